Context: an optimization exercise on an open-source flow, tuned for small area, a short achievable clock period and few clock cycles per item. The choices shown serve that exercise and are no tape-out recipe.
Function was checked by simulation only, so behaviour that the tests miss may differ from the original.
Order is by start time. A run may have started before the one above it ended, and the first run may already hold edits.
Not every run is shown, and edits may drop behaviour that the tests do not exercise.

## design/flow/design.v

```verilog
module sx48_delta_engine (
    input  wire         clk,
    input  wire         rst,
    input  wire         in_valid,
    output wire         in_ready,
    input  wire [127:0] in_old,
    input  wire [127:0] in_new,
    input  wire [4:0]   in_n,         
    input  wire [3:0]   in_k,         
    input  wire [2:0]   in_m,         
    input  wire [3:0]   in_member,    
    input  wire [23:0]  in_unit,      
    output reg          out_valid,
    input  wire         out_ready,
    output reg          out_last,
    output reg  [511:0] out_delta,    
    output reg  [27:0]  out_stripe,
    output reg  [3:0]   out_pos,
    output reg  [15:0]  out_holder,   
    output reg  [103:0] out_punit     
);
    function automatic [7:0] gf_mul(input [7:0] a, input [7:0] b);
        integer t;
        reg [7:0] r, x;
        begin
            r = 8'h00;
            x = a;
            for (t = 0; t < 8; t = t + 1) begin
                if (b[t])
                    r = r ^ x;
                x = {x[6:0], 1'b0} ^ (x[7] ? 8'h1D : 8'h00);
            end
            gf_mul = r;
        end
    endfunction
    function automatic [7:0] gf_inv(input [7:0] a);
        integer t;
        reg [7:0] r, sq;
        begin
            r  = 8'h01;
            sq = a;
            for (t = 1; t < 8; t = t + 1) begin
                sq = gf_mul(sq, sq);
                r  = gf_mul(r, sq);
            end
            gf_inv = r;
        end
    endfunction
    reg  [1:0] beat;
    wire       accept = in_valid && in_ready;
    wire       first  = (beat == 2'd0);
    assign in_ready = !out_valid || out_ready;
    always @(posedge clk) begin
        if (rst)
            beat <= 2'd0;
        else if (accept)
            beat <= beat + 2'd1;
    end
    wire [23:0] q_c   = in_unit / in_k;
    wire [3:0]  j_c   = in_unit % in_k;
    wire [6:0]  bsum  = {3'd0, in_member} + 7'd5 * {2'd0, in_n} - {3'd0, j_c};
    wire [4:0]  b_c   = bsum % in_n;
    wire [27:0] s_c   = q_c * in_n + b_c;
    wire [4:0]  y_c   = {1'b0, j_c} + 5'd4;
    reg  [7:0]  coef_c   [0:3];
    reg  [3:0]  holder_c [0:3];
    reg  [25:0] punit_c  [0:3];
    reg  [5:0]  hsum;
    integer p;
    always @(*) begin
        for (p = 0; p < 4; p = p + 1) begin
            hsum = {1'b0, b_c} + {2'd0, in_k} + p;
            if (p < in_m) begin
                coef_c[p]   = gf_mul({3'd0, y_c}, gf_inv({3'd0, y_c ^ p[4:0]}));
                holder_c[p] = hsum % in_n;
                punit_c[p]  = q_c * in_m + p;
            end else begin
                coef_c[p]   = 8'h00;
                holder_c[p] = 4'd0;
                punit_c[p]  = 26'd0;
            end
        end
    end
    reg  [7:0]  coef_r   [0:3];
    reg  [3:0]  holder_r [0:3];
    reg  [25:0] punit_r  [0:3];
    reg  [27:0] stripe_r;
    reg  [3:0]  pos_r;
    always @(posedge clk) begin
        if (accept && first) begin
            for (p = 0; p < 4; p = p + 1) begin
                coef_r[p]   <= coef_c[p];
                holder_r[p] <= holder_c[p];
                punit_r[p]  <= punit_c[p];
            end
            stripe_r <= s_c;
            pos_r    <= j_c;
        end
    end
    wire [127:0] delta = in_old ^ in_new;
    reg  [7:0]   coef_use [0:3];
    reg  [511:0] scaled;
    integer n;
    always @(*) begin
        for (p = 0; p < 4; p = p + 1) begin
            coef_use[p] = first ? coef_c[p] : coef_r[p];
            for (n = 0; n < 16; n = n + 1)
                scaled[128*p + 8*n +: 8] = gf_mul(coef_use[p], delta[8*n +: 8]);
        end
    end
    always @(posedge clk) begin
        if (rst)
            out_valid <= 1'b0;
        else if (accept)
            out_valid <= 1'b1;
        else if (out_ready)
            out_valid <= 1'b0;
    end
    always @(posedge clk) begin
        if (accept) begin
            out_last  <= (beat == 2'd3);
            out_delta <= scaled;
            for (p = 0; p < 4; p = p + 1) begin
                out_holder[4*p +: 4]  <= first ? holder_c[p] : holder_r[p];
                out_punit[26*p +: 26] <= first ? punit_c[p]  : punit_r[p];
            end
            out_stripe <= first ? s_c : stripe_r;
            out_pos    <= first ? j_c : pos_r;
        end
    end
endmodule
```

## design/flow/run.sh

```bash
#!/bin/bash
# synth_recipe.tcl (not shown) runs the flow's synth.tcl, then flattens the netlist and writes it again
# the make line also repeats each setting of config.mk as NAME=value (left out here)
make -C /OpenROAD-flow-scripts/flow DESIGN_CONFIG=/design/flow/config.mk WORK_HOME=/design/flow/orfs CLKGATE_MAP_FILE= SYNTH_SCRIPT=/design/flow/synth_recipe.tcl finish
```

## design/flow/config.mk

```make
export PLATFORM = sky130hd
export DESIGN_NAME = sx48_delta_engine
export DESIGN_NICKNAME = sx48_delta_engine
export VERILOG_FILES = /design/flow/design.v
export SDC_FILE = /design/flow/constraint.sdc
export NUM_CORES = 8
export LEC_CHECK = 0
export CAP_MARGIN = 20
export CORE_MARGIN = 2
export CORE_UTILIZATION = 25
export PLACE_DENSITY = 0.45
export SLEW_MARGIN = 20
```

## design/flow/constraint.sdc

```tcl
create_clock -name core_clock -period 90.0 [get_ports {clk}]
set_input_delay 18.0000 -clock core_clock [delete_from_list [all_inputs] [get_ports {clk}]]
set_output_delay 18.0000 -clock core_clock [all_outputs]
set_load 0.01 [all_outputs]
```

==> flow_results.org, run 1 <==
** Placement
- At the end of routability-driven placement, the weighted congestion stood at 1.01.
- The placed instances occupy a cell area of 187000 um^2.
- Placed wire-length estimate after detailed placement :: just over 700000 um
- Buffers placed on the I/O ports in this run total a little under 1000.
- After detailed placement, the design holds a cell count of between 20000 and 30000.

** STA
- Post-route clock period utilization :: 95.2%
- Setup violations remaining at the end of the flow were counted as 0.
- At the pin with the least slew margin, the transition time is around 1.4 ns.
- For the final database, setup skew stands at 0.143 ns.
- Crit path time final :: 85.67 ns
- Worst hold-check slack :: between 0.5 and 0.6 ns
- Final Hold Violating Endpoints :: 0
- Number of pins with negative max-slew slack in the final report :: 0
- Worst rel slew slack :: 7.17%
- Peak clock frequency supported by timing :: around 0.012 GHz

** Yosys
- Syn_area_per_cell :: between 7 and 8 um^2
- Count of yosys warnings during synthesis :: 8
- Of all flip-flops after synthesis, the portion carrying an async set or reset was 0%.
- Yosys reg bits :: 852
- After synthesis, flip-flops and latches occupy 15.4% of the total area.
- Syn_nets :: between 20000 and 25000
- Synthesized netlist cell count :: 21095
- Total standard cell area after synthesis :: 166000 um^2
- Number of library cell types mapped by synthesis :: 204
- Counting flops with a built-in enable in the synthesized netlist gives around 850.
- Most used DFF post-synth :: sky130_fd_sc_hd__edfxtp_1

** Global route
- Global routing finished with a remaining overflow of 0.
- The number of global-route vias before repair is 153799.
- Largest net degree at the start of global routing :: 140
- The first global-routing pass estimated 1340000 um of wire.
- The initial antenna violation count came to 181.
- Global routing used 28.3% of the available tracks.

** Drt
- After detailed routing, the number of remaining DRC violations is 0.
- After detailed routing, the average wire length per cell comes to 32.7 um.
- The routed layout has 169099 vias.
- Residual antenna-violating net count after detailed routing :: 0
- The first detailed-routing pass took 10 iterations.
- Iteration-0 DRC Markers :: ~25000
- Dividing the detail-routed via count by the number of cells gives 5.55.
- Overall routed net length :: 997000 um

** Layout
- Synthesis-to-finish area growth :: 16.3%
- Proportion of layout cells with a drive suffix above 1 :: 11.3%
- Registers take 25600 um^2.
- The multi-input combinational cells in the finished layout cover a total of around 130000 um^2.
- The finished layout holds approximately 30000 standard cells, fillers aside.
- After routing the design area is 193000 um^2.
- For this run, the post-layout net count is approximately 22000.
- Cells fill between 20 and 30% of the core in the end.
- Fillcell total :: 70173

** Clocking
- For this design, the sink count on the clock tree is 852.
- No sink is reached through more buffers than the 4 on the longest clock path.
- After clock tree synthesis, the clock-pin slew on the worst setup and hold paths is 0.06 ns.
- CTS tree :: done
- Total CTS buffers :: 134
- For the worst-skew pair, the clock arrives at the later sink with an insertion delay of 1.01 ns.
- # H-tree levels :: 4
- Library cell used as clock root buffer :: sky130_fd_sc_hd__clkbuf_16

** Worst setup path
- STA classifies the critical path endpoint as a flip-flop.
- Stage delay of the slowest cell on the critical path :: 0.95 ns
- CP max-delay cell :: sky130_fd_sc_hd__and2_1
- In this run the critical register-to-register path is launched from beat[0].
- The worst register-to-register path ends at out_delta[189].
- Critical-path maximum fanout :: 51
- The worst setup path is of the in2reg kind.
- In this run the register-to-register setup slack is ~83 ns.
- Kind of launch point of the worst setup path :: input pin
- For the worst setup path, the data arrival time is 86.24 ns.
- R2R cell count :: 13
- Crit path required time :: 90.57 ns
- The cell that appears most often on the critical path is sky130_fd_sc_hd__ha_1.

** Die
- Row generation in the floorplan step produced 298 rows.
- The region available for standard cell placement spans 659000 um^2.
- Die width :: approximately 800 um
- In this run the count of I/O pins placed on the die edge is 967.
- The initial utilization of the core area, before any placement, comes to 25.1%.
- The floorplan step defined a die boundary enclosing 669000 um^2.
- Chip Height :: roughly 820 um

** Job
- Max-cap violations in this run came to 0.

** Min path
- The worst hold path begins at out_valid.
- Worst Hold Depth :: 2
- The min-delay analysis places its worst path in the category reg2reg.
- Worst Hold Path EP :: out_valid

** Status
- The run finished with no timing, DRC or antenna violations.
==> metal layers <==
metal  GRT usage (%)  vias to the layer above  wire [um]
met5          0.0926                        -        565
met4            17.0                       50      73500
met3            10.0                     2463     125000
met2            38.8                    11514     389000
met1            37.6                    82342     409000
li1                -                    72730          -
==> cells in the mapped netlist, drive strengths merged, types with 350 or more instances <==
master  instances  area (um^2)
a21oi        1347         6880
buf           360         2120
clkbuf       1248         6160
edfxtp        849        25500
ha            368         4600
nand2        1458         5560
nor2         4768        18100
nor3          350         1890
o21ai         676         3480
o22ai         354         2350
xnor2        4063        36600
xnor3         539        12200
xor2          876         8040
==> stage by stage <==
step / TNS (ns) / setup WS, ns
CTS: 0 / 0.739
global placement: -2.98 / -0.368
global route: -0.221 / -0.0635
finish: 0 / 4.33
floorplan: 0 / 1.10
detailed placement: -0.00458 / -0.00392
==> state kept, by name (all words and copies together) (netlist names) <==
signal	count
pos_r	4
stripe_r	28
out_holder	16
beat	2
out_delta	512
out_pos	4
out_last	1
holder_r	16
out_valid	1
out_punit	104
punit_r	104
coef_r	32
out_stripe	28
==> timing repair <==
item | 4_1_cts | 5_1_grt
gates resized for setup | 0 | 78
endpoints found under the setup margin | 0 | 563
hold buffers | 0 | 0
endpoints found under the hold margin | 0 | 0
setup buffers | 0 | 15
==> final cells by class <==
class / count / area share (%)
Antenna cell: 253 / 0.329
Clock buffer: 159 / 1.83
Clock inverter: 79 / 0.459
Inverter: 347 / 0.687
Multi-Input combinational cell: 18282 / 69.5
Sequential cell: 852 / 13.3
Tap cell: 8700 / 5.65
Timing Repair Buffer: 1797 / 8.31
==> placed cells by master (no fill, tap or decap), drive strengths merged, types with 75 or more instances in the layout <==
| cell | Yosys | layout |
|---|---|---|
| mux2 | 224 | 224 |
| a22oi | 81 | 81 |
| inv | 337 | 341 |
| and3 | 135 | 135 |
| o21ai | 676 | 676 |
| or2 | 76 | 76 |
| nand4 | 75 | 75 |
| edfxtp | 849 | 849 |
| nor3 | 350 | 350 |
| clkbuf | 1248 | 160 |
| mux2i | 207 | 207 |
| diode | 0 | 253 |
| ha | 368 | 368 |
| buf | 360 | 834 |
| xnor2 | 4063 | 4063 |
| xor2 | 876 | 876 |
| a21oi | 1347 | 1347 |
| fa | 108 | 108 |
| o21a | 126 | 126 |
| and2 | 136 | 136 |
| o22ai | 354 | 354 |
| a211oi | 196 | 196 |
| o211ai | 171 | 171 |
| nand3 | 314 | 314 |
| nor4 | 92 | 92 |
| o21bai | 76 | 76 |
| xnor3 | 539 | 539 |
| or3 | 101 | 101 |
| a31oi | 124 | 124 |
| a21o | 102 | 102 |
| nor2 | 4768 | 4768 |
| nand2 | 1458 | 1458 |
| clkdlybuf4s50 | 2 | 959 |
==> worst max path at each step <==
stage,startpoint,endpoint,slack [ns],depth (start not counted)
after floorplan,in_k[0],out_holder[11],1.10,358
after global placement,in_k[0],out_holder[11],-0.37,316
after detailed placement,in_k[0],out_holder[11],-0.004,314
after CTS,in_k[0],out_holder[11],0.74,314
after global routing,in_unit[23],out_holder[11],-0.06,323
final,in_unit[23],out_delta[283],4.33,273
==> worst max-delay path, delay by kind of cell <==
kind,cells,cell delay [ns]
AND/OR/NAND/NOR,92,19.98
adder cells (fa/ha/maj),27,8.77
XOR/XNOR,28,13.15
buffers and inverters,19,5.22
AO/OA/AOI/OAI,98,18.16
multiplexers,9,2.78
==> cell families (layout without fill, tap and decap cells) <==
kind of cell,after synthesis,after routing,share of synthesized area (%)
xor gates and xnor gates,5534,5534,35.1
muxes,432,432,2.82
and+or+nand+nor,7817,7817,20.4
AOI/OAI and AO/OA,4021,4021,16.3
DFF,852,852,15.4
adders and majority gates,478,478,4.10
other,0,253,0
buffers and inverters,1961,2382,5.82
Testbench counts, summed over its fixed seeds: cycles 9,608, lines 2,400.
Power of run 1 is not shown: default switching activity piles up to over one toggle a cycle in this logic, so the estimate is an artifact.
==> inputs of run 2 (changes only) <==
==> design/flow/design.v (replaced) <==
module sx48_delta_engine (
    input  wire         clk,
    input  wire         rst,
    input  wire         in_valid,
    output wire         in_ready,
    input  wire [127:0] in_old,
    input  wire [127:0] in_new,
    input  wire [4:0]   in_n,         
    input  wire [3:0]   in_k,         
    input  wire [2:0]   in_m,         
    input  wire [3:0]   in_member,    
    input  wire [23:0]  in_unit,      
    output wire         out_valid,
    input  wire         out_ready,
    output wire         out_last,
    output wire [511:0] out_delta,    
    output wire [27:0]  out_stripe,
    output wire [3:0]   out_pos,
    output wire [15:0]  out_holder,   
    output wire [103:0] out_punit     
);
    reg        v0, v1, v2, v3;        
    reg        f1, f2, f3;            
    reg  [1:0] ibeat;                 
    reg  [1:0] obeat;                 
    wire accept  = in_valid & ~v3;
    wire ifirst  = (ibeat == 2'd0);
    wire r0_load = ~v0 | out_ready;   
    wire r1_load = ~v1 | r0_load;
    wire r2_load = ~v2 | r1_load;
    wire r3_load = ~v3 | r2_load;
    assign in_ready  = ~v3;
    assign out_valid = v0;
    assign out_last  = (obeat == 2'd3);
    always @(posedge clk) begin
        if (rst) begin
            v0    <= 1'b0;
            v1    <= 1'b0;
            v2    <= 1'b0;
            v3    <= 1'b0;
            ibeat <= 2'd0;
            obeat <= 2'd0;
        end else begin
            if (r0_load)
                v0 <= v1;
            if (r1_load)
                v1 <= v2;
            v2 <= r2_load ? (v3 | accept) : 1'b1;
            v3 <= ~r2_load & (v3 | accept);
            if (accept)
                ibeat <= ibeat + 2'd1;
            if (v0 & out_ready)
                obeat <= obeat + 2'd1;
        end
    end
    always @(posedge clk) begin
        if (r1_load)
            f1 <= f2;
        if (r2_load)
            f2 <= v3 ? f3 : ifirst;
        if (r3_load)
            f3 <= ifirst;
    end
    wire [127:0] din = in_old ^ in_new;
    reg  [127:0] r0, r1, r2, r3;
    always @(posedge clk) begin
        if (r0_load)
            r0 <= r1;
        if (r1_load)
            r1 <= r2;
        if (r2_load)
            r2 <= v3 ? r3 : din;
        if (r3_load)
            r3 <= din;
    end
    reg [23:0] hdr_u;
    reg [3:0]  hdr_k;
    reg [4:0]  hdr_n;
    reg [2:0]  hdr_m;
    reg [3:0]  hdr_i;
    always @(posedge clk) begin
        if (ifirst) begin
            hdr_u <= in_unit;
            hdr_k <= in_k;
            hdr_n <= in_n;
            hdr_m <= in_m;
            hdr_i <= in_member;
        end
    end
    task automatic div4(input [3:0] r, input [1:0] b, input [3:0] k,
                        output [1:0] d, output [3:0] rn);
        reg [5:0] t, k1, k2, k3;
        reg c1, c2, c3;
        begin
            t  = {r, b};
            k1 = {2'd0, k};
            k2 = {1'b0, k, 1'b0};
            k3 = k1 + k2;
            c1 = t >= k1;
            c2 = t >= k2;
            c3 = t >= k3;
            d  = {c2, c3 | (c1 & ~c2)};
            rn = c2 ? (c3 ? t - k3 : t - k2) : (c1 ? t - k1 : t);
        end
    endtask
    reg  [15:0] da_q;
    reg  [3:0]  da_r;
    integer st;
    always @(*) begin
        da_r = 4'd0;
        for (st = 11; st >= 4; st = st - 1)
            div4(da_r, hdr_u[2*st +: 2], hdr_k, da_q[2*st-8 +: 2], da_r);
    end
    reg [15:0] mid_q;
    reg [3:0]  mid_r;
    reg [7:0]  mid_u;
    reg [3:0]  mid_k;
    reg [4:0]  mid_n;
    reg [2:0]  mid_m;
    reg [3:0]  mid_i;
    always @(posedge clk) begin
        if (r1_load & v2 & f2) begin
            mid_q <= da_q;
            mid_r <= da_r;
            mid_u <= hdr_u[7:0];
            mid_k <= hdr_k;
            mid_n <= hdr_n;
            mid_m <= hdr_m;
            mid_i <= hdr_i;
        end
    end
    reg  [7:0]  db_q;
    reg  [3:0]  pl_j;
    always @(*) begin
        pl_j = mid_r;
        for (st = 3; st >= 0; st = st - 1)
            div4(pl_j, mid_u[2*st +: 2], mid_k, db_q[2*st +: 2], pl_j);
    end
    wire [23:0] pl_q  = {mid_q, db_q};
    wire [4:0]  pl_d  = {1'b0, mid_i} - {1'b0, pl_j};
    wire [4:0]  pl_b  = pl_d[4] ? pl_d + mid_n : pl_d;
    wire [27:0] pl_s  = pl_q * mid_n + pl_b;
    wire [25:0] pl_q3 = {2'd0, pl_q} + {1'b0, pl_q, 1'b0};
    wire [25:0] pl_qm = mid_m[2]        ? {pl_q, 2'b00} :
                        mid_m[1:0] == 2'd3 ? pl_q3 :
                        mid_m[1]        ? {1'b0, pl_q, 1'b0} : {2'd0, pl_q};
    reg  [3:0]  pl_h [0:3];
    reg  [5:0]  pl_t;
    integer p;
    always @(*) begin
        for (p = 0; p < 4; p = p + 1) begin
            pl_t = pl_b + mid_k + p;
            pl_h[p] = (pl_t >= mid_n) ? pl_t - mid_n : pl_t;
        end
    end
    reg [27:0] res_s;
    reg [3:0]  res_j;
    reg [13:0] res_jh;                
    reg [15:0] res_h;
    reg [25:0] res_qm;
    reg [3:1]  res_e;                 
    always @(posedge clk) begin
        if (r0_load & v1 & f1) begin
            res_s  <= pl_s;
            res_j  <= pl_j;
            for (p = 0; p < 14; p = p + 1)
                res_jh[p] <= (pl_j == p);
            res_qm <= pl_qm;
            res_e  <= {mid_m > 3'd3, mid_m > 3'd2, mid_m > 3'd1};
            res_h  <= {mid_m > 3'd3 ? pl_h[3] : 4'd0,
                       mid_m > 3'd2 ? pl_h[2] : 4'd0,
                       mid_m > 3'd1 ? pl_h[1] : 4'd0,
                       pl_h[0]};
        end
    end
    assign out_stripe = res_s;
    assign out_pos    = res_j;
    assign out_holder = res_h;
    assign out_punit  = {res_e[3] ? {res_qm[25:2], 2'd3} : 26'd0,
                         res_e[2] ? res_qm + 26'd2 : 26'd0,
                         res_e[1] ? res_qm + 26'd1 : 26'd0,
                         res_qm};
    wire [383:0] sel;                 
    sx48_gf_sel u_sel (.jh(res_jh), .e(res_e), .sel(sel));
    assign out_delta[127:0] = r0;
    wire [63:0] pxor;
    sx48_pair_xor u_pxor (.d(r0), .x(pxor));
    genvar gp, gc, gr, gh;
    generate
        for (gp = 1; gp < 4; gp = gp + 1) begin : lane
            for (gc = 0; gc < 16; gc = gc + 1) begin : byte_
                wire [7:0] d = r0[8*gc +: 8];
                wire [3:0] dx = pxor[4*gc +: 4];
                for (gr = 0; gr < 8; gr = gr + 1) begin : bit_
                    wire [3:0] term;
                    for (gh = 0; gh < 4; gh = gh + 1) begin : pair
                        wire [2:0] s = sel[96*gp + 12*gr + 3*gh +: 3];
                        assign term[gh] = (s[0] & d[2*gh])
                                        | (s[1] & d[2*gh+1])
                                        | (s[2] & dx[gh]);
                    end
                    assign out_delta[128*gp + 8*gc + gr] = ^term;
                end
            end
        end
    endgenerate
endmodule
module sx48_gf_sel (
    input  wire [13:0]  jh,
    input  wire [3:1]   e,
    output wire [383:0] sel
);
    localparam [64*42-1:0] MATS = {
        64'h5a2d964b7f6568b4,  
        64'hc763b158ebb21e8f,  
        64'h8241a0502a170904,  
        64'h178b452206945d2e,  
        64'h379bcde6c4d5dd6e,  
        64'hd5eaf5faa80155aa,  
        64'h8743a1d06f301f0f,  
        64'hedf67bbdb3b4b7db,  
        64'h7ebf5f2fe90afbfd,  
        64'h1d0e07039cd3743a,  
        64'h83c1e0703b1e0c06,  
        64'h7f3f1f0ff803feff,  
        64'h81c06030190d0703,  
        64'h5badd66b6e6c6db6,  
        64'hbd5eafd75696f67b,  
        64'hc964b2d925db2492,  
        64'hf2f9fcfe0d74c8e4,  
        64'h7ebf5f2fe90afbfd,  
        64'h4c26934968f83098,  
        64'hedf67bbdb3b4b7db,  
        64'ha4d2e9749e6b9148,  
        64'h8241a0502a170904,  
        64'hf47a3d1e7b49d0e8,  
        64'hd5eaf5faa80155aa,  
        64'h2a95cae55806a954,  
        64'h81c06030190d0703,  
        64'h361b8dc6d5dcd86c,  
        64'h7f3f1f0ff803feff,  
        64'h8b452211834a2e17,  
        64'h6e379bcd88aabbdd,  
        64'h5a2d964b7f6568b4,  
        64'h198c46a3c8fd6733,  
        64'h7cbedf6fcb19f0f8,  
        64'h653299cc03e497cb,  
        64'h2b158ac5490fac56,  
        64'h69341a0def9ea6d3,  
        64'h854221904d23140a,  
        64'hc964b2d925db2492,  
        64'h7ebf5f2fe90afbfd,  
        64'hedf67bbdb3b4b7db,  
        64'h8241a0502a170904,  
        64'hd5eaf5faa80155aa   
    };
    assign sel[95:0] = 96'd0;
    genvar gp, gr, gh;
    generate
        for (gp = 1; gp < 4; gp = gp + 1) begin : lane
            for (gr = 0; gr < 8; gr = gr + 1) begin : bit_
                for (gh = 0; gh < 4; gh = gh + 1) begin : pair
                    reg [2:0] s;
                    integer jj;
                    always @(*) begin
                        s = 3'd0;
                        for (jj = 0; jj < 14; jj = jj + 1)
                            if (jh[jj])
                                s = s | {MATS[64*(14*(gp-1) + jj) + 8*gr + 2*gh] & MATS[64*(14*(gp-1) + jj) + 8*gr + 2*gh + 1],
                                         ~MATS[64*(14*(gp-1) + jj) + 8*gr + 2*gh] & MATS[64*(14*(gp-1) + jj) + 8*gr + 2*gh + 1],
                                         MATS[64*(14*(gp-1) + jj) + 8*gr + 2*gh] & ~MATS[64*(14*(gp-1) + jj) + 8*gr + 2*gh + 1]};
                    end
                    assign sel[96*gp + 12*gr + 3*gh +: 3] = e[gp] ? s : 3'd0;
                end
            end
        end
    endgenerate
endmodule
module sx48_pair_xor (
    input  wire [127:0] d,
    output wire [63:0]  x
);
    genvar g;
    generate
        for (g = 0; g < 64; g = g + 1) begin : pair
            assign x[g] = d[2*g] ^ d[2*g+1];
        end
    endgenerate
endmodule
==> design/flow/flow/run.sh (new file) <==
#!/bin/bash
# Layout flow: the standard layout (standard.sh, unchanged synthesis) with
# two changes in how the layout is made:
#  - the port buffers are sky130_fd_sc_hd__buf_2 cells (BUFFER_PORTS_ARGS);
#  - timing repair aims for a setup slack margin of 69 ns at the design's
#    90 ns clock, so it sizes and buffers the logic as for a ~21 ns period.
# The constraints (constraint.sdc) and the clock period are the design's.
# make's full output goes to flow_make.log here; ORFS writes each step's log
# under orfs/logs/.
set -euo pipefail
bash standard.sh \
  SETUP_SLACK_MARGIN=69 \
  "BUFFER_PORTS_ARGS=-buffer_cell sky130_fd_sc_hd__buf_2" \
  finish > flow_make.log 2>&1
==> design/flow/standard.sh (new file) <==
#!/bin/bash
# synth_recipe.tcl (not shown) runs the flow's synth.tcl, then flattens the netlist and writes it again
# the make line also repeats each setting of config.mk as NAME=value (left out here)
make -C /OpenROAD-flow-scripts/flow DESIGN_CONFIG=/design/flow/config.mk WORK_HOME=/design/flow/orfs CLKGATE_MAP_FILE= SYNTH_SCRIPT=/design/flow/synth_recipe.tcl "${@:-finish}"
--- a/design/flow/config.mk
+++ b/design/flow/config.mk
@@ -9,4 +9,6 @@
 export CORE_MARGIN = 2
-export CORE_UTILIZATION = 25
-export PLACE_DENSITY = 0.45
+export CORE_UTILIZATION = 55
+export PLACE_DENSITY = 0.65
 export SLEW_MARGIN = 20
+export SYNTH_HIERARCHICAL = 1
+export SYNTH_MINIMUM_KEEP_SIZE = 0
removed: design/flow/run.sh
==> run 2 against run 1 <==
- synthesized area fell by 57%
- synthesized cell count fell by 67%
- the run now fails in global routing (5_1_grt)
==> flow_results.org, run 2 <==
** Yosys
- The count of mapped cells out of synthesis was 6981 (-67%).
- The post-synth design cell area came to 70400 um^2 (-57%).
- The yosys synthesis warning count is 9 (+1).
- Syn_area_per_cell :: 10.1 um^2 (+28%)
- Syn_nets :: 7672 (-65%)

** Placement
- Global placer's final weighted congestion :: 1.14 (+13%)
- Total instance count after detailed placement :: 9003 (-70%)
- The setup slack at placement was 67.98 ns (+67.98 ns).
- The placed wire-length estimate was 257000 um (-64%).
- The number of I/O port buffers is 966 (unchanged).

** Global route
- GRT Overall Usage :: 72.4%
- Largest net degree at the start of global routing :: 68
- After global routing the overflow that remains totals 1.

** Status
- Result of the run :: stopped before the end
- The flow stopped in global routing (5_1_grt).
- The tool reported: "[ERROR GRT-0232] Routing congestion too high. Check the congestion heatmap in the GUI".

** Clocking
- The total CTS buffers came to 75 (-44%).
- Clock tree synthesis selected as its root buffer the cell sky130_fd_sc_hd__clkbuf_16.
- The H-tree depth is 3 (-1).
- CTS Buffer Depth :: 3 (-1)

** Die
- The initial core utilization came to 55.3% (+30 points).
- The die boundary width is 362 um (-56%).
- The number of ports placed on the die boundary is 967 (unchanged).
- Floorplan row count :: 131 (-56%)
- Chip Height :: 362 um (-56%)
-- run 2: worst max-delay path by stage --
stage | start | to | cells past startpoint
2_1_floorplan | out_ready | res_e[1] | 3
3_3_place_gp | res_e[2] | out_delta[299] | 7
3_5_place_dp | res_e[2] | out_delta[291] | 6
4_1_cts | res_jh[6] | out_delta[255] | 8
-- run 2: repair_timing --
item | CTS
gates resized for setup | 907
hold endpoints to repair | 0
pin swaps | 790
gates cloned | 91
setup buffers | 285
endpoints found under the setup margin | 398
hold buffers | 0
-- run 2: metal layers --
metal	GRT overflow	GRT usage, %
met5	0	48.0
met4	1	63.5
met3	0	61.2
met2	0	82.6
met1	0	76.6
-- run 2: metrics by stage --
stage / utilization (%) / hold slack [ns] / instance area [um^2]
4_1_cts: 69.9 / 0.409 / 88800
3_3_place_gp: 60.7 / 0.400 / 77200
2_1_floorplan: - / 0.400 / 70400
3_5_place_dp: 60.7 / 0.405 / 77300
Testbench counts for the RTL of run 2, summed over its fixed seeds: cycles 9,624, lines 2,400.
==> inputs of run 3 (changes only) <==
--- a/design/flow/design.v
+++ b/design/flow/design.v
@@ -64,6 +64,7 @@
     wire [127:0] din = in_old ^ in_new;
-    reg  [127:0] r0, r1, r2, r3;
+    reg  [127:0] r1, r2, r3;
+    reg  [511:0] r0;                  
     always @(posedge clk) begin
         if (r0_load)
-            r0 <= r1;
+            r0 <= scaled;
         if (r1_load)
@@ -155,8 +156,11 @@
     end
+    wire [3:1]   pl_e  = {mid_m > 3'd3, mid_m > 3'd2, mid_m > 3'd1};
+    wire [103:0] pl_pu = {pl_e[3] ? {pl_qm[25:2], 2'd3} : 26'd0,
+                          pl_e[2] ? pl_qm + 26'd2 : 26'd0,
+                          pl_e[1] ? pl_qm + 26'd1 : 26'd0,
+                          pl_qm};
     reg [27:0] res_s;
     reg [3:0]  res_j;
-    reg [13:0] res_jh;                
     reg [15:0] res_h;
-    reg [25:0] res_qm;
-    reg [3:1]  res_e;                 
+    reg [103:0] res_pu;
     always @(posedge clk) begin
@@ -165,6 +169,3 @@
             res_j  <= pl_j;
-            for (p = 0; p < 14; p = p + 1)
-                res_jh[p] <= (pl_j == p);
-            res_qm <= pl_qm;
-            res_e  <= {mid_m > 3'd3, mid_m > 3'd2, mid_m > 3'd1};
+            res_pu <= pl_pu;
             res_h  <= {mid_m > 3'd3 ? pl_h[3] : 4'd0,
@@ -178,11 +179,13 @@
     assign out_holder = res_h;
-    assign out_punit  = {res_e[3] ? {res_qm[25:2], 2'd3} : 26'd0,
-                         res_e[2] ? res_qm + 26'd2 : 26'd0,
-                         res_e[1] ? res_qm + 26'd1 : 26'd0,
-                         res_qm};
+    assign out_punit  = res_pu;
+    reg  [13:0]  pl_jh;               
+    always @(*)
+        for (p = 0; p < 14; p = p + 1)
+            pl_jh[p] = (pl_j == p);
     wire [383:0] sel;                 
-    sx48_gf_sel u_sel (.jh(res_jh), .e(res_e), .sel(sel));
-    assign out_delta[127:0] = r0;
+    sx48_gf_sel u_sel (.jh(pl_jh), .e(pl_e), .sel(sel));
+    wire [511:0] scaled;
+    assign scaled[127:0] = r1;
     wire [63:0] pxor;
-    sx48_pair_xor u_pxor (.d(r0), .x(pxor));
+    sx48_pair_xor u_pxor (.d(r1), .x(pxor));
     genvar gp, gc, gr, gh;
@@ -191,3 +194,3 @@
             for (gc = 0; gc < 16; gc = gc + 1) begin : byte_
-                wire [7:0] d = r0[8*gc +: 8];
+                wire [7:0] d = r1[8*gc +: 8];
                 wire [3:0] dx = pxor[4*gc +: 4];
@@ -201,3 +204,3 @@
                     end
-                    assign out_delta[128*gp + 8*gc + gr] = ^term;
+                    assign scaled[128*gp + 8*gc + gr] = ^term;
                 end
@@ -206,2 +209,3 @@
     endgenerate
+    assign out_delta = r0;
 endmodule
==> design/flow/flow/run.sh (replaced) <==
#!/bin/bash
# Layout flow: the standard layout (standard.sh, unchanged synthesis) with
# these changes in how the layout is made:
#  - the port buffers are sky130_fd_sc_hd__buf_2 cells (BUFFER_PORTS_ARGS);
#  - the pins keep at least 3 routing tracks apart (PLACE_PINS_ARGS), which
#    eases routing next to the die edges;
#  - clock tree synthesis clusters up to 20 flip-flops within 80 um on each
#    leaf buffer (CTS_ARGS), for a shallower, smaller tree of the same cells;
#  - timing repair aims for a setup slack margin of 70 ns at the design's
#    90 ns clock, so it builds the buffer trees of the high-fanout enables
#    for speed rather than only for slew.
# The constraints (constraint.sdc) and the clock period are the design's.
# make's full output goes to flow_make.log here; ORFS writes each step's log
# under orfs/logs/.
set -euo pipefail
bash standard.sh \
  SETUP_SLACK_MARGIN=70 \
  "BUFFER_PORTS_ARGS=-buffer_cell sky130_fd_sc_hd__buf_2" \
  "PLACE_PINS_ARGS=-min_distance 3 -min_distance_in_tracks" \
  "CTS_ARGS=-sink_clustering_enable -repair_clock_nets -sink_clustering_size 20 -sink_clustering_max_diameter 80 -buf_list sky130_fd_sc_hd__clkbuf_16" \
  finish > flow_make.log 2>&1
--- a/design/flow/config.mk
+++ b/design/flow/config.mk
@@ -9,4 +9,4 @@
 export CORE_MARGIN = 2
-export CORE_UTILIZATION = 55
-export PLACE_DENSITY = 0.65
+export CORE_UTILIZATION = 35
+export PLACE_DENSITY = 0.45
 export SLEW_MARGIN = 20
==> run 3 against run 2 <==
- now clean on timing, DRC and antenna
- synthesized cell count grew 8.1%
- synthesized area grew 20%
==> flow_results.org, run 3 <==
** Drt
- Once detail routing completed, the nets flagged for antenna violations numbered 0.
- Detailed route wirelength on metal3 :: 63000 um
- Across all layers, the routed design uses around 80000 vias.
- WL met1 :: approximately 170000 um
- Average vias per placed instance :: ~7.1
- After detailed routing, the number of remaining DRC violations is 0.
- Top metal layer carrying routed signals :: met5
- Routed wl met2 :: 192000 um
- For this block, the initial DRC count from the detailed router was between 20000 and 25000.
- DR pass1 iterations :: 22
- Overall routed net length :: approximately 460000 um
- Mean routed wirelength per cell :: 40.8 um

** Min path
- Hold Crit Class :: reg2reg
- Along the worst hold path, the cell count comes to 0.

** Layout
- Register bank with the most flops :: r0
- Most common cell after layout, fill and taps aside :: sky130_fd_sc_hd__a222oi_1
- Layout Nets :: between 8000 and 9000
- Max reg flops :: 512
- Cell area after layout :: 96500 um^2
- The post-route netlist has 23.4% of its cells at a drive strength greater than 1.
- Fillcell total :: roughly 23000
- Most frequent cells in the layout :: 1536 x sky130_fd_sc_hd__a222oi_1, 1134 x sky130_fd_sc_hd__edfxtp_1, 966 x sky130_fd_sc_hd__buf_2, 864 x sky130_fd_sc_hd__xnor2_1, 592 x sky130_fd_sc_hd__xor2_1
- Compared with the post-synthesis result, the final layout area differs by 14.3%.

** Yosys
- Total standard cell area after synthesis :: 84400 um^2 (+20%)
- Synthesized netlist cell count :: 7544 (+8.1%)
- Count of yosys warnings during synthesis :: 9 (unchanged)
- Syn_nets :: 8232 (+7.3%)
- Syn_area_per_cell :: 11.2 um^2 (+11%)

** Global route
- GRT Overall Usage :: about a third
- The initial antenna violation count is 36.
- Global-route wire length before repair :: 616000 um
- The number of global-route vias before repair came to 75337.
- The total overflow left after global routing is 0.
- Entering global routing, the biggest net connects 80 pins.

** Clocking
- Hold buffer count at CTS :: 0 (unchanged)
- The H-tree depth was 3 (unchanged).
- Source-to-sink clock delay at the later pin of the worst-skew pair :: 0.79 ns
- Total CTS buffers :: 85 (+13%)
- Library cell used as clock root buffer :: sky130_fd_sc_hd__clkbuf_16
- TritonCTS built the clock tree.
- Post-CTS setup buffer count :: 0 (-100%)
- Sinks on Clock Net :: 1142
- The maximum root-to-sink buffer count is 3 (unchanged).
- Reg clk slew, reported paths :: about 0.080 ns

** Worst setup path
- In this design, the stage delay of the slowest critical-path cell is 0.33 ns.
- The number of buffers and inverters on the critical path is 8.
- On the critical path, the stage with the largest delay is an instance of sky130_fd_sc_hd__buf_16.
- Kind of launch point of the worst setup path :: input pin
- Measured in cells, the most critical reg-to-reg path has a length of 72.
- Of all nets on the critical path, the largest fanout is 67.
- Crit path required time :: between 90 and 100 ns
- The worst setup path is captured at a flip-flop.
- Type of the worst setup path :: in2reg
- Cell-by-cell listing of the critical path :: buf_2 -> nor2b_4 -> clkinvlp_4 -> buf_6 -> buf_16 -> buf_12 -> buf_12 -> buf_16 -> buf_16
- Crit. path cell count :: 9
- Data arrives at the worst endpoint at 20.31 ns.
- The kind of cell with the highest combined delay along the critical path is buffers and inverters.
- Most repeated library cell on the critical path :: sky130_fd_sc_hd__buf_16

** Die
- Chip Height :: 495 um (+37%)
- The number of ports placed on the die boundary came to 967 (unchanged).
- The cell row count is 180 (+37%).
- The die boundary width was 495 um (+37%).
- In this run the standard cell core region covers 240000 um^2.
- The initial core utilization is 35.1% (-20 points).
- The die covers ~250000 um^2.

** STA
- The final number of hold-violating endpoints came to 0.
- Final setup viols :: 0
- The tightest hold path in the finished design has a slack of 0.415 ns.
- Crit path time final :: 19.86 ns
- Slew @ Worst Pin :: ~1.4 ns
- Measured against its own limit, the worst slew margin works out to 7.82%.
- For this run, the top clock speed supported by timing is 0.0503 GHz.
- RSZ-0062 raised after global routing :: no
- In the final timing run, aggregate negative setup slack is 0 ns.
- Of the available clock period, the critical path in the final layout requires 22.1%.
- Number of pins with negative max-slew slack in the final report :: 0
- Clock Skew :: approximately 0.066 ns

** Job
- The tool flagged a number of max-cap violations equal to 0.

** Placement
- Placed wire-length estimate after detailed placement :: 303000 um (+18%)
- The number of I/O port buffers was 966 (unchanged).
- Global placer's final weighted congestion :: 0.945 (-17%)
- The post-detailed-placement cell area is 93400 um^2 (+21%).

** Status
- The run finished with no timing, DRC or antenna violations.
==> run 3: final timing paths <==
path,start,to,slack (ns)
worst min register to register,r2[100],r1[100],0.41
worst min-delay path,r2[100],r1[100],0.41
worst max register to register,mid_k[2],res_s[27],71.07
worst max-delay path,out_ready,r0[411],70.14
==> run 3: cell type report <==
cell class	instances	area, um^2	share of cell area [%]
multi-input cells	5124	46200	47.9
diodes	20	50.0	0.0518
inverters	263	996	1.03
well taps	3185	3990	4.13
flip-flops and latches	1142	34200	35.4
clock inverters	46	603	0.625
clock buffers	88	2200	2.28
repair buffers	1380	8250	8.54
==> run 3: layer usage <==
layer	up-vias	track usage (%)
li1	31491	-
met1	39463	45.7
met2	7390	52.0
met3	1650	12.7
met4	25	17.0
met5	-	1.12
==> run 3: through the flow <==
step / setup slack (ns) / cells / util (%)
final: 70.14 / 11248 / 40.2
after global routing: 70.01 / 11231 / 40.2
after CTS: 70.01 / 11222 / 40.1
after detailed placement: 67.18 / 11088 / 38.9
after global placement: 67.27 / 11083 / 38.8
after floorplan: 62.05 / 7544 / -
==> run 3: repair_timing <==
action / 4_1_cts / 5_1_grt
endpoints found under the setup margin: 383 / 166
gates cloned: 0 / 1
resized for setup: 27 / 8
==> run 3: worst reg2reg max path, delay by kind of cell (launching register included) <==
kind                     cells  cell delay (ns)
AND/OR/NAND/NOR             12             2.48
flip-flops                   1             0.69
XOR/XNOR                     4             1.01
adder cells (fa/ha/maj)     12             4.60
buffers and inverters        9             1.92
AO/OA/AOI/OAI               34             7.72
multiplexers                 1             0.29
Testbench counts for the RTL of run 3, summed over its fixed seeds: cycles 9,624, lines 2,400.
Power of run 3 is left out for the same reason.
==> inputs of run 4 (changes only) <==
--- a/design/flow/flow/run.sh
+++ b/design/flow/flow/run.sh
@@ -6,4 +6,7 @@
 #    eases routing next to the die edges;
+#  - global routing reserves more of met1 and met2 for pin access
+#    (flow/fastroute.tcl in place of the platform's), which eases detailed
+#    routing;
 #  - clock tree synthesis clusters up to 20 flip-flops within 80 um on each
-#    leaf buffer (CTS_ARGS), for a shallower, smaller tree of the same cells;
+#    leaf buffer (CTS_ARGS), for a smaller tree of the same cells;
 #  - timing repair aims for a setup slack margin of 70 ns at the design's
@@ -15,2 +18,3 @@
 set -euo pipefail
+here=$(pwd)
 bash standard.sh \
@@ -19,2 +23,3 @@
   "PLACE_PINS_ARGS=-min_distance 3 -min_distance_in_tracks" \
+  "FASTROUTE_TCL=$here/flow/fastroute.tcl" \
   "CTS_ARGS=-sink_clustering_enable -repair_clock_nets -sink_clustering_size 20 -sink_clustering_max_diameter 80 -buf_list sky130_fd_sc_hd__clkbuf_16" \
==> design/flow/flow/fastroute.tcl (new file) <==
# Global routing: reserve more of met1 and met2 for pin access, so the
# global router sends more of the wiring to the upper layers.
set_global_routing_layer_adjustment met1 0.45
set_global_routing_layer_adjustment met2 0.35
set_global_routing_layer_adjustment met3-$::env(MAX_ROUTING_LAYER) 0.2

set_routing_layers -clock $::env(MIN_CLK_ROUTING_LAYER)-$::env(MAX_ROUTING_LAYER)
set_routing_layers -signal $::env(MIN_ROUTING_LAYER)-$::env(MAX_ROUTING_LAYER)
--- a/design/flow/config.mk
+++ b/design/flow/config.mk
@@ -8,5 +8,5 @@
 export CAP_MARGIN = 20
-export CORE_MARGIN = 2
+export CORE_MARGIN = 4
 export CORE_UTILIZATION = 35
-export PLACE_DENSITY = 0.45
+export PLACE_DENSITY = 0.4
 export SLEW_MARGIN = 20
==> run 4 against run 3 <==
- die area is 1.6% higher
- clock-buffer cell count is 3 lower
- clock skew is 0.0031 ns lower
- synthesized area stayed put
==> flow_results.org, run 4 <==
** Status
- Result of the run :: no timing/DRC/antenna violations

** Drt
- Vias :: 78809 (-1.5%)
- Mean routed wirelength per cell :: 42.0 um (+3.0%)
- The average vias per placed instance was 7.00 (-1.6%).
- Overall routed net length :: 473000 um (+3.0%)
- DRC violation count after routing :: 0 (unchanged)
- DR pass1 iterations :: 22 (unchanged)
- The DRC marker count from the first detailed-route iteration came to 15417 (-38%).
- Residual antenna-violating net count after detailed routing :: 0 (unchanged)

** Layout
- Leaving out fill and tap cells, the most frequent cell in the layout is sky130_fd_sc_hd__a222oi_1.
- Compared with the post-synthesis result, the final layout area differs by 14.8%.
- Register bank with the most flops :: r0
- Area taken by flip-flops and latches :: 34200 um^2 (unchanged)
- The share of cells above drive strength 1 was 23.7% (+0.35 points).
- Fillcell total :: 23122 (-0.40%)
- Leaving out fill and tap cells, the most frequent cells in the layout are 1536 x sky130_fd_sc_hd__a222oi_1, 1134 x sky130_fd_sc_hd__edfxtp_1, 966 x sky130_fd_sc_hd__buf_2, 862 x sky130_fd_sc_hd__xnor2_1, 562 x sky130_fd_sc_hd__xor2_1.
- The total number of nets in the final design was 8686 (+0.023%).
- Multi-input combinational cell area :: 46700 um^2 (+1.1%)
- Max reg flops :: 512 (unchanged)
- Cell area after layout :: 96900 um^2 (+0.38%)

** Die
- Floorplan row count :: 180 (unchanged)
- Core ar. :: 240000 um^2 (unchanged)
- Die area :: 249000 um^2 (+1.6%)
- The initial core utilization came to 35.1% (unchanged).
- The number of ports placed on the die boundary is 967 (unchanged).
- Die width :: 499 um (+0.81%)
- Chip Height :: 499 um (+0.81%)

** STA
- Worst rel slew slack :: 7.95% (+0.13 points)
- Peak clock frequency supported by timing :: 0.0502 GHz (-0.22%)
- Final Hold Violating Endpoints :: 0 (unchanged)
- The number of pins exceeding their max-slew limit in the final report is 0 (unchanged).
- Setup repair after global routing could not meet its margin everywhere.
- The worst setup slack after layout is 70.09 ns (-0.0436 ns).
- Setup total negative slack :: 0 ns (unchanged)
- Final setup viols :: 0 (unchanged)
- Post-route clock period utilization :: 22.1% (+0.048 points)
- The clock period minus final worst setup slack came to 19.91 ns (+0.0436 ns).
- The transition time at the pin with the least slew margin came to 1.38 ns (-0.000866 ns).
- The setup skew after layout came to 0.0626 ns (-0.00306 ns).

** Worst setup path
- CP max-delay cell :: sky130_fd_sc_hd__buf_4
- The worst setup path is launched from an input pin.
- Traced cell by cell, the critical path runs through buf_2 -> nor2b_4 -> clkinvlp_4 -> and3_4 -> buf_4 -> buf_6.
- Stage delay of the slowest cell on the critical path :: 0.68 ns (+0.35 ns)
- Worst reg2reg setup slack :: 71.49 ns (+0.42 ns)
- The endpoint required time on the critical path is 90.37 ns (-0.07 ns).
- Kind of capture point of the worst setup path :: flip-flop
- Critical-path maximum fanout :: 83 (+24%)
- The data arrival at the endpoint of the critical path is 20.27 ns (-0.04 ns).
- Type of the worst setup path :: in2reg

** Global route
- The maximum number of pins on one net before global-route repair came to 127 (+59%).
- Number of global-route vias before repair :: 80767 (+7.2%)
- Initial antenna violation count :: 52 (+44%)
- GRT Overall Usage :: 43.4% (+8.1 points)
- The first-pass GRT wire length is 645000 um (+4.7%).
- The remaining global-route overflow is 0 (unchanged).

** Clocking
- The clock sink total came to 1142 (unchanged).
- Reg clk slew, reported paths :: 0.08 ns (about the same)
- The number of hold buffers added after cts was 0 (unchanged).
- TritonCTS built the clock tree.
- The source-to-sink clock delay at the later pin of the worst-skew pair came to 0.80 ns (about the same).
- Total CTS buffers :: 83 (-2.4%)
- Library cell used as clock root buffer :: sky130_fd_sc_hd__clkbuf_16
- CTS Buffer Depth :: 3 (unchanged)
- # H-tree levels :: 3 (unchanged)

** Placement
- Placed wire-length estimate after detailed placement :: 314000 um (+3.6%)
- The number of I/O port buffers was 966 (unchanged).
- The final weighted congestion in routability-driven placement came to 0.966 (+2.2%).
- The post-detailed-placement cell area came to 93800 um^2 (+0.50%).
- The setup slack at placement came to 68.13 ns (+0.945 ns).

** Yosys
- Synthesized netlist cell count :: 7544 (unchanged)
- The yosys synthesis warning count was 9 (unchanged).
- The post-synth design cell area was 84400 um^2 (unchanged).
- The net count after synthesis was 8232 (unchanged).
- Syn_area_per_cell :: 11.2 um^2 (unchanged)

** Job
- Max-Cap Viols :: 0 (unchanged)

** Min path
- Hold Crit Class :: reg2reg
-- run 4: path summary, 6_finish.rpt --
path,startpoint,endpoint,depth (start not counted)
worst min-delay path,r2[7],r1[7],0
worst max-delay path,out_ready,res_pu[67],6
worst min register to register,r2[7],r1[7],0
worst max register to register,mid_k[2],res_s[27],78
-- run 4: area by class of cell --
cell class	instances	share of cell area, %
clock inverters	46	0.621
well taps	3185	4.11
flip-flops and latches	1142	35.3
diodes	25	0.0646
repair buffers	1384	8.42
clock buffers	85	2.20
multi-input cells	5124	48.2
inverters	263	1.04
-- run 4: layer usage --
layer,track usage [%],vias up,share of wire (%)
met1,57.7,39068,36
met2,59.7,6555,40
li1,-,31456,-
met3,24.6,1664,15
met5,5.09,-,0.25
met4,30.0,66,9.1
-- run 4: timing repair --
| item | 4_1_cts | 5_1_grt |
|---|---|---|
| setup endpoints to repair | 273 | 144 |
| setup buffers | 0 | 9 |
| resized for setup | 16 | 7 |
| cloned | 0 | 1 |
| hold endpoints to repair | 0 | 0 |
-- run 4: critical path: cells and delay by family --
family	cells	cell delay, ns
AND/OR/NAND/NOR	2	0.40
buffers and inverters	4	1.66
-- run 4: per-stage QoR --
step	util, %	hold WS, ns	instances
6_report	40.3	0.410	11254
5_1_grt	40.3	0.410	11237
4_1_cts	40.2	0.401	11217
3_5_place_dp	39.1	0.405	11086
3_3_place_gp	39.0	0.401	11081
2_1_floorplan	-	0.400	7544
Power of run 4 is left out for the same reason.
==> inputs of run 5 (changes only) <==
--- a/design/flow/design.v
+++ b/design/flow/design.v
@@ -22,2 +22,3 @@
     reg        v0, v1, v2, v3;        
+    reg        rdy;                   
     reg        f1, f2, f3;            
@@ -31,3 +32,3 @@
     wire r3_load = ~v3 | r2_load;
-    assign in_ready  = ~v3;
+    assign in_ready  = rdy;
     assign out_valid = v0;
@@ -40,2 +41,3 @@
             v3    <= 1'b0;
+            rdy   <= 1'b1;
             ibeat <= 2'd0;
@@ -49,2 +51,3 @@
             v3 <= ~r2_load & (v3 | accept);
+            rdy <= r2_load | ~(v3 | accept);
             if (accept)
--- a/design/flow/flow/run.sh
+++ b/design/flow/flow/run.sh
@@ -11,3 +11,3 @@
 #    leaf buffer (CTS_ARGS), for a smaller tree of the same cells;
-#  - timing repair aims for a setup slack margin of 70 ns at the design's
+#  - timing repair aims for a setup slack margin of 70.35 ns at the design's
 #    90 ns clock, so it builds the buffer trees of the high-fanout enables
@@ -20,3 +20,3 @@
 bash standard.sh \
-  SETUP_SLACK_MARGIN=70 \
+  SETUP_SLACK_MARGIN=70.35 \
   "BUFFER_PORTS_ARGS=-buffer_cell sky130_fd_sc_hd__buf_2" \
==> run 5 against run 4 <==
- cell count fell by 0.26%
- synthesized area is 0.33% lower
- non-clock buffer count increased by 5
- hold slack lost 0.0030 ns
- global-route usage increased by 0.37 points
- synthesized cell count decreased by 0.23%
- flip-flop and latch count increased by 1
- still clean
- highest routed layer unchanged
- maximum frequency is 1.4% higher
- first-iteration DRC count shrank 0.18%
==> flow_results.org, run 5 <==
** Die
- Die width :: 498 um (-0.16%)
- Chip Height :: 498 um (-0.16%)
- Starting utilization of the core area :: 35.3% (+0.15 points)
- Core ar. :: 239000 um^2 (-0.74%)
- Die area :: 248000 um^2 (-0.33%)
- The cell row count was 179 (-0.56%).
- IO Count :: 967 (unchanged)

** Drt
- The DRC marker count from the first detailed-route iteration came to 15390 (-0.18%).
- Mean routed wirelength per cell :: 42.2 um (+0.37%)
- DR pass1 iterations :: 21 (-4.5%)
- Residual antenna-violating net count after detailed routing :: 0 (unchanged)
- Overall routed net length :: 473000 um (+0.11%)
- DRC violation count after routing :: 0 (unchanged)
- Vias :: 78753 (-0.071%)
- Average vias per placed instance :: 7.02 (+0.19%)

** Clocking
- The source-to-sink clock delay at the later pin of the worst-skew pair is 0.76 ns (-0.04 ns).
- CTS tree :: done
- The H-tree depth is 3 (unchanged).
- The maximum root-to-sink buffer count was 3 (unchanged).
- Clock tree synthesis selected as its root buffer the cell sky130_fd_sc_hd__clkbuf_16.
- The clock sink total was 1143 (+0.088%).
- The clock-pin slew reported for the worst setup and hold paths after clock tree synthesis was 0.08 ns (about the same).
- The total CTS buffers was 78 (-6.0%).

** STA
- The clock period minus final worst setup slack is 19.64 ns (-0.267 ns).
- Clock Skew :: 0.0429 ns (-0.0198 ns)
- Final setup viols :: 0 (unchanged)
- Number of pins with negative max-slew slack in the final report :: 0 (unchanged)
- The total negative setup slack came to 0 ns (unchanged).
- The transition time at the pin with the least slew margin came to 1.34 ns (-0.0345 ns).
- Peak clock frequency supported by timing :: 0.0509 GHz (+1.4%)
- Final Hold Violating Endpoints :: 0 (unchanged)
- The share of the cycle needed by the critical path after routing is 21.8% (-0.30 points).
- Setup repair after global routing could not meet its margin everywhere.
- Worst rel slew slack :: 9.75% (+1.8 points)

** Yosys
- The post-synth design cell area was 84200 um^2 (-0.33%).
- The synthesized area per cell was 11.2 um^2 (-0.11%).
- Synthesized netlist cell count :: 7527 (-0.23%)
- The yosys synthesis warning count was 9 (unchanged).
- The net count after synthesis is 8215 (-0.21%).

** Worst setup path
- The worst setup path is captured at a flip-flop.
- Type of the worst setup path :: in2reg
- Kind of launch point of the worst setup path :: input pin
- The endpoint required time on the critical path was 90.37 ns (about the same).
- Data arrival at the endpoint of the critical path :: 20.01 ns (-0.26 ns)
- The peak fanout along the critical path is 65 (-22%).

** Layout
- The core occupancy in the finished layout was 40.5% (+0.15 points).
- Number of cells in the finished layout apart from fillers :: 11225 (-0.26%)
- Leaving out fill and tap cells, the most frequent cell in the layout is sky130_fd_sc_hd__a222oi_1.
- Layout Nets :: 8664 (-0.25%)
- The post-route cell area was 96500 um^2 (-0.37%).
- Proportion of layout cells with a drive suffix above 1 :: 23.5% (-0.25 points)
- The area overhead of the layout relative to synthesis is 14.7% (about the same).
- Register bank with the most flops :: r0
- Most frequent cells in the layout :: 1536 x sky130_fd_sc_hd__a222oi_1, 1134 x sky130_fd_sc_hd__edfxtp_1, 965 x sky130_fd_sc_hd__buf_2, 861 x sky130_fd_sc_hd__xnor2_1, 556 x sky130_fd_sc_hd__xor2_1
- Max reg flops :: 512 (unchanged)

** Placement
- Number of port buffers :: 966 (unchanged)
- The number of cells in the design after placement was 11044 (-0.38%).
- The final weighted congestion in routability-driven placement is 0.985 (+2.0%).
- Post-DP Area :: 93500 um^2 (-0.40%)
- Placed wire-length estimate after detailed placement :: 308000 um (-2.1%)

** Status
- Result of the run :: no timing/DRC/antenna violations

** Global route
- Initial antenna violation count :: 48 (-7.7%)
- The number of global-route vias before repair is 82067 (+1.6%).
- Largest net degree at the start of global routing :: 81 (-36%)
- The remaining global-route overflow is 0 (unchanged).
- GRT Overall Usage :: 43.8% (+0.37 points)
- The first-pass GRT wire length was 649000 um (+0.75%).

** Min path
- Hold Crit Class :: reg2reg

** Job
- The max-capacitance violation count came to 0 (unchanged).
run 5: per-layer routing:
| layer | GRT usage [%] | share of wire (%) | vias up |
|---|---|---|---|
| met5 | 4.75 | 0.20 | - |
| met4 | 29.6 | 8.8 | 57 |
| met3 | 26.2 | 15 | 1811 |
| met2 | 60.6 | 40 | 6740 |
| met1 | 57.1 | 36 | 38784 |
| li1 | - | - | 31361 |
run 5: metrics by stage:
step	worst slack, ns	hold WS (ns)
after floorplan	62.05	0.400
after global placement	67.16	0.400
after detailed placement	67.08	0.405
after CTS	70.34	0.408
after global routing	70.26	0.419
final	70.36	0.407
run 5: timing repair:
action                                  CTS  global route
pin swaps                                 0             0
endpoints found under the setup margin  566           221
resized for setup                        25            11
hold buffers                              0             0
setup buffers                             3             5
cloned                                    6             1
run 5: final timing paths:
path	startpoint	end	slack, ns	cells past startpoint
worst max register to register	mid_k[2]	res_s[27]	71.50	70
worst max-delay path	out_ready	r3[80]	70.36	7
worst min register to register	hdr_u[6]	mid_u[6]	0.41	0
worst min-delay path	hdr_u[6]	mid_u[6]	0.41	0
run 5: area by class of cell:
type | instances | area [um^2]
Antenna cell | 32 | 80.1
Clock buffer | 80 | 2000
Clock inverter | 50 | 440
Fill cell | 23093 | 142000
Inverter | 256 | 968
Multi-Input combinational cell | 5107 | 46500
Sequential cell | 1143 | 34200
Tap cell | 3167 | 3960
Timing Repair Buffer | 1389 | 8350
Timing Repair inverter | 1 | 5.00
run 5: worst max-delay path: stages:
cell	delay, ns
sky130_fd_sc_hd__buf_2	0.13
sky130_fd_sc_hd__nor2b_4	0.06
sky130_fd_sc_hd__buf_4	0.15
sky130_fd_sc_hd__buf_4	0.15
sky130_fd_sc_hd__nand4_1	0.12
sky130_fd_sc_hd__buf_4	0.57
sky130_fd_sc_hd__buf_6	0.61
Testbench counts for the RTL of run 5, summed over its fixed seeds: cycles 9,624, lines 2,400.
Power of run 5 is left out for the same reason.
==> inputs of run 6 (changes only) <==
--- a/design/flow/config.mk
+++ b/design/flow/config.mk
@@ -7,3 +7,3 @@
 export LEC_CHECK = 0
-export CAP_MARGIN = 20
+export CAP_MARGIN = 10
 export CORE_MARGIN = 4
@@ -11,3 +11,3 @@
 export PLACE_DENSITY = 0.4
-export SLEW_MARGIN = 20
+export SLEW_MARGIN = 10
 export SYNTH_HIERARCHICAL = 1
==> run 6 against run 5 <==
- the layout now fails its checks (max-capacitance violations, max-slew violations)
- flip-flop and latch count stayed put
- routed wire length fell by 0.31%
- global-route usage rose by 0.060 points
- synthesized cell count is the same
- critical path type unchanged
- largest cell class unchanged
==> flow_results.org, run 6 <==
** STA
- The setup violation total in the final timing report is 0 (unchanged).
- Worst Slack Setup Final :: 70.35 ns (-0.00610 ns)
- The clock period minus final worst setup slack came to 19.65 ns (+0.00610 ns).
- Slew @ Worst Pin :: 1.63 ns (+0.282 ns)
- The final number of hold-violating endpoints was 0 (unchanged).
- RSZ-0062 raised after global routing :: no
- Peak clock frequency supported by timing :: 0.0509 GHz (about the same)
- The hold slack is 0.410 ns (+0.00291 ns).
- The max-slew headroom at the worst pin came to -9.19% (-19 points).
- The setup skew after layout was 0.0423 ns (-0.000555 ns).
- Setup total negative slack :: 0 ns (unchanged)
- Post-route clock period utilization :: 21.8% (about the same)
- Number of pins with negative max-slew slack in the final report :: 4 (+4)

** Min path
- Startpoint of the most critical hold path :: hdr_u[6]
- The path class of the tightest hold or removal check is reg2reg.
- The cell count of the worst hold path was 0 (unchanged).
- The path with the worst hold slack has its endpoint at mid_u[6].

** Drt
- Average vias per placed instance :: 7.03 (+0.19%)
- The first-pass detailed-route iteration total was 22 (+4.8%).
- Iteration-0 DRC Markers :: 15696 (+2.0%)
- Overall routed net length :: 472000 um (-0.31%)
- DRC violation count after routing :: 0 (unchanged)
- Mean routed wirelength per cell :: 42.0 um (-0.27%)
- The routed via count was 78869 (+0.15%).
- Residual antenna-violating net count after detailed routing :: 0 (unchanged)

** Yosys
- Count of yosys warnings during synthesis :: 9 (unchanged)
- Synthesized netlist cell count :: 7527 (unchanged)
- Syn_area_per_cell :: 11.2 um^2 (unchanged)
- The post-synth design cell area came to 84200 um^2 (unchanged).
- Syn_nets :: 8215 (unchanged)

** Layout
- The library cells used most frequently in the layout, excluding fill and tap cells, are 1536 x sky130_fd_sc_hd__a222oi_1, 1134 x sky130_fd_sc_hd__edfxtp_1, 965 x sky130_fd_sc_hd__buf_2, 863 x sky130_fd_sc_hd__xnor2_1, 556 x sky130_fd_sc_hd__xor2_1.
- Layout Nets :: 8658 (-0.069%)
- Max reg flops :: 512 (unchanged)
- Ranked by flip-flop count, first place goes to r0.
- Proportion of layout cells with a drive suffix above 1 :: 23.4% (-0.083 points)
- The library cell used most frequently in the layout, excluding fill and tap cells, is sky130_fd_sc_hd__a222oi_1.
- The number of fillers in the final layout was 23080 (-0.056%).
- The area of the multi-input gates is 46500 um^2 (about the same).
- The post-route cell area came to 96500 um^2 (about the same).
- Area taken by flip-flops and latches :: 34200 um^2 (unchanged)
- The area overhead of the layout relative to synthesis is 14.7% (about the same).

** Die
- The cell row count was 179 (unchanged).
- The number of ports placed on the die boundary is 967 (unchanged).
- Chip Height :: 498 um (unchanged)
- The initial core utilization is 35.3% (unchanged).
- Core ar. :: 239000 um^2 (unchanged)
- The area of the die is 248000 um^2 (unchanged).
- The die boundary width is 498 um (unchanged).

** Worst setup path
- The peak fanout along the critical path was 59 (-9.2%).
- Reg-to-reg critical path endpoint :: res_s[27]
- Startpoint of the worst-slack reg-to-reg timing path :: mid_k[2]
- The endpoint required time on the critical path was 90.50 ns (+0.13 ns).
- The flop-to-flop setup slack was 71.57 ns (+0.07 ns).
- The worst setup path is launched from an input pin.
- STA classifies the critical path endpoint as a flip-flop.
- The count of cells along the worst register-to-register path was 70 (unchanged).
- Type of the worst setup path :: in2reg
- The data arrival at the endpoint of the critical path is 20.14 ns (+0.13 ns).

** Global route
- Largest net degree at the start of global routing :: 81 (unchanged)
- The number of global-route vias before repair was 82542 (+0.58%).
- The remaining global-route overflow is 0 (unchanged).
- Initial antenna violation count :: 60 (+25%)
- GRT Overall Usage :: 43.9% (+0.060 points)
- Global-route wire length before repair :: 653000 um (+0.53%)

** Job
- Max-Cap Viols :: 1 (+1)

** Placement
- Placed wire-length estimate after detailed placement :: 308000 um (about the same)
- Setup Slack @ Placement :: 67.09 ns (+0.0151 ns)
- Global placer's final weighted congestion :: 0.985 (unchanged)
- Number of port buffers :: 966 (unchanged)
- The post-detailed-placement cell area was 93400 um^2 (about the same).

** Clocking
- The clock sink total was 1143 (unchanged).
- The clock-pin slew reported for the worst setup and hold paths after clock tree synthesis is 0.09 ns (about the same).
- In this run the clock root is driven by a sky130_fd_sc_hd__clkbuf_16.
- The maximum root-to-sink buffer count is 3 (unchanged).
- TritonCTS built the clock tree.
- The H-tree depth is 3 (unchanged).
- Total CTS buffers :: 78 (unchanged)
- Source-to-sink clock delay at the later pin of the worst-skew pair :: 0.76 ns (about the same)

** Status
- Layout Check Failures :: max-capacitance violations, max-slew violations
- The flow ran to the end, but the layout failed its checks.
run 6: cell count changes in the layout (fill, tap and decap cells not counted), sizes merged:
cell      delta
diode        +5
clkinvlp     -1
bufinv       +4
buf          -4
inv          -7
bufbuf       -1
clkbuf       -1
run 6: timing repair:
| action | 4_1_cts | 5_1_grt |
|---|---|---|
| endpoints found under the setup margin | 521 | 293 |
| hold endpoints to repair | 0 | 0 |
| hold buffers | 0 | 0 |
| resized for setup | 25 | 15 |
| cloned | 5 | 1 |
| pin swaps | 0 | 0 |
| setup buffers | 4 | 4 |
run 6: cell type report:
cell class	count	share of cell area [%]
Multi-Input combinational cell	5107	48.1
Clock buffer	80	2.07
Timing Repair Buffer	1383	8.54
Timing Repair inverter	1	0.00519
Clock inverter	46	0.555
Tap cell	3167	4.11
Inverter	256	1.00
Sequential cell	1143	35.5
Antenna cell	37	0.0959
run 6: worst max-delay path by stage:
stage / cells past startpoint / endpoint / slack (ns) / startpoint
after floorplan: 3 / res_h[0] / 62.05 / out_ready
after global placement: 8 / r0[477] / 67.16 / out_ready
after detailed placement: 8 / r0[478] / 67.09 / out_ready
after CTS: 1 / out_delta[71] / 70.36 / r0[71]
after global routing: 8 / r0[340] / 70.36 / out_ready
final: 8 / r0[363] / 70.35 / out_ready
run 6: per-stage QoR:
step	cells	utilization, %
3_5_place_dp	11042	39.2
2_1_floorplan	7527	-
5_1_grt	11211	40.5
4_1_cts	11177	40.4
3_3_place_gp	11041	39.2
6_report	11220	40.5
run 6: metal layers:
| metal | part of all wire (%) | vias up | global-route usage [%] |
|---|---|---|---|
| met2 | 40 | 6785 | 61.3 |
| met1 | 36 | 38810 | 57.3 |
| li1 | - | 31349 | - |
| met3 | 15 | 1875 | 26.2 |
| met4 | 8.6 | 50 | 28.5 |
| met5 | 0.15 | - | 4.42 |
run 6: worst max-delay path, stage by stage:
cell and delay (ns):
sky130_fd_sc_hd__buf_2 0.13, sky130_fd_sc_hd__nor2b_4 0.19, sky130_fd_sc_hd__clkinvlp_4 0.25, sky130_fd_sc_hd__buf_16 0.26, sky130_fd_sc_hd__buf_16 0.32, sky130_fd_sc_hd__buf_16 0.20, sky130_fd_sc_hd__buf_16 0.21, sky130_fd_sc_hd__bufbuf_16 0.34
Power of run 6 is left out for the same reason.
==> inputs of run 7 (changes only) <==
--- a/design/flow/design.v
+++ b/design/flow/design.v
@@ -119,7 +119,2 @@
     reg [3:0]  mid_r;
-    reg [7:0]  mid_u;
-    reg [3:0]  mid_k;
-    reg [4:0]  mid_n;
-    reg [2:0]  mid_m;
-    reg [3:0]  mid_i;
     always @(posedge clk) begin
@@ -128,7 +123,2 @@
             mid_r <= da_r;
-            mid_u <= hdr_u[7:0];
-            mid_k <= hdr_k;
-            mid_n <= hdr_n;
-            mid_m <= hdr_m;
-            mid_i <= hdr_i;
         end
@@ -140,12 +130,12 @@
         for (st = 3; st >= 0; st = st - 1)
-            div4(pl_j, mid_u[2*st +: 2], mid_k, db_q[2*st +: 2], pl_j);
+            div4(pl_j, hdr_u[2*st +: 2], hdr_k, db_q[2*st +: 2], pl_j);
     end
     wire [23:0] pl_q  = {mid_q, db_q};
-    wire [4:0]  pl_d  = {1'b0, mid_i} - {1'b0, pl_j};
-    wire [4:0]  pl_b  = pl_d[4] ? pl_d + mid_n : pl_d;
-    wire [27:0] pl_s  = pl_q * mid_n + pl_b;
+    wire [4:0]  pl_d  = {1'b0, hdr_i} - {1'b0, pl_j};
+    wire [4:0]  pl_b  = pl_d[4] ? pl_d + hdr_n : pl_d;
+    wire [27:0] pl_s  = pl_q * hdr_n + pl_b;
     wire [25:0] pl_q3 = {2'd0, pl_q} + {1'b0, pl_q, 1'b0};
-    wire [25:0] pl_qm = mid_m[2]        ? {pl_q, 2'b00} :
-                        mid_m[1:0] == 2'd3 ? pl_q3 :
-                        mid_m[1]        ? {1'b0, pl_q, 1'b0} : {2'd0, pl_q};
+    wire [25:0] pl_qm = hdr_m[2]        ? {pl_q, 2'b00} :
+                        hdr_m[1:0] == 2'd3 ? pl_q3 :
+                        hdr_m[1]        ? {1'b0, pl_q, 1'b0} : {2'd0, pl_q};
     reg  [3:0]  pl_h [0:3];
@@ -155,7 +145,7 @@
         for (p = 0; p < 4; p = p + 1) begin
-            pl_t = pl_b + mid_k + p;
-            pl_h[p] = (pl_t >= mid_n) ? pl_t - mid_n : pl_t;
-        end
-    end
-    wire [3:1]   pl_e  = {mid_m > 3'd3, mid_m > 3'd2, mid_m > 3'd1};
+            pl_t = pl_b + hdr_k + p;
+            pl_h[p] = (pl_t >= hdr_n) ? pl_t - hdr_n : pl_t;
+        end
+    end
+    wire [3:1]   pl_e  = {hdr_m > 3'd3, hdr_m > 3'd2, hdr_m > 3'd1};
     wire [103:0] pl_pu = {pl_e[3] ? {pl_qm[25:2], 2'd3} : 26'd0,
@@ -166,2 +156,3 @@
     reg [3:0]  res_j;
+    reg [3:1]  res_e;                 
     reg [15:0] res_h;
@@ -172,6 +163,7 @@
             res_j  <= pl_j;
+            res_e  <= pl_e;
             res_pu <= pl_pu;
-            res_h  <= {mid_m > 3'd3 ? pl_h[3] : 4'd0,
-                       mid_m > 3'd2 ? pl_h[2] : 4'd0,
-                       mid_m > 3'd1 ? pl_h[1] : 4'd0,
+            res_h  <= {hdr_m > 3'd3 ? pl_h[3] : 4'd0,
+                       hdr_m > 3'd2 ? pl_h[2] : 4'd0,
+                       hdr_m > 3'd1 ? pl_h[1] : 4'd0,
                        pl_h[0]};
@@ -183,8 +175,10 @@
     assign out_punit  = res_pu;
-    reg  [13:0]  pl_jh;               
+    wire [3:0]   gf_j = f1 ? pl_j : res_j;
+    wire [3:1]   gf_e = f1 ? pl_e : res_e;
+    reg  [13:0]  gf_jh;               
     always @(*)
         for (p = 0; p < 14; p = p + 1)
-            pl_jh[p] = (pl_j == p);
+            gf_jh[p] = (gf_j == p);
     wire [383:0] sel;                 
-    sx48_gf_sel u_sel (.jh(pl_jh), .e(pl_e), .sel(sel));
+    sx48_gf_sel u_sel (.jh(gf_jh), .e(gf_e), .sel(sel));
     wire [511:0] scaled;
--- a/design/flow/config.mk
+++ b/design/flow/config.mk
@@ -7,3 +7,3 @@
 export LEC_CHECK = 0
-export CAP_MARGIN = 10
+export CAP_MARGIN = 20
 export CORE_MARGIN = 4
@@ -11,3 +11,3 @@
 export PLACE_DENSITY = 0.4
-export SLEW_MARGIN = 10
+export SLEW_MARGIN = 20
 export SYNTH_HIERARCHICAL = 1
==> run 7 against run 6 <==
- the run now finishes clean
- register-to-register slack improved by 0.14 ns
- clock skew increased by 0.025 ns
- synthesized cell count decreased by 0.56%
- non-clock buffer count increased by 13
- clock-buffer cell count increased by 3
- global-route usage increased by 0.30 points
- via count decreased by 0.16%
- sequential share of layout area decreased by 0.65 points
- critical endpoint is now out_delta[244]
==> flow_results.org, run 7 <==
** Status
- Result of the run :: no timing/DRC/antenna violations

** Yosys
- The count of mapped cells out of synthesis was 7485 (-0.56%).
- The net count after synthesis came to 8167 (-0.58%).
- The post-synth design cell area is 83700 um^2 (-0.59%).
- The synthesized area per cell came to 11.2 um^2 (about the same).
- Count of yosys warnings during synthesis :: 9 (unchanged)

** Die
- Die area :: 247000 um^2 (-0.58%)
- Core ar. :: 238000 um^2 (-0.28%)
- The number of ports placed on the die boundary came to 967 (unchanged).
- The overall die height is 497 um (-0.29%).
- Floorplan row count :: 179 (unchanged)
- The die boundary width was 497 um (-0.29%).
- Starting utilization of the core area :: 35.2% (-0.11 points)

** Worst setup path
- Cell-by-cell listing of the critical path :: buf_2
- Crit path required time :: 72.00 ns (-18.50 ns)
- STA classifies the critical path endpoint as an output port.
- The peak fanout along the critical path came to 1 (-98%).
- Delay-heaviest family, CP :: flip-flops
- The data arrival at the endpoint of the critical path came to 1.77 ns (-18.37 ns).
- The buffers plus inverters on the worst setup path came to 1 (-6).
- The delay of the slowest cell on the worst path came to 0.74 ns (+0.40 ns).
- The count of cells along the worst register-to-register path came to 70 (unchanged).
- Crit. path cell count :: 1 (-7)
- The critical path is of the reg2out type.
- Kind of launch point of the worst setup path :: flip-flop
- CP max-delay cell :: sky130_fd_sc_hd__edfxtp_1

** Drt
- The number of DRC violations after detailed routing was 0 (unchanged).
- The routed via count is 78744 (-0.16%).
- The first-pass detailed-route iteration total was 21 (-4.5%).
- Iteration-0 DRC Markers :: 15177 (-3.3%)
- Mean routed wirelength per cell :: 42.3 um (+0.66%)
- Average vias per placed instance :: 7.03 (about the same)
- The remaining number of nets flagged by the antenna check after routing was 0 (unchanged).
- The total wire length was 474000 um (+0.48%).

** STA
- The transition time at the pin with the least slew margin was 1.27 ns (-0.352 ns).
- The number of pins exceeding their max-slew limit in the final report is 0 (-4).
- The maximum achievable frequency was 0.0506 GHz (-0.64%).
- Final setup viols :: 0 (unchanged)
- The clock period minus final worst setup slack came to 19.77 ns (+0.126 ns).
- Worst hold-check slack :: 0.413 ns (+0.00356 ns)
- The max-slew headroom at the worst pin is 14.9% (+24 points).
- RSZ-0062 raised after global routing :: yes
- Post-route clock period utilization :: 22.0% (+0.14 points)
- Final Hold Violating Endpoints :: 0 (unchanged)
- Clock Skew :: 0.0670 ns (+0.0247 ns)
- Setup total negative slack :: 0 ns (unchanged)

** Layout
- The total number of nets in the final design came to 8634 (-0.28%).
- The library cell used most frequently in the layout, excluding fill and tap cells, is sky130_fd_sc_hd__a222oi_1.
- The number of fillers in the final layout came to 23044 (-0.16%).
- The share of cells above drive strength 1 was 24.1% (+0.76 points).
- Most frequent cells in the layout :: 1537 x sky130_fd_sc_hd__a222oi_1, 1112 x sky130_fd_sc_hd__edfxtp_1, 961 x sky130_fd_sc_hd__buf_2, 856 x sky130_fd_sc_hd__xnor2_1, 567 x sky130_fd_sc_hd__xor2_1
- Register bank with the most flops :: r0
- Max reg flops :: 512 (unchanged)
- Synthesis-to-finish area growth :: 15.2%
- Cell area after layout :: 96400 um^2 (-0.10%)

** Clocking
- Sinks on Clock Net :: 1121 (-1.9%)
- TritonCTS built the clock tree.
- Source-to-sink clock delay at the later pin of the worst-skew pair :: 0.81 ns (+0.05 ns)
- # H-tree levels :: 3 (unchanged)
- The clock-pin slew reported for the worst setup and hold paths after clock tree synthesis is 0.09 ns (about the same).
- Total CTS buffers :: 83 (+6.4%)
- The maximum root-to-sink buffer count came to 3 (unchanged).
- The tree is rooted in a sky130_fd_sc_hd__clkbuf_16.

** Min path
- The cell count of the worst hold path is 0 (unchanged).
- The tightest min-delay check is of the reg2reg type.

** Global route
- Initial antenna violation count :: 61 (+1.7%)
- GRT Overall Usage :: 44.2% (+0.30 points)
- Largest net degree at the start of global routing :: 134 (+65%)
- Global-route wire length before repair :: 653000 um (about the same)
- Number of global-route vias before repair :: 82181 (-0.44%)
- Global-route congestion overflow total :: 0 (unchanged)

** Placement
- The post-detailed-placement cell area was 93100 um^2 (-0.34%).
- The number of I/O port buffers came to 966 (unchanged).
- Placed wire-length estimate after detailed placement :: 307000 um (-0.23%)
- Global placer's final weighted congestion :: 0.969 (-1.7%)

** Job
- Max-Cap Viols :: 0 (-1)
run 7: metal layers:
metal  wire length [um]  GRT usage [%]
met5               1100           4.71
met4              43700           30.8
met3              73700           26.6
met2             186000           60.3
met1             169000           57.6
run 7: area by class of cell:
cell class | instances | area (um^2) | area share, %
inverter | 242 | 926 | 0.960
sequential | 1121 | 33600 | 34.8
multi-input combinational | 5107 | 46700 | 48.4
timing repair buffer | 1396 | 8350 | 8.66
clock buffer | 83 | 2080 | 2.15
timing repair inverter | 1 | 5.00 | 0.00519
tap | 3167 | 3960 | 4.11
clock inverter | 50 | 732 | 0.759
antenna | 33 | 82.6 | 0.0857
run 7: final timing paths:
path              startpoint        endpoint  slack [ns]
hold reg to reg       r2[65]          r1[65]        0.41
setup reg to reg    hdr_k[1]       res_s[26]       71.71
setup / recovery     r0[244]  out_delta[244]       70.23
hold / removal        r2[65]          r1[65]        0.41
run 7: repair_timing:
| item | CTS | global route |
|---|---|---|
| hold buffers | 0 | 0 |
| pin swaps | 1 | 0 |
| setup endpoints to repair | 547 | 167 |
| cloned | 1 | 1 |
| setup buffers | 5 | 6 |
| gates resized for setup | 23 | 10 |
run 7: per-stage QoR:
stage	utilization [%]	setup slack, ns	cells
after floorplan	-	62.04	7485
after global placement	39.1	67.20	11015
after detailed placement	39.1	67.11	11016
after CTS	40.4	70.26	11155
after global routing	40.5	70.17	11181
final	40.5	70.23	11200
Testbench counts for the RTL of run 7, summed over its fixed seeds: cycles 9,624, lines 2,400.
Power of run 7 is left out for the same reason.
==> inputs of run 8 (changes only) <==
--- a/design/flow/flow/run.sh
+++ b/design/flow/flow/run.sh
@@ -3,3 +3,4 @@
 # these changes in how the layout is made:
-#  - the port buffers are sky130_fd_sc_hd__buf_2 cells (BUFFER_PORTS_ARGS);
+#  - the port buffers are sky130_fd_sc_hd__buf_1 cells (BUFFER_PORTS_ARGS),
+#    which timing repair may size up;
 #  - the pins keep at least 3 routing tracks apart (PLACE_PINS_ARGS), which
@@ -21,3 +22,3 @@
   SETUP_SLACK_MARGIN=70.35 \
-  "BUFFER_PORTS_ARGS=-buffer_cell sky130_fd_sc_hd__buf_2" \
+  "BUFFER_PORTS_ARGS=-buffer_cell sky130_fd_sc_hd__buf_1" \
   "PLACE_PINS_ARGS=-min_distance 3 -min_distance_in_tracks" \
==> run 8 against run 7 <==
- worst setup slack better by 0.098 ns
- maximum frequency is 0.50% higher
- register-to-register slack better by 0.09 ns
- synthesized area stayed put
- final area is 1.5% lower
- routed wire length is 0.75% lower
- highest routed layer unchanged
- flip-flop and latch count stayed put
- still clean
- die area stayed put
- largest cell class unchanged
==> flow_results.org, run 8 <==
** Clocking
- The buffers inserted during post-CTS setup optimization is 0 (-5).
- The maximum root-to-sink buffer count was 3 (unchanged).
- The total CTS buffers was 81 (-2.4%).
- CTS tree :: done
- The H-tree depth is 3 (unchanged).
- Reg clk slew, reported paths :: 0.09 ns (about the same)
- The clock sink total came to 1121 (unchanged).
- The cell sitting at the root of the clock tree is a sky130_fd_sc_hd__clkbuf_16.
- Source-to-sink clock delay at the later pin of the worst-skew pair :: 0.79 ns (-0.02 ns)

** Layout
- Ranked by flip-flop count, first place goes to r0.
- Synthesis-to-finish area growth :: 13.5%
- Leaving out fill and tap cells, the most frequent cells in the layout are 1537 x sky130_fd_sc_hd__a222oi_1, 1112 x sky130_fd_sc_hd__edfxtp_1, 962 x sky130_fd_sc_hd__buf_1, 857 x sky130_fd_sc_hd__xnor2_1, 567 x sky130_fd_sc_hd__xor2_1.
- The share of cells above drive strength 1 was 12.0% (-12 points).
- The total number of nets in the final design came to 8615 (-0.22%).
- Most common cell after layout, fill and taps aside :: sky130_fd_sc_hd__a222oi_1
- Max reg flops :: 512 (unchanged)
- Fillcell total :: 23151 (+0.46%)
- The post-route cell area came to 94900 um^2 (-1.5%).
- The core occupancy in the finished layout was 39.9% (-0.62 points).
- Number of cells in the finished layout apart from fillers :: 11174 (-0.23%)

** Worst setup path
- The delay of the slowest cell on the worst path was 0.67 ns (-0.07 ns).
- CP Buf/Inv Count :: 1 (unchanged)
- Crit path required time :: 72.00 ns (about the same)
- STA classifies the critical path startpoint as a flip-flop.
- Among all stages on the critical path, the largest delay is contributed by sky130_fd_sc_hd__edfxtp_1.
- The critical path in this run is classified as reg2out.
- The signal on the critical path passes through buf_1.
- Data arrival at the endpoint of the critical path :: 1.67 ns (-0.10 ns)
- Critical-path maximum fanout :: 1 (unchanged)
- Delay-heaviest family, CP :: flip-flops
- STA classifies the critical path endpoint as an output port.

** Yosys
- The post-synth design cell area came to 83700 um^2 (unchanged).
- Count of yosys warnings during synthesis :: 9 (unchanged)
- The synthesized area per cell came to 11.2 um^2 (unchanged).
- Syn_nets :: 8167 (unchanged)
- The count of mapped cells out of synthesis was 7485 (unchanged).

** STA
- RSZ-0062 raised after global routing :: yes
- Post-route clock period utilization :: 21.9% (-0.11 points)
- Setup total negative slack :: 0 ns (unchanged)
- The number of pins exceeding their max-slew limit in the final report came to 0 (unchanged).
- The setup skew after layout was 0.0659 ns (-0.00115 ns).
- The transition time at the pin with the least slew margin is 1.26 ns (-0.0107 ns).
- Crit path time final :: 19.67 ns (-0.0979 ns)
- Worst rel slew slack :: 15.6% (+0.70 points)
- The final number of hold-violating endpoints was 0 (unchanged).
- Final setup viols :: 0 (unchanged)
- Peak clock frequency supported by timing :: 0.0508 GHz (+0.50%)

** Global route
- Initial antenna violation count :: 52 (-15%)
- The remaining global-route overflow was 0 (unchanged).
- The global-route total usage across every layer came to 43.9% (-0.31 points).
- The maximum number of pins on one net before global-route repair came to 137 (+2.2%).
- Global-route wire length before repair :: 649000 um (-0.61%)
- Number of global-route vias before repair :: 81241 (-1.1%)

** Drt
- The first-pass detailed-route iteration total is 20 (-4.8%).
- The routed via count is 78392 (-0.45%).
- Iteration-0 DRC Markers :: 15830 (+4.3%)
- Residual antenna-violating net count after detailed routing :: 0 (unchanged)
- The number of DRC violations after detailed routing came to 0 (unchanged).
- Mean routed wirelength per cell :: 42.1 um (-0.52%)
- The average vias per placed instance came to 7.02 (-0.22%).
- The total wire length was 470000 um (-0.75%).

** Placement
- The number of cells in the design after placement was 11010 (-0.054%).
- Number of port buffers :: 966 (unchanged)
- The post-detailed-placement cell area came to 91900 um^2 (-1.3%).
- Placed wire-length estimate after detailed placement :: 308000 um (+0.25%)
- Global placer's final weighted congestion :: 0.973 (+0.49%)

** Die
- Die area :: 247000 um^2 (unchanged)
- The die boundary width is 497 um (unchanged).
- Core ar. :: 238000 um^2 (unchanged)
- Floorplan row count :: 179 (unchanged)
- The initial core utilization was 35.2% (unchanged).
- The overall die height came to 497 um (unchanged).
- The number of ports placed on the die boundary is 967 (unchanged).

** Min path
- Hold Crit Class :: reg2reg

** Job
- The max-capacitance violation count came to 0 (unchanged).

** Status
- The run finished with no timing, DRC or antenna violations.
-- run 8: routing by layer --
layer / vias to the layer above / track usage (%) / share of wire (%)
li1: 31269 / - / -
met1: 38632 / 59.5 / 37
met2: 6720 / 60.8 / 40
met3: 1711 / 24.1 / 15
met4: 60 / 28.7 / 8.6
met5: - / 5.58 / 0.30
-- run 8: worst paths after layout --
kind              startpoint        endpoint  slack, ns  depth (start not counted)
setup / recovery     r0[212]  out_delta[212]      70.33                          1
hold / removal       r2[125]         r1[125]       0.41                          0
setup reg to reg    hdr_k[0]       res_s[26]      71.80                         72
hold reg to reg      r2[125]         r1[125]       0.41                          0
-- run 8: layout make-up --
cell class | instances | area (um^2) | area share (%)
diodes | 27 | 67.6 | 0.0712
clock buffers | 82 | 2050 | 2.16
clock inverters | 48 | 533 | 0.562
inverters | 242 | 931 | 0.981
multi-input cells | 5107 | 46700 | 49.2
flip-flops and latches | 1121 | 33600 | 35.4
well taps | 3167 | 3960 | 4.17
repair buffers | 1380 | 7120 | 7.50
-- run 8: repair_timing --
item	in CTS	in global routing
cloned	1	3
pin swaps	0	0
gates resized for setup	21	26
endpoints found under the setup margin	587	472
hold buffers	0	0
-- run 8: worst register-to-register path, delay by kind of cell, from the launching register on --
kind,cells,cell delay (ns)
compound gates,37,7.97
fa+ha+maj,12,4.92
simple gates,11,2.21
buf+inv,9,1.90
mux,1,0.42
flops,1,0.32
xor+xnor,2,0.20
-- run 8: through the flow --
| stage | hold slack (ns) | worst slack (ns) |
|---|---|---|
| finish | 0.411 | 70.33 |
| global route | 0.412 | 70.27 |
| CTS | 0.409 | 70.27 |
| detailed placement | 0.405 | 68.08 |
| global placement | 0.401 | 68.15 |
| floorplan | 0.400 | 62.04 |
Power of run 8 is left out for the same reason.
==> inputs of run 9 (changes only) <==
--- a/design/flow/flow/run.sh
+++ b/design/flow/flow/run.sh
@@ -10,3 +10,3 @@
 #    routing;
-#  - clock tree synthesis clusters up to 20 flip-flops within 80 um on each
+#  - clock tree synthesis clusters up to 24 flip-flops within 90 um on each
 #    leaf buffer (CTS_ARGS), for a smaller tree of the same cells;
@@ -25,3 +25,3 @@
   "FASTROUTE_TCL=$here/flow/fastroute.tcl" \
-  "CTS_ARGS=-sink_clustering_enable -repair_clock_nets -sink_clustering_size 20 -sink_clustering_max_diameter 80 -buf_list sky130_fd_sc_hd__clkbuf_16" \
+  "CTS_ARGS=-sink_clustering_enable -repair_clock_nets -sink_clustering_size 24 -sink_clustering_max_diameter 90 -buf_list sky130_fd_sc_hd__clkbuf_16" \
   finish > flow_make.log 2>&1
==> run 9 against run 8 <==
- die area is the same
- synthesized cell count is the same
- sequential share of layout area grew 0.084 points
- first-iteration DRC count shrank 0.89%
- synthesized area is the same
- via count is essentially flat
- utilization shrank 0.095 points
- critical path type unchanged
==> flow_results.org, run 9 <==
** STA
- The share of the cycle needed by the critical path after routing came to 21.8% (-0.023 points).
- Setup total negative slack :: 0 ns (unchanged)
- The max-slew headroom at the worst pin was 11.2% (-4.4 points).
- The setup skew after layout was 0.0617 ns (-0.00414 ns).
- Crit path time final :: 19.65 ns (-0.0208 ns)
- Peak clock frequency supported by timing :: 0.0509 GHz (+0.11%)
- The number of pins exceeding their max-slew limit in the final report was 0 (unchanged).
- RSZ-0062 raised after global routing :: yes
- The final number of hold-violating endpoints is 0 (unchanged).
- The setup violation total in the final timing report was 0 (unchanged).
- The transition time at the pin with the least slew margin is 1.33 ns (+0.0652 ns).
- Worst hold-check slack :: 0.422 ns (+0.0105 ns)

** Global route
- Met1 layer usage reported by global route :: 59.5% (about the same)
- GRT Overall Usage :: 43.8% (-0.093 points)
- Initial antenna violation count :: 46 (-12%)
- The maximum number of pins on one net before global-route repair was 137 (unchanged).
- The met3 routing resource usage after global routing is 24.2% (+0.046 points).
- Routing usage on met2 :: 61.1% (+0.34 points)
- The global routing stage identified its most utilized layer as met2.
- Global-route wire length before repair :: 648000 um (-0.24%)
- Number of global-route vias before repair :: 80990 (-0.31%)
- The remaining global-route overflow came to 0 (unchanged).

** Clocking
- Source-to-sink clock delay at the later pin of the worst-skew pair :: 0.76 ns (-0.03 ns)
- Sinks on Clock Net :: 1121 (unchanged)
- The total CTS buffers came to 73 (-9.9%).
- Reg clk slew, reported paths :: 0.09 ns (about the same)
- Library cell used as clock root buffer :: sky130_fd_sc_hd__clkbuf_16
- CTS Buffer Depth :: 3 (unchanged)
- CTS tree :: done
- The H-tree depth came to 3 (unchanged).

** Placement
- Placed wire-length estimate after detailed placement :: 308000 um (unchanged)
- The number of I/O port buffers came to 966 (unchanged).
- Global placer's final weighted congestion :: 0.973 (unchanged)
- Total instance count after detailed placement :: 11010 (unchanged)

** Job
- Max-Cap Viols :: 0 (unchanged)

** Layout
- The flip-flop count of the largest register after layout was 512 (unchanged).
- The core occupancy in the finished layout came to 39.8% (-0.095 points).
- The library cell used most frequently in the layout, excluding fill and tap cells, is sky130_fd_sc_hd__a222oi_1.
- Synthesis-to-finish area growth :: 13.2%
- Register bank with the most flops :: r0
- Layout Nets :: 8605 (-0.12%)
- Fillcell total :: 23207 (+0.24%)
- Most frequent cells in the layout :: 1537 x sky130_fd_sc_hd__a222oi_1, 1112 x sky130_fd_sc_hd__edfxtp_1, 961 x sky130_fd_sc_hd__buf_1, 857 x sky130_fd_sc_hd__xnor2_1, 567 x sky130_fd_sc_hd__xor2_1
- The non-filler instance count after layout came to 11161 (-0.12%).
- The share of cells above drive strength 1 was 11.9% (-0.070 points).

** Yosys
- The post-synth design cell area came to 83700 um^2 (unchanged).
- The yosys synthesis warning count is 9 (unchanged).
- The count of mapped cells out of synthesis is 7485 (unchanged).
- Syn_area_per_cell :: 11.2 um^2 (unchanged)
- The net count after synthesis came to 8167 (unchanged).

** Worst setup path
- Critical-path maximum fanout :: 1 (unchanged)
- For this design, the slowest cell found on the critical path is sky130_fd_sc_hd__edfxtp_1.
- Crit path required time :: 72.00 ns (about the same)
- Data arrival at the endpoint of the critical path :: 1.65 ns (-0.02 ns)
- Type of the worst setup path :: reg2out
- The flop-to-flop setup slack is 71.63 ns (-0.17 ns).
- Kind of capture point of the worst setup path :: output port
- Stage delay of the slowest cell on the critical path :: 0.70 ns (+0.03 ns)
- Kind of launch point of the worst setup path :: flip-flop
- The buffers plus inverters on the worst setup path came to 1 (unchanged).
- Cell-by-cell listing of the critical path :: buf_1
- Delay-heaviest family, CP :: flip-flops

** Die
- Chip Height :: 497 um (unchanged)
- The area of the die came to 247000 um^2 (unchanged).
- Core ar. :: 238000 um^2 (unchanged)
- The initial core utilization is 35.2% (unchanged).
- The number of ports placed on the die boundary is 967 (unchanged).
- Floorplan row count :: 179 (unchanged)
- Die width :: 497 um (unchanged)

** Drt
- The total wire length came to 470000 um (about the same).
- The average vias per placed instance came to 7.02 (about the same).
- Iteration-0 DRC Markers :: 15689 (-0.89%)
- Mean routed wirelength per cell :: 42.1 um (about the same)
- DRC violation count after routing :: 0 (unchanged)
- The remaining number of nets flagged by the antenna check after routing is 0 (unchanged).
- The routed via count came to 78362 (-0.038%).
- DR pass1 iterations :: 21 (+5.0%)

** Status
- Result of the run :: no timing/DRC/antenna violations

** Min path
- Hold Crit Class :: reg2reg
[run 9: cell type report]
type | instances | area [um^2] | share of cell area [%]
multi-input combinational | 5107 | 46700 | 49.3
sequential | 1121 | 33600 | 35.5
timing repair buffer | 1378 | 7070 | 7.47
tap | 3167 | 3960 | 4.18
clock buffer | 74 | 1850 | 1.96
inverter | 242 | 931 | 0.983
clock inverter | 46 | 563 | 0.595
antenna | 26 | 65.1 | 0.0687
[run 9: layer usage]
layer	wire length (um)	vias up	part of all wire [%]
li1	-	31244	-
met1	172000	38730	37
met2	187000	6652	40
met3	69600	1682	15
met4	40100	54	8.5
met5	1090	-	0.23
[run 9: path summary, 6_finish.rpt]
check / start / end / depth (start not counted)
worst max register to register: hdr_k[0] / res_s[26] / 72
worst max-delay path: r0[244] / out_delta[244] / 1
worst min-delay path: r2[57] / r1[57] / 0
worst min register to register: r2[57] / r1[57] / 0
[run 9: repair_timing]
action	in CTS	in global routing
hold buffers	0	0
endpoints found under the setup margin	588	427
cloned	1	1
gates resized for setup	25	22
setup buffers	0	0
[run 9: stage by stage]
step | worst slack [ns] | cell area [um^2]
after floorplan | 62.04 | 83700
after global routing | 70.32 | 94700
after CTS | 70.34 | 94400
after detailed placement | 68.08 | 91900
after global placement | 68.15 | 91800
final | 70.35 | 94700
Power of run 9 is left out for the same reason.
==> inputs of run 10 (changes only) <==
--- a/design/flow/flow/run.sh
+++ b/design/flow/flow/run.sh
@@ -10,5 +10,5 @@
 #    routing;
-#  - clock tree synthesis clusters up to 24 flip-flops within 90 um on each
+#  - clock tree synthesis clusters up to 20 flip-flops within 80 um on each
 #    leaf buffer (CTS_ARGS), for a smaller tree of the same cells;
-#  - timing repair aims for a setup slack margin of 70.35 ns at the design's
+#  - timing repair aims for a setup slack margin of 70.5 ns at the design's
 #    90 ns clock, so it builds the buffer trees of the high-fanout enables
@@ -21,3 +21,3 @@
 bash standard.sh \
-  SETUP_SLACK_MARGIN=70.35 \
+  SETUP_SLACK_MARGIN=70.5 \
   "BUFFER_PORTS_ARGS=-buffer_cell sky130_fd_sc_hd__buf_1" \
@@ -25,3 +25,3 @@
   "FASTROUTE_TCL=$here/flow/fastroute.tcl" \
-  "CTS_ARGS=-sink_clustering_enable -repair_clock_nets -sink_clustering_size 24 -sink_clustering_max_diameter 90 -buf_list sky130_fd_sc_hd__clkbuf_16" \
+  "CTS_ARGS=-sink_clustering_enable -repair_clock_nets -sink_clustering_size 20 -sink_clustering_max_diameter 80 -buf_list sky130_fd_sc_hd__clkbuf_16" \
   finish > flow_make.log 2>&1
==> run 10 against run 9 <==
- still clean on timing, DRC and antenna
- register-to-register slack gained 0.09 ns
- critical path depth unchanged
- die area did not move
- via count down 0.38%
- clock skew is 0.00078 ns higher
- routed wire length decreased by 0.45%
- worst setup slack gained 0.074 ns
- cell count is 0.20% higher
- first-iteration DRC count decreased by 0.70%
- global-route usage shrank 0.18 points
- non-clock buffer count shrank 5
- clock-buffer cell count is 9 higher
- critical endpoint is now out_delta[5]
==> flow_results.org, run 10 <==
** Global route
- GRT Overall Usage :: 43.6% (-0.18 points)
- Number of global-route vias before repair :: 81028 (+0.047%)
- Initial antenna violation count :: 59 (+28%)
- Global-route congestion overflow total :: 0 (unchanged)
- The first-pass GRT wire length is 645000 um (-0.34%).
- Largest net degree at the start of global routing :: 130 (-5.1%)

** Layout
- Area taken by flip-flops and latches :: 33600 um^2 (unchanged)
- The number of fillers in the final layout is 23108 (-0.43%).
- Most frequent cells in the layout :: 1537 x sky130_fd_sc_hd__a222oi_1, 1112 x sky130_fd_sc_hd__edfxtp_1, 910 x sky130_fd_sc_hd__buf_1, 856 x sky130_fd_sc_hd__xnor2_1, 567 x sky130_fd_sc_hd__xor2_1
- Counting flops per register, the top entry is r0.
- The area of the multi-input gates came to 46700 um^2 (about the same).
- The share of cells above drive strength 1 is 12.6% (+0.70 points).
- The flip-flop count of the largest register after layout was 512 (unchanged).
- Most common cell after layout, fill and taps aside :: sky130_fd_sc_hd__a222oi_1
- Synthesis-to-finish area growth :: 13.8%
- The total number of nets in the final design was 8610 (+0.058%).

** Worst setup path
- The data arrival at the endpoint of the critical path is 1.58 ns (-0.07 ns).
- Critical-path maximum fanout :: 1 (unchanged)
- CP Buf/Inv Count :: 1 (unchanged)
- Kind of launch point of the worst setup path :: flip-flop
- Kind of capture point of the worst setup path :: output port
- The delay of the slowest cell on the worst path came to 0.63 ns (-0.07 ns).
- Crit path required time :: 72.00 ns (about the same)
- Type of the worst setup path :: reg2out
- On the critical path, the stage with the largest delay is an instance of sky130_fd_sc_hd__edfxtp_1.
- Walking the worst path, the cells encountered are buf_1.
- Delay-heaviest family, CP :: flip-flops

** Drt
- Overall routed net length :: 468000 um (-0.45%)
- The detailed-route wire length per cell is 41.8 um (-0.65%).
- The highest metal layer carrying signal wires in the routed design is met5.
- DR pass1 iterations :: 20 (-4.8%)
- Iteration-0 DRC Markers :: 15579 (-0.70%)
- The average vias per placed instance was 6.98 (-0.57%).
- The met2 layer wire length in the routed design came to 183000 um (-2.0%).
- Vias :: 78068 (-0.38%)
- DRC violation count after routing :: 0 (unchanged)
- Residual antenna-violating net count after detailed routing :: 0 (unchanged)
- The met1 wire length came to 169000 um (-1.6%).
- The wire length on met3 is 70600 um (+1.5%).

** STA
- Peak clock frequency supported by timing :: 0.0511 GHz (+0.38%)
- The final number of hold-violating endpoints came to 0 (unchanged).
- The setup violation total in the final timing report was 0 (unchanged).
- The max-slew headroom at the worst pin was 15.7% (+4.5 points).
- Crit path time final :: 19.58 ns (-0.0741 ns)
- The total negative setup slack was 0 ns (unchanged).
- The share of the cycle needed by the critical path after routing is 21.8% (-0.082 points).
- The number of pins exceeding their max-slew limit in the final report is 0 (unchanged).
- The setup skew after layout came to 0.0625 ns (+0.000784 ns).
- The transition time at the pin with the least slew margin was 1.26 ns (-0.0642 ns).
- RSZ-0062 raised after global routing :: yes

** Die
- The initial core utilization is 35.2% (unchanged).
- Floorplan row count :: 179 (unchanged)
- The overall die height is 497 um (unchanged).
- Die area :: 247000 um^2 (unchanged)
- The total core area is 238000 um^2 (unchanged).
- The number of ports placed on the die boundary is 967 (unchanged).
- Die width :: 497 um (unchanged)

** Yosys
- The yosys synthesis warning count came to 9 (unchanged).
- The net count after synthesis was 8167 (unchanged).
- Syn_area_per_cell :: 11.2 um^2 (unchanged)
- The count of mapped cells out of synthesis is 7485 (unchanged).
- Total standard cell area after synthesis :: 83700 um^2 (unchanged)

** Clocking
- The clock-pin slew reported for the worst setup and hold paths after clock tree synthesis was 0.08 ns (about the same).
- CTS Buffer Depth :: 3 (unchanged)
- Total CTS buffers :: 82 (+12%)
- Hold buffer count at CTS :: 0 (unchanged)
- Source-to-sink clock delay at the later pin of the worst-skew pair :: 0.78 ns (+0.02 ns)
- TritonCTS built the clock tree.
- The clock sink total is 1121 (unchanged).
- The H-tree depth is 3 (unchanged).
- Library cell used as clock root buffer :: sky130_fd_sc_hd__clkbuf_16

** Status
- Result of the run :: no timing/DRC/antenna violations

** Placement
- Global placer's final weighted congestion :: 0.988 (+1.4%)
- The placed wire-length estimate is 305000 um (-0.76%).
- Number of port buffers :: 966 (unchanged)

** Job
- Max-Cap Viols :: 0 (unchanged)

** Min path
- Hold Crit Class :: reg2reg
## run 10: final timing paths
path	from	end	cells past startpoint	slack [ns]
min reg2reg	r2[20]	r1[20]	0	0.41
max reg2reg	hdr_k[1]	res_s[26]	71	71.72
max	r0[5]	out_delta[5]	1	70.42
min	r2[20]	r1[20]	0	0.41
## run 10: per-layer routing
layer | vias to the layer above | global-route usage [%]
li1 | 31250 | -
met1 | 38407 | 58.0
met2 | 6553 | 59.7
met3 | 1784 | 25.1
met4 | 74 | 29.8
met5 | - | 6.08
## run 10: final cells by class
cell class	instances	area share, %
diodes	36	0.0946
clock buffers	83	2.18
clock inverters	53	0.720
inverters	242	0.972
multi-input cells	5108	49.1
flip-flops and latches	1121	35.3
well taps	3167	4.16
repair buffers	1373	7.56
## run 10: repair_timing
item	4_1_cts	5_1_grt
setup buffers	3	0
resized for setup	87	28
gates cloned	6	2
setup endpoints to repair	679	220
pin swaps	1	0
## run 10: through the flow
| stage | setup WS (ns) | area (um^2) | hold slack [ns] | utilization [%] | cells |
|---|---|---|---|---|---|
| 2_1_floorplan | 62.04 | 83700 | 0.400 | - | 7485 |
| 6_report | 70.42 | 95200 | 0.415 | 40.0 | 11183 |
| 3_5_place_dp | 68.18 | 91800 | 0.405 | 38.6 | 10997 |
| 4_1_cts | 70.33 | 94900 | 0.408 | 39.9 | 11142 |
| 5_1_grt | 70.33 | 95200 | 0.427 | 40.0 | 11168 |
| 3_3_place_gp | 68.24 | 91700 | 0.401 | 38.6 | 10996 |
Power of run 10 is left out for the same reason.
==> inputs of run 11 (changes only) <==
--- a/design/flow/design.v
+++ b/design/flow/design.v
@@ -135,3 +135,8 @@
     wire [4:0]  pl_b  = pl_d[4] ? pl_d + hdr_n : pl_d;
-    wire [27:0] pl_s  = pl_q * hdr_n + pl_b;
+    wire [27:0] pl_s  = (hdr_n[0] ? {4'd0, pl_q}       : 28'd0)
+                      + (hdr_n[1] ? {3'd0, pl_q, 1'b0} : 28'd0)
+                      + (hdr_n[2] ? {2'd0, pl_q, 2'b0} : 28'd0)
+                      + (hdr_n[3] ? {1'd0, pl_q, 3'b0} : 28'd0)
+                      + (hdr_n[4] ? {pl_q, 4'b0}       : 28'd0)
+                      + {23'd0, pl_b};
     wire [25:0] pl_q3 = {2'd0, pl_q} + {1'b0, pl_q, 1'b0};
--- a/design/flow/flow/run.sh
+++ b/design/flow/flow/run.sh
@@ -12,3 +12,3 @@
 #    leaf buffer (CTS_ARGS), for a smaller tree of the same cells;
-#  - timing repair aims for a setup slack margin of 70.5 ns at the design's
+#  - timing repair aims for a setup slack margin of 70.35 ns at the design's
 #    90 ns clock, so it builds the buffer trees of the high-fanout enables
@@ -21,3 +21,3 @@
 bash standard.sh \
-  SETUP_SLACK_MARGIN=70.5 \
+  SETUP_SLACK_MARGIN=70.35 \
   "BUFFER_PORTS_ARGS=-buffer_cell sky130_fd_sc_hd__buf_1" \
==> run 11 against run 10 <==
- sequential share of layout area rose by 0.39 points
- utilization is essentially flat
- critical path depth stayed put
- critical endpoint is now out_delta[70]
==> flow_results.org, run 11 <==
** STA
- The clock period minus final worst setup slack is 19.61 ns (+0.0327 ns).
- The final number of hold-violating endpoints was 0 (unchanged).
- The number of pins exceeding their max-slew limit in the final report was 0 (unchanged).
- Setup repair after global routing could not meet its margin everywhere.
- The transition time at the pin with the least slew margin was 1.31 ns (+0.0453 ns).
- Clock Skew :: 0.0558 ns (-0.00668 ns)
- Worst rel slew slack :: 12.6% (-3.2 points)
- The maximum achievable frequency is 0.0510 GHz (-0.17%).
- The setup violation total in the final timing report was 0 (unchanged).
- Post-route clock period utilization :: 21.8% (+0.036 points)
- Setup total negative slack :: 0 ns (unchanged)

** Worst setup path
- Among all stages on the critical path, the largest delay is contributed by sky130_fd_sc_hd__edfxtp_1.
- The worst setup path is captured at an output port.
- Crit path required time :: 72.00 ns (about the same)
- The delay of the slowest cell on the worst path came to 0.59 ns (-0.04 ns).
- Critical-path maximum fanout :: 1 (unchanged)
- On the critical path the largest part of the delay comes from flip-flops.
- Kind of launch point of the worst setup path :: flip-flop
- The data arrival at the endpoint of the critical path is 1.61 ns (+0.03 ns).
- Type of the worst setup path :: reg2out
- The buffers plus inverters on the worst setup path is 1 (unchanged).
- Traced cell by cell, the critical path runs through buf_2.

** Global route
- The met2 track demand over resource in global routing came to 60.4% (+0.70 points).
- GRT Overall Usage :: 43.6% (about the same)
- Global-route wire length before repair :: 633000 um (-1.9%)
- Met3 track demand over resource :: 24.4% (-0.73 points)
- Largest net degree at the start of global routing :: 80 (-38%)
- The number of global-route vias before repair was 79106 (-2.4%).
- Met1 layer usage reported by global route :: 58.5% (+0.51 points)
- In this run the most used layer during global routing was met2.
- Global-route congestion overflow total :: 0 (unchanged)
- The initial antenna violation count was 44 (-25%).

** Clocking
- The source-to-sink clock delay at the later pin of the worst-skew pair is 0.80 ns (+0.02 ns).
- Reg clk slew, reported paths :: 0.09 ns (about the same)
- # H-tree levels :: 3 (unchanged)
- CTS tree :: done
- The total CTS buffers came to 80 (-2.4%).
- The maximum root-to-sink buffer count came to 3 (unchanged).
- The clock sink total came to 1121 (unchanged).
- Library cell used as clock root buffer :: sky130_fd_sc_hd__clkbuf_16
- The number of hold buffers added after cts came to 0 (unchanged).

** Yosys
- The yosys synthesis warning count was 9 (unchanged).
- The count of mapped cells out of synthesis was 7382 (-1.4%).
- The net count after synthesis was 8067 (-1.2%).
- The post-synth design cell area is 82900 um^2 (-0.93%).
- The synthesized area per cell was 11.2 um^2 (+0.46%).

** Die
- IO Count :: 967 (unchanged)
- The die boundary width was 495 um (-0.46%).
- The total core area was 235000 um^2 (-1.0%).
- The cell row count is 178 (-0.56%).
- The overall die height is 495 um (-0.46%).
- The initial core utilization came to 35.2% (+0.035 points).
- The area of the die was 245000 um^2 (-0.91%).

** Drt
- Residual antenna-violating net count after detailed routing :: 0 (unchanged)
- Iteration-0 DRC Markers :: 14843 (-4.7%)
- Overall routed net length :: 463000 um (-0.98%)
- Average vias per placed instance :: 6.96 (-0.30%)
- DRC violation count after routing :: 0 (unchanged)
- The first-pass detailed-route iteration total came to 22 (+10%).
- Vias :: 76946 (-1.4%)
- Mean routed wirelength per cell :: 41.9 um (+0.17%)

** Placement
- The number of I/O port buffers is 966 (unchanged).
- The final weighted congestion in routability-driven placement came to 0.970 (-1.8%).
- The placed wire-length estimate is 301000 um (-1.5%).

** Layout
- The total number of nets in the final design is 8515 (-1.1%).
- Leaving out fill and tap cells, the most frequent cell in the layout is sky130_fd_sc_hd__a222oi_1.
- Most frequent cells in the layout :: 1536 x sky130_fd_sc_hd__a222oi_1, 1112 x sky130_fd_sc_hd__edfxtp_1, 943 x sky130_fd_sc_hd__buf_1, 869 x sky130_fd_sc_hd__xnor2_1, 570 x sky130_fd_sc_hd__xor2_1
- Proportion of layout cells with a drive suffix above 1 :: 12.0% (-0.64 points)
- Ranked by flip-flop count, first place goes to r0.
- The area growth from synthesis to layout is 13.6%.
- The flip-flop count of the largest register after layout was 512 (unchanged).

** Status
- The run finished with no timing, DRC or antenna violations.

** Min path
- Hold Crit Class :: reg2reg

** Job
- The max-capacitance violation count is 0 (unchanged).
==> run 11: final cells by class <==
class / count / area, um^2
inverters: 250 / 945
flip-flops and latches: 1121 / 33600
fillers: 22878 / 141000
clock buffers: 80 / 2000
well taps: 3150 / 3940
diodes: 26 / 65.1
clock inverters: 51 / 583
multi-input cells: 4999 / 46000
repair buffers: 1378 / 7030
==> run 11: timing repair <==
action | CTS | global route
pin swaps | 0 | 0
gates cloned | 5 | 0
endpoints found under the setup margin | 421 | 162
setup buffers | 2 | 1
resized for setup | 37 | 12
==> run 11: worst paths after layout <==
kind / start / end / slack [ns] / cells after the start
min reg2reg: r2[81] / r1[81] / 0.42 / 0
max: r0[70] / out_delta[70] / 70.39 / 1
min: r2[81] / r1[81] / 0.42 / 0
max reg2reg: hdr_k[1] / mid_r[0] / 71.96 / 66
==> run 11: layer usage <==
layer / wire, um / vias to the layer above
li1: - / 30815
met1: 167000 / 38112
met2: 186000 / 6430
met3: 68300 / 1555
met4: 41000 / 34
met5: 764 / -
==> run 11: worst register-to-register path: cells and delay by family, from the launching register on <==
family                   cells  cell delay, ns
multiplexers                10            3.60
buffers and inverters        7            1.64
AO/OA/AOI/OAI               31            8.36
adder cells (fa/ha/maj)      8            2.86
AND/OR/NAND/NOR             10            1.06
flip-flops                   1            0.36
==> run 11: stage by stage <==
| step | cell area [um^2] | hold slack [ns] | cells | utilization [%] | worst slack [ns] |
|---|---|---|---|---|---|
| final | 94200 | 0.417 | 11055 | 40.0 | 70.39 |
| after global routing | 94200 | 0.422 | 11045 | 40.0 | 70.31 |
| after CTS | 93900 | 0.417 | 11024 | 39.9 | 70.25 |
| after detailed placement | 91100 | 0.405 | 10886 | 38.7 | 67.40 |
| after global placement | 91100 | 0.401 | 10886 | 38.7 | 67.47 |
| after floorplan | 82900 | 0.400 | 7382 | - | 62.04 |
Testbench counts for the RTL of run 11, summed over its fixed seeds: cycles 9,624, lines 2,400.
Power of run 11 is left out for the same reason.
==> inputs of run 12 (changes only) <==
--- a/design/flow/flow/run.sh
+++ b/design/flow/flow/run.sh
@@ -12,3 +12,3 @@
 #    leaf buffer (CTS_ARGS), for a smaller tree of the same cells;
-#  - timing repair aims for a setup slack margin of 70.35 ns at the design's
+#  - timing repair aims for a setup slack margin of 70.5 ns at the design's
 #    90 ns clock, so it builds the buffer trees of the high-fanout enables
@@ -21,3 +21,3 @@
 bash standard.sh \
-  SETUP_SLACK_MARGIN=70.35 \
+  SETUP_SLACK_MARGIN=70.5 \
   "BUFFER_PORTS_ARGS=-buffer_cell sky130_fd_sc_hd__buf_1" \
==> run 12 against run 11 <==
- non-clock buffer count up 5
- worst setup slack better by 0.019 ns
- largest cell class unchanged
- maximum frequency about the same
- register-to-register slack worse by 0.21 ns
- flip-flop and latch count unchanged
- critical path type unchanged
- global-route usage up 0.38 points
- hold slack worse by 0.0035 ns
- routed wire length up 0.74%
- clock skew down 0.0043 ns
==> flow_results.org, run 12 <==
** Status
- The run finished with no timing, DRC or antenna violations.

** Min path
- The cell count of the worst hold path is 0 (unchanged).
- The path class of the tightest hold or removal check is reg2reg.
- The worst hold path terminates at r1[23].
- Startpoint of the most critical hold path :: r2[23]

** Drt
- The remaining number of nets flagged by the antenna check after routing is 0 (unchanged).
- DRC violation count after routing :: 0 (unchanged)
- The total wire length came to 467000 um (+0.74%).
- Vias :: 77444 (+0.65%)
- Mean routed wirelength per cell :: 42.2 um (+0.70%)
- Average vias per placed instance :: 7.00 (+0.61%)
- The DRC marker count from the first detailed-route iteration is 14798 (-0.30%).
- The first-pass detailed-route iteration total came to 22 (unchanged).

** Clocking
- The source-to-sink clock delay at the later pin of the worst-skew pair is 0.77 ns (-0.03 ns).
- TritonCTS built the clock tree.
- Total CTS buffers :: 81 (+1.3%)
- Library cell used as clock root buffer :: sky130_fd_sc_hd__clkbuf_16
- The clock sink total is 1121 (unchanged).
- The H-tree depth was 3 (unchanged).
- CTS Buffer Depth :: 3 (unchanged)
- Reg clk slew, reported paths :: 0.08 ns (about the same)

** Global route
- The global-route total usage across every layer was 44.0% (+0.38 points).
- The maximum number of pins on one net before global-route repair is 129 (+61%).
- The initial antenna violation count is 45 (+2.3%).
- The number of global-route vias before repair was 80050 (+1.2%).
- Global-route wire length before repair :: 638000 um (+0.69%)
- The remaining global-route overflow was 0 (unchanged).

** STA
- The maximum achievable frequency is 0.0510 GHz (about the same).
- The transition time at the pin with the least slew margin is 1.43 ns (+0.121 ns).
- The share of the cycle needed by the critical path after routing came to 21.8% (about the same).
- Final setup viols :: 0 (unchanged)
- The setup skew after layout is 0.0515 ns (-0.00429 ns).
- Final Hold Violating Endpoints :: 0 (unchanged)
- Number of pins with negative max-slew slack in the final report :: 0 (unchanged)
- Setup repair after global routing could not meet its margin everywhere.
- The max-slew headroom at the worst pin was 3.95% (-8.6 points).
- The clock period minus final worst setup slack is 19.59 ns (-0.0189 ns).
- Setup total negative slack :: 0 ns (unchanged)

** Layout
- Most frequent cells in the layout :: 1536 x sky130_fd_sc_hd__a222oi_1, 1112 x sky130_fd_sc_hd__edfxtp_1, 913 x sky130_fd_sc_hd__buf_1, 868 x sky130_fd_sc_hd__xnor2_1, 570 x sky130_fd_sc_hd__xor2_1
- Synthesis-to-finish area growth :: 13.8%
- Most common cell after layout, fill and taps aside :: sky130_fd_sc_hd__a222oi_1
- Layout Nets :: 8521 (+0.070%)
- The post-route cell area is 94400 um^2 (+0.18%).
- The flip-flop count of the largest register after layout came to 512 (unchanged).
- The core occupancy in the finished layout is 40.1% (+0.072 points).
- Proportion of layout cells with a drive suffix above 1 :: 12.5% (+0.50 points)
- Fillcell total :: 22894 (+0.070%)
- Register bank with the most flops :: r0

** Worst setup path
- The worst setup path is launched from a flip-flop.
- The data arrival at the endpoint of the critical path came to 1.59 ns (-0.02 ns).
- The delay of the slowest cell on the worst path is 0.64 ns (+0.05 ns).
- The peak fanout along the critical path came to 1 (unchanged).
- The flop-to-flop setup slack was 71.75 ns (-0.21 ns).
- Startpoint of the worst-slack reg-to-reg timing path :: hdr_k[2]
- The worst register-to-register path ends at res_s[27].
- Cell-by-cell listing of the critical path :: buf_1
- The buffers plus inverters on the worst setup path was 1 (unchanged).
- The endpoint required time on the critical path is 72.00 ns (about the same).
- The worst setup path is captured at an output port.
- CP max-delay cell :: sky130_fd_sc_hd__edfxtp_1
- The count of cells along the worst register-to-register path was 73 (+11%).
- Grouping stages by cell kind, the critical path spends the most delay in flip-flops.
- Type of the worst setup path :: reg2out

** Yosys
- Synthesized netlist cell count :: 7382 (unchanged)
- The yosys synthesis warning count is 9 (unchanged).
- Syn_area_per_cell :: 11.2 um^2 (unchanged)
- Syn_nets :: 8067 (unchanged)
- The post-synth design cell area came to 82900 um^2 (unchanged).

** Die
- The initial core utilization came to 35.2% (unchanged).
- Die area :: 245000 um^2 (unchanged)
- IO Count :: 967 (unchanged)
- The total core area came to 235000 um^2 (unchanged).
- Die width :: 495 um (unchanged)
- The cell row count came to 178 (unchanged).
- The overall die height is 495 um (unchanged).

** Placement
- The final weighted congestion in routability-driven placement came to 0.964 (-0.64%).
- The placed wire-length estimate came to 301000 um (+0.18%).
- Post-DP Area :: 91200 um^2 (about the same)
- The number of I/O port buffers was 966 (unchanged).

** Job
- The max-capacitance violation count was 0 (unchanged).
## run 12: cell count changes in the layout (fill, tap and decap cells not counted), sizes merged
cell      previous run  this run
clkinv              23        22
and3                28        27
clkbuf              81        90
buf               1373      1374
bufinv               1         2
diode               26        31
inv                274       266
bufbuf               4         1
clkinvlp             3         4
## run 12: area by class of cell
type                       instances  area, um^2  share of cell area, %
clock inverter                    43         522                  0.553
antenna                           31        77.6                 0.0822
inverter                         250         945                   1.00
timing repair buffer            1383        7230                   7.66
clock buffer                      82        2050                   2.17
tap                             3150        3940                   4.18
multi-input combinational       4998       46000                   48.8
sequential                      1121       33600                   35.6
timing repair inverter             1        5.00                0.00530
## run 12: how the worst max path moves through the flow
| stage | from | end | slack [ns] | depth (start not counted) |
|---|---|---|---|---|
| after floorplan | out_ready | res_e[1] | 62.04 | 3 |
| after global placement | out_ready | r0[398] | 68.24 | 6 |
| after detailed placement | out_ready | r0[398] | 68.16 | 6 |
| after CTS | r0[68] | out_delta[68] | 70.26 | 1 |
| after global routing | r0[68] | out_delta[68] | 70.32 | 1 |
| final | r0[67] | out_delta[67] | 70.41 | 1 |
## run 12: repair_timing
item,4_1_cts,5_1_grt
cloned,2,1
resized for setup,76,35
endpoints found under the setup margin,496,257
setup buffers,6,0
hold buffers,0,0
## run 12: stage by stage
stage,hold WS [ns],instances,setup slack [ns]
6_report,0.413,11059,70.41
5_1_grt,0.424,11041,70.32
4_1_cts,0.415,11022,70.26
3_5_place_dp,0.405,10889,68.16
3_3_place_gp,0.400,10886,68.24
2_1_floorplan,0.400,7382,62.04
## run 12: metal layers
metal | vias up | GRT usage (%) | routed length [um]
met3 | 1812 | 24.7 | 69300
li1 | 30813 | - | -
met1 | 38078 | 57.9 | 166000
met2 | 6701 | 61.1 | 187000
met5 | - | 4.58 | 930
met4 | 40 | 30.8 | 43400
Power of run 12 is left out for the same reason.
==> inputs of run 13 (changes only) <==
--- a/design/flow/flow/run.sh
+++ b/design/flow/flow/run.sh
@@ -10,3 +10,3 @@
 #    routing;
-#  - clock tree synthesis clusters up to 20 flip-flops within 80 um on each
+#  - clock tree synthesis clusters up to 24 flip-flops within 90 um on each
 #    leaf buffer (CTS_ARGS), for a smaller tree of the same cells;
@@ -25,3 +25,3 @@
   "FASTROUTE_TCL=$here/flow/fastroute.tcl" \
-  "CTS_ARGS=-sink_clustering_enable -repair_clock_nets -sink_clustering_size 20 -sink_clustering_max_diameter 80 -buf_list sky130_fd_sc_hd__clkbuf_16" \
+  "CTS_ARGS=-sink_clustering_enable -repair_clock_nets -sink_clustering_size 24 -sink_clustering_max_diameter 90 -buf_list sky130_fd_sc_hd__clkbuf_16" \
   finish > flow_make.log 2>&1
==> run 13 against run 12 <==
- still clean
- worst setup slack improved by 0.014 ns
- global-route usage fell by 0.064 points
- sequential share of layout area up 0.052 points
- flip-flop and latch count unchanged
- clock-buffer cell count down 10
- die area unchanged
- routed wire length is essentially flat
- register-to-register slack better by 0.11 ns
- maximum frequency hardly changed
- synthesized cell count unchanged
- non-clock buffer count is the same
- largest cell class unchanged
- highest routed layer unchanged
==> flow_results.org, run 13 <==
** Worst setup path
- Data arrival at the endpoint of the critical path :: 1.58 ns (about the same)
- Broken down by cell family, the worst path's largest delay share belongs to flip-flops.
- CP Buf/Inv Count :: 1 (unchanged)
- R2R cell count :: 73 (unchanged)
- Cell-by-cell listing of the critical path :: buf_6
- The peak fanout along the critical path is 1 (unchanged).
- STA classifies the critical path startpoint as a flip-flop.
- The worst setup path is of the reg2out kind.
- The endpoint required time on the critical path was 72.00 ns (about the same).
- STA classifies the critical path endpoint as an output port.
- Stage delay of the slowest cell on the critical path :: 0.61 ns (-0.03 ns)
- CP max-delay cell :: sky130_fd_sc_hd__edfxtp_1
- Crit. path cell count :: 1 (unchanged)

** STA
- Post-route clock period utilization :: 21.8% (about the same)
- Slew @ Worst Pin :: 1.32 ns (-0.109 ns)
- Peak clock frequency supported by timing :: 0.0511 GHz (about the same)
- Number of pins with negative max-slew slack in the final report :: 0 (unchanged)
- The hold slack came to 0.418 ns (+0.00507 ns).
- RSZ-0062 raised after global routing :: yes
- Worst rel slew slack :: 11.8% (+7.8 points)
- The total negative setup slack is 0 ns (unchanged).
- Clock Skew :: 0.0658 ns (+0.0143 ns)
- Final Hold Violating Endpoints :: 0 (unchanged)
- The setup violation total in the final timing report is 0 (unchanged).
- Crit path time final :: 19.58 ns (-0.0145 ns)

** Layout
- Layout Nets :: 8511 (-0.12%)
- From synthesis to final layout, the design area changed by 13.7%.
- Fillcell total :: 22925 (+0.14%)
- The area of the multi-input gates is 46000 um^2 (about the same).
- The share of cells above drive strength 1 is 12.6% (+0.095 points).
- The flip-flop count of the largest register after layout came to 512 (unchanged).
- Leaving out fill and tap cells, the most frequent cell in the layout is sky130_fd_sc_hd__a222oi_1.
- The register with the most flip-flops in the final layout is r0.
- Leaving out fill and tap cells, the most frequent cells in the layout are 1536 x sky130_fd_sc_hd__a222oi_1, 1112 x sky130_fd_sc_hd__edfxtp_1, 906 x sky130_fd_sc_hd__buf_1, 867 x sky130_fd_sc_hd__xnor2_1, 570 x sky130_fd_sc_hd__xor2_1.
- The register area is 33600 um^2 (unchanged).

** Global route
- The initial antenna violation count is 46 (+2.2%).
- The first-pass GRT wire length came to 637000 um (-0.13%).
- Largest net degree at the start of global routing :: 129 (unchanged)
- The number of global-route vias before repair is 79893 (-0.20%).
- The global-route total usage across every layer came to 43.9% (-0.064 points).
- Routing usage on met2 :: 61.2% (about the same)
- Met1 layer usage reported by global route :: 58.2% (+0.32 points)
- Met3 track demand over resource :: 24.5% (-0.22 points)
- The global routing stage identified its most utilized layer as met2.
- Global-route congestion overflow total :: 0 (unchanged)

** Drt
- DRC violation count after routing :: 0 (unchanged)
- Vias :: 77354 (-0.12%)
- Residual antenna-violating net count after detailed routing :: 0 (unchanged)
- The detailed-route wire length per cell is 42.2 um (about the same).
- The average vias per placed instance was 7.01 (about the same).
- Iteration-0 DRC Markers :: 15262 (+3.1%)
- The total wire length was 466000 um (about the same).
- DR pass1 iterations :: 17 (-23%)

** Yosys
- Synthesized netlist cell count :: 7382 (unchanged)
- The synthesized area per cell is 11.2 um^2 (unchanged).
- Syn_nets :: 8067 (unchanged)
- The post-synth design cell area is 82900 um^2 (unchanged).
- The yosys synthesis warning count is 9 (unchanged).

** Die
- The overall die height is 495 um (unchanged).
- The cell row count was 178 (unchanged).
- Core ar. :: 235000 um^2 (unchanged)
- The die boundary width is 495 um (unchanged).
- IO Count :: 967 (unchanged)
- Starting utilization of the core area :: 35.2% (unchanged)
- Die area :: 245000 um^2 (unchanged)

** Clocking
- The clock sink total is 1121 (unchanged).
- Clock tree synthesis selected as its root buffer the cell sky130_fd_sc_hd__clkbuf_16.
- The total CTS buffers came to 71 (-12%).
- TritonCTS built the clock tree.
- The source-to-sink clock delay at the later pin of the worst-skew pair came to 0.78 ns (about the same).
- Hold buffer count at CTS :: 0 (unchanged)
- The maximum root-to-sink buffer count is 3 (unchanged).
- Reg clk slew, reported paths :: 0.09 ns (about the same)
- The H-tree depth came to 3 (unchanged).

** Job
- Max-Cap Viols :: 0 (unchanged)

** Placement
- Global placer's final weighted congestion :: 0.964 (unchanged)
- Number of port buffers :: 966 (unchanged)
- The placed wire-length estimate is 301000 um (unchanged).

** Min path
- In this run the worst hold path is classified as reg2reg.
- Worst Hold Depth :: 0 (unchanged)

** Status
- Result of the run :: no timing/DRC/antenna violations
-- run 13: stage by stage --
| step | util (%) | instances | cell area (um^2) | worst slack, ns |
|---|---|---|---|---|
| finish | 40.0 | 11040 | 94200 | 70.42 |
| global route | 40.0 | 11032 | 94200 | 70.32 |
| CTS | 39.9 | 11018 | 93900 | 70.26 |
| detailed placement | 38.7 | 10889 | 91200 | 68.16 |
| global placement | 38.7 | 10886 | 91100 | 68.24 |
| floorplan | - | 7382 | 82900 | 62.04 |
-- run 13: area by class of cell --
| cell class | count | area share (%) |
|---|---|---|
| multi-input cells | 4998 | 48.8 |
| flip-flops and latches | 1121 | 35.6 |
| repair buffers | 1383 | 7.67 |
| well taps | 3150 | 4.18 |
| clock buffers | 72 | 1.91 |
| inverters | 250 | 1.00 |
| clock inverters | 49 | 0.713 |
| diodes | 16 | 0.0425 |
| repair inverters | 1 | 0.00531 |
-- run 13: routing by layer --
| layer | up-vias | wire (um) |
|---|---|---|
| met1 | 37950 | 166000 |
| met4 | 46 | 42700 |
| met5 | - | 751 |
| li1 | 30787 | - |
| met2 | 6824 | 187000 |
| met3 | 1747 | 69200 |
-- run 13: worst paths after layout --
| path | startpoint | endpoint | slack [ns] |
|---|---|---|---|
| worst max register to register | hdr_k[2] | res_s[27] | 71.86 |
| worst min-delay path | r2[57] | r1[57] | 0.42 |
| worst min register to register | r2[57] | r1[57] | 0.42 |
| worst max-delay path | r0[70] | out_delta[70] | 70.42 |
-- run 13: what timing repair did --
| item | 4_1_cts | 5_1_grt |
|---|---|---|
| cloned | 2 | 0 |
| endpoints found under the hold margin | 0 | 0 |
| gates resized for setup | 82 | 34 |
| endpoints found under the setup margin | 510 | 207 |
| setup buffers | 6 | 0 |
Power of run 13 is left out for the same reason.

## re-timing with driven ports
The flow's constraints put no driver on any port. The routed layouts listed below were extracted and timed again, unchanged, in two steps. Step 1 (the two cells are an assumption about what drives the block):
set clk [get_ports {clk}]
set_driving_cell -lib_cell sky130_fd_sc_hd__clkbuf_16 $clk
set_driving_cell -lib_cell sky130_fd_sc_hd__buf_2 [delete_from_list [all_inputs] $clk]
Step 2 times the ports against the registers' clock, not the clock port: input delays grow and output delays shrink by t, the midpoint of the rising clock arrivals with the driver on. a / b / c = ideal ports / drivers / drivers and shift; a / b = the first two.
| run | t (ns) | setup WS [ns] | hold slack, ns | clock arrival spread, ns |
|---|---|---|---|---|
| run 1 | 1.083 | 4.329 / 4.445 / 3.362 | 0.530 / 0.530 / 0.530 | 0.159 / 0.159 |
| run 3 | 0.870 | 70.136 / 70.214 / 69.344 | 0.415 / 0.415 / 0.415 | 0.068 / 0.068 |
| run 4 | 0.873 | 70.093 / 70.181 / 69.308 | 0.410 / 0.410 / 0.410 | 0.077 / 0.078 |
| run 5 | 0.843 | 70.360 / 70.356 / 69.597 | 0.407 / 0.407 / 0.407 | 0.043 / 0.043 |
| run 6 | 0.848 | 70.354 / 70.316 / 69.584 | 0.410 / 0.410 / 0.410 | 0.042 / 0.042 |
| run 7 | 0.883 | 70.228 / 70.123 / 69.623 | 0.413 / 0.413 / 0.413 | 0.067 / 0.067 |
| run 8 | 0.858 | 70.326 / 70.229 / 69.712 | 0.411 / 0.411 / 0.411 | 0.068 / 0.068 |
| run 9 | 0.841 | 70.347 / 70.247 / 69.668 | 0.422 / 0.422 / 0.422 | 0.091 / 0.091 |
| run 10 | 0.856 | 70.421 / 70.317 / 69.793 | 0.415 / 0.415 / 0.415 | 0.062 / 0.062 |
| run 11 | 0.874 | 70.388 / 70.283 / 69.664 | 0.417 / 0.417 / 0.417 | 0.056 / 0.056 |
| run 12 | 0.844 | 70.407 / 70.304 / 69.843 | 0.413 / 0.413 / 0.413 | 0.052 / 0.052 |
| run 13 | 0.849 | 70.422 / 70.319 / 69.812 | 0.418 / 0.418 / 0.418 | 0.067 / 0.067 |
The setup slack of run 1, which loses most, moves by +0.116 ns with the drivers and by -0.967 ns with both steps.
